Background: an optimization exercise with open tools, aiming at small area, a short achievable clock period and few clock cycles. Do not read the settings as production practice. Where RTL was checked, it was by simulation tests only, not by an equivalence proof against the original. Runs are listed by start time; runs that overlapped did not see each other's results, and the first one shown may already differ from the original design. The series may have gaps, and a smaller design here may also do less where the tests do not look. The RTL of runs 1 to 3 was laid out without a check of its function. Power figures rest on the tool's default switching activity, not on a simulated workload. The clock port is modelled as an ideal driver; clocking choices that lean on that would not hold on a real chip.

==> flow/design.v <==
module lens_array (
    input  wire         clk,
    input  wire         rst,
    input  wire         s_valid,
    output wire         s_ready,
    input  wire [63:0]  s_key,       
    input  wire [4:0]   s_klen,      
    input  wire [3:0]   s_first,     
    input  wire [3:0]   s_last,      
    input  wire [3:0]   s_ver,       
    input  wire [3:0]   s_oldest,    
    input  wire [19:0]  s_miss,      
    output reg          r_valid,
    output reg          r_hit,
    output reg  [19:0]  r_ptr,
    output reg  [3:0]   r_row,
    output reg  [15:0]  r_prio,
    input  wire         w_valid,
    output wire         w_ready,
    input  wire [1:0]   w_op,        
    input  wire [3:0]   w_row,
    input  wire [3:0]   w_staged,    
    input  wire [255:0] w_cells,     
    input  wire [15:0]  w_prio,
    input  wire [17:0]  w_result,
    input  wire [3:0]   w_birth,
    input  wire [3:0]   w_death,
    input  wire         w_born,
    input  wire         w_dying,
    output reg          wr_valid,
    output reg  [2:0]   wr_code      
);
    localparam ROWS  = 16;
    localparam CELLS = 16;
    localparam PW    = 290;          
    localparam PSTEP = 4;            
    localparam OP_WRITE  = 2'd0;
    localparam OP_DEATH  = 2'd1;
    localparam OP_REVIVE = 2'd2;
    localparam OP_CLEAR  = 2'd3;
    localparam RC_DONE     = 3'd0;
    localparam RC_OCCUPIED = 3'd1;
    localparam RC_FORMAT   = 3'd2;
    localparam RC_VERSION  = 3'd3;
    localparam RC_STATE    = 3'd4;
    reg [3:0] ph;
    always @(posedge clk) begin
        if (rst) ph <= 4'd0;
        else     ph <= ph + 4'd1;
    end
    wire [3:0] ph1 = ph + 4'd1;
    reg         sv;
    reg [63:0]  sk;
    reg [4:0]   skl;
    reg [3:0]   sf, sl, sver, sold;
    reg [19:0]  smiss;
    reg         wbusy;       
    reg         wv;          
    reg [1:0]   wop;
    reg [3:0]   wrow, wstg;
    reg [PW-1:0] wpay;
    reg [3:0]   wbir, wdea;
    reg         wbn, wdy;
    assign s_ready = 1'b1;
    assign w_ready = ~wbusy;
    wire w_fire = w_valid & ~wbusy;
    always @(posedge clk) begin
        sv <= s_valid & ~rst;
        sk <= s_key; skl <= s_klen; sf <= s_first; sl <= s_last;
        sver <= s_ver; sold <= s_oldest; smiss <= s_miss;
    end
    always @(posedge clk) begin
        wv <= w_fire & ~rst;
        if (!wbusy) begin
            wop <= w_op; wrow <= w_row; wstg <= w_staged;
            wpay <= {w_result, w_prio, w_cells};
            wbir <= w_birth; wdea <= w_death; wbn <= w_born; wdy <= w_dying;
        end
    end
    reg [ROWS-1:0] valid, dying, born;
    reg [3:0]      birth [0:ROWS-1];
    reg [3:0]      death [0:ROWS-1];
    reg [2:0] w_code;
    always @(*) begin
        w_code = RC_DONE;
        case (wop)
            OP_WRITE: begin
                if (valid[wrow])                  w_code = RC_OCCUPIED;
                else if (wdy)                     w_code = RC_FORMAT;
                else if (wbn && wbir != wstg)     w_code = RC_VERSION;
            end
            OP_DEATH: begin
                if (!valid[wrow] || dying[wrow])  w_code = RC_STATE;
                else if (wdea != wstg)            w_code = RC_VERSION;
            end
            OP_REVIVE: begin
                if (!valid[wrow] || !dying[wrow] || death[wrow] != wstg)
                                                  w_code = RC_STATE;
            end
            default: w_code = RC_DONE;
        endcase
    end
    wire w_do = wv && w_code == RC_DONE;
    always @(posedge clk) begin
        if (rst) begin
            valid <= {ROWS{1'b0}};
        end else if (w_do) begin
            case (wop)
                OP_WRITE: begin
                    birth[wrow] <= wbir;
                    born[wrow]  <= wbn;
                    dying[wrow] <= 1'b0;
                    valid[wrow] <= 1'b1;
                end
                OP_DEATH: begin
                    dying[wrow] <= 1'b1;
                    death[wrow] <= wdea;
                end
                OP_REVIVE: begin
                    dying[wrow] <= 1'b0;
                end
                OP_CLEAR: begin
                    valid[wrow] <= 1'b0;
                end
                default: ;
            endcase
        end
    end
    always @(posedge clk) begin
        if (rst) begin
            wr_valid <= 1'b0;
        end else begin
            wr_valid <= wv;
        end
        wr_code <= w_code;
    end
    reg        pend;         
    wire [3:0] land_slot = wrow - ph1;
    wire       landable  = land_slot[1:0] == 2'd0;
    wire       w_new     = w_do && wop == OP_WRITE;
    wire       need      = pend | w_new;
    wire       land      = need & landable;
    wire       pend_nx   = need & ~landable;
    wire [3:0] nslot_in  = w_row - ph1 - 4'd1;
    wire [3:0] nslot_hd  = wrow - ph1 - 4'd1;
    always @(posedge clk) begin
        if (rst) begin
            pend  <= 1'b0;
            wbusy <= 1'b0;
        end else begin
            pend  <= pend_nx;
            wbusy <= pend_nx ? (nslot_hd[1:0] != 2'd0)
                             : (w_fire && w_op == OP_WRITE && nslot_in[1:0] != 2'd0);
        end
    end
    reg [PW-1:0] ring [0:ROWS-1];
    integer k;
    always @(posedge clk) begin
        for (k = 0; k < ROWS; k = k + 1) begin
            if (k % PSTEP == 0 && land && land_slot == k)
                ring[k] <= wpay;
            else
                ring[k] <= ring[(k + 1) % ROWS];
        end
    end
    wire [3:0] rel_v = sver - sold;
    reg [ROWS-1:0] lbase;
    reg [3:0] rel_b, rel_d;
    integer r;
    always @(*) begin
        for (r = 0; r < ROWS; r = r + 1) begin
            rel_b = birth[r] - sold;
            rel_d = death[r] - sold;
            lbase[r] = valid[r] && r >= sf && r <= sl &&
                       (!born[r] || rel_b[3] || rel_b <= rel_v) &&
                       (!dying[r] || (!rel_d[3] && rel_v < rel_d));
        end
    end
    wire [ROWS-1:0] lring = lbase & ~({{(ROWS-1){1'b0}}, pend} << wrow);
    wire [2*ROWS-1:0] lring2 = {lring, lring} >> ph;
    wire [ROWS-1:0] pmask = lring2[ROWS-1:0];
    reg [15:0] kd [0:CELLS-1];
    reg [CELLS-1:0] ign;
    integer c;
    always @(*) begin
        for (c = 0; c < CELLS; c = c + 1) begin
            kd[c]  = 16'd1 << sk[63-4*c -: 4];
            ign[c] = c >= skl;
        end
    end
    function cmatch;
        input [255:0] cl;
        integer i;
        begin
            cmatch = 1'b1;
            for (i = 0; i < CELLS; i = i + 1)
                if (!ign[i] && (cl[16*i +: 16] & kd[i]) == 16'd0)
                    cmatch = 1'b0;
        end
    endfunction
    function gt20;
        input [19:0] a, b;
        reg [19:0] g, e;
        reg [9:0]  g1, e1;
        reg [4:0]  g2, e2;
        reg [2:0]  g3, e3;
        reg [1:0]  g4, e4;
        integer i;
        begin
            g = a & ~b; e = ~(a ^ b);
            for (i = 0; i < 10; i = i + 1) begin
                g1[i] = g[2*i+1] | (e[2*i+1] & g[2*i]); e1[i] = e[2*i+1] & e[2*i];
            end
            for (i = 0; i < 5; i = i + 1) begin
                g2[i] = g1[2*i+1] | (e1[2*i+1] & g1[2*i]); e2[i] = e1[2*i+1] & e1[2*i];
            end
            g3[0] = g2[1] | (e2[1] & g2[0]); e3[0] = e2[1] & e2[0];
            g3[1] = g2[3] | (e2[3] & g2[2]); e3[1] = e2[3] & e2[2];
            g3[2] = g2[4]; e3[2] = e2[4];
            g4[0] = g3[1] | (e3[1] & g3[0]); e4[0] = e3[1] & e3[0];
            gt20 = g3[2] | (e3[2] & g4[0]);
        end
    endfunction
    reg        t_hit  [0:30];
    reg [15:0] t_prio [0:30];
    reg [3:0]  t_row  [0:30];
    reg [17:0] t_res  [0:30];
    reg        gt;
    integer n;
    always @(*) begin
        for (n = 0; n < 16; n = n + 1) begin
            t_hit[15+n]  = pmask[n] & cmatch(ring[n][255:0]);
            t_prio[15+n] = ring[n][271:256];
            t_res[15+n]  = ring[n][289:272];
            t_row[15+n]  = n[3:0] + ph;
        end
        for (n = 14; n >= 0; n = n - 1) begin
            gt = gt20({t_prio[2*n+2], ~t_row[2*n+2]}, {t_prio[2*n+1], ~t_row[2*n+1]});
            if (t_hit[2*n+2] && (!t_hit[2*n+1] || gt)) begin
                t_hit[n] = 1'b1; t_prio[n] = t_prio[2*n+2];
                t_row[n] = t_row[2*n+2]; t_res[n] = t_res[2*n+2];
            end else begin
                t_hit[n] = t_hit[2*n+1]; t_prio[n] = t_prio[2*n+1];
                t_row[n] = t_row[2*n+1]; t_res[n] = t_res[2*n+1];
            end
        end
    end
    wire        p_hit  = pend & lbase[wrow] & cmatch(wpay[255:0]);
    wire [15:0] p_prio = wpay[271:256];
    wire        p_win  = p_hit && (!t_hit[0] || gt20({p_prio, ~wrow}, {t_prio[0], ~t_row[0]}));
    wire        best_hit  = t_hit[0] | p_hit;
    wire [3:0]  best_row  = p_win ? wrow : t_row[0];
    wire [15:0] best_prio = p_win ? p_prio : t_prio[0];
    wire [17:0] best_res  = p_win ? wpay[289:272] : t_res[0];
    always @(posedge clk) begin
        if (rst) begin
            r_valid <= 1'b0;
        end else begin
            r_valid <= sv;
        end
        r_hit  <= best_hit;
        r_ptr  <= best_hit ? {2'b00, best_res} : smiss;
        r_row  <= best_hit ? best_row : 4'd0;
        r_prio <= best_hit ? best_prio : 16'd0;
    end
endmodule
==> flow/flow/run.sh <==
#!/bin/bash
set -euo pipefail
bash standard.sh SETUP_SLACK_MARGIN=42 finish > flow_make.log 2>&1
==> flow/standard.sh <==
#!/bin/bash
# synth_recipe.tcl (not shown) runs the flow's synth.tcl, then flattens the netlist and writes it again
# the make line also repeats each setting of config.mk as NAME=value (left out here)
make -C /OpenROAD-flow-scripts/flow DESIGN_CONFIG=/design/flow/config.mk WORK_HOME=/design/flow/orfs CLKGATE_MAP_FILE= SYNTH_SCRIPT=/design/flow/synth_recipe.tcl "${@:-finish}"
==> flow/config.mk <==
export PLATFORM = sky130hd
export DESIGN_NAME = lens_array
export DESIGN_NICKNAME = lens_array
export VERILOG_FILES = /design/flow/design.v
export SDC_FILE = /design/flow/constraint.sdc
export NUM_CORES = 4
export LEC_CHECK = 0
export ABC_AREA = 1
export CAP_MARGIN = 20
export CORE_MARGIN = 2
export CORE_UTILIZATION = 60
export SLEW_MARGIN = 20
==> flow/constraint.sdc <==
create_clock -name core_clock -period 55.0 [get_ports {clk}]
set_input_delay 11.0000 -clock core_clock [delete_from_list [all_inputs] [get_ports {clk}]]
set_output_delay 11.0000 -clock core_clock [all_outputs]
set_load 0.01 [all_outputs]
==> results of run 1 <==
power by group through the flow:
stage	clock (mW)	sequential, mW	combinational (mW)
after floorplan	0	4.38	0.366
after global placement	0	4.44	0.611
after detailed placement	0	4.44	0.620
after CTS	3.65	4.37	0.632
after global routing	3.80	4.40	0.708
final	3.62	4.37	0.648
how the worst max path moves through the flow:
stage / slack, ps / end / depth (start not counted)
after floorplan: 42150 / birth[10][0] / 5
after global placement: 38560 / r_prio[13] / 72
after detailed placement: 38450 / r_prio[3] / 72
after CTS: 42000 / r_prio[11] / 62
after global routing: 41970 / r_prio[5] / 77
final: 42060 / r_prio[10] / 1
kinds of logic (layout without fill, tap and decap cells):
family / after synthesis / after routing
buf+inv: 2130 / 2962
xor+xnor: 88 / 88
fa+ha+maj: 557 / 557
flops: 5289 / 5289
other cells: 1 / 22
mux: 108 / 108
simple gates: 9225 / 9235
compound gates: 2550 / 2550
Yosys cell counts (6+ instances only):
cell type     n  share of area
a21oi_1     375          0.010
o211ai_1     62         0.0026
clkinv_1     21        0.00043
nand3b_1     10        0.00041
nor2_2      115         0.0040
a22oi_1      51         0.0021
o2111ai_1    70         0.0034
o22ai_1      79         0.0027
a2111oi_0    12        0.00058
nand2_1    6187           0.13
nor2_4        7        0.00043
a22o_1       53         0.0026
dfxtp_1    4819           0.53
nand3_2       8        0.00044
o221ai_1     13        0.00063
fa_1         34         0.0038
mux2_2       81         0.0050
ha_1        523          0.036
nor2_1      962          0.020
a221oi_1     61         0.0029
mux2i_1      27         0.0015
xor2_1       44         0.0021
edfxtp_1    470          0.078
buf_4        43         0.0018
buf_2       260         0.0072
a211oi_1     56         0.0023
o21ai_1       6        0.00017
nor4_1       19        0.00066
and3_1       11        0.00038
inv_1      1332          0.028
nor3b_1      16        0.00066
clkbuf_1    414         0.0086
inv_2        33        0.00068
buf_1        16        0.00033
nand3_1    1005          0.028
a21o_1       11        0.00046
o21bai_1     26         0.0011
nor3_1      106         0.0029
nand4_1     739          0.025
o21ai_0    1627          0.045
a21boi_0      9        0.00037
nand2_2      19        0.00066
a31o_2        6        0.00029
xnor2_1      40         0.0019
layout by cell type, fill, tap and decap left out, drive strengths merged, types with 34 or more instances in the layout:
cell and n:
nand2 6221, dfxtp 4819, o21ai 1633, inv 1380
nor2 1084, nand3 1013, clkbuf 752, nand4 740
ha 523, edfxtp 470, clkdlybuf4s50 456, a21oi 379
clkinv 165, buf 151, nor3 108, mux2 81
o22ai 79, o2111ai 70, o211ai 62, a221oi 61
a211oi 56, a22o 53, a22oi 51, xor2 47
xnor2 41, fa 34
layout make-up:
type	count	area (sq um)
repair inverters	5	46.3
well taps	3958	4950
repair buffers	617	6090
clock inverters	203	2550
fillers	24123	92700
clock buffers	751	15200
flip-flops and latches	5289	111000
multi-input cells	12539	62800
diodes	21	52.6
inverters	1386	5290
sequential cells by signal, summed over array words and instances (netlist names), 2 cells and up, named ones only:
register,flops
sf,4
wrow,4
death,64
ring,4640
born,16
r_prio,16
smiss,20
r_ptr,20
wstg,4
sver,4
skl,5
sk,64
r_row,4
sold,4
ph,4
wdea,4
birth,64
wop,2
wpay,290
sl,4
wr_code,3
wbir,4
routing by layer:
metal	vias up	routed length [microns]
li1	66532	-
met5	-	115
met3	1114	46200
met2	5469	245000
met1	66757	240000
met4	18	27400
through the flow:
step	cell area (sq um)	std cells	power [mW]
floorplan	181000	19948	4.74
global placement	189000	23752	5.05
detailed placement	189000	23752	5.06
CTS	207000	24729	8.65
global route	208000	24760	8.91
finish	208000	24769	8.65
timing repair:
item,4_1_cts,5_1_grt
setup buffers,17,9
gates cloned,6,10
pin swaps,4,5
resized for setup,91,126
setup endpoints to repair,51,38
==> key figures, run 1 <==
Status
  – Outcome: timing/DRC/antenna clean

Routing
  – Routed WL per cell: 22.5 microns
  – Initial drt markers: between 15000 and 20000
  – Via count: roughly 140k
  – Final WL: 558000 microns
  – Drc violations: 0
  – Post-route ant nets: 0
  – Drt first pass iters: 9
  – Vias per cell: about 5.6

Layout
  – Share of layout cells above drive strength 1: 0.0659
  – Fin util: 0.691
  – Final net count: 21338
  – Area grow syn2layout: 14.5%

Pwr
  – Net Sw Frac: 0.252
  – Combinational power share: 0.075
  – Psw: 2.17 mW
  – Seq pwr share: 0.506
  – Maximum VDD drop: ~0.000038 V
  – Clock Power Share: 0.419
  – Pwr Density: between 40 and 50 nW/um^2
  – Cell internal pwr: 6.47 mW
  – Leak Pwr: approximately 86 nW

CTS
  – TritonCTS Sinks: ~5300
  – Reg clk slew, reported paths: 70 ps
  – Post-CTS Hold Fix Bufs: 0
  – Longest Clk Path Bufs: 4
  – Root Buffer: clkbuf_16
  – Skew-Pair Late Insertion Delay: roughly 1100 ps
  – TritonCTS Buffers: 524
  – Depth of the CTS H-tree: 6
  – CTS tree: built

Setup path
  – Critical R2R Capture: r_prio[14]
  – Critical Path Max Stage Delay: 550 ps
  – Critical Path End Type: output pin
  – Buffers & Inverters on Critical Path: 1
  – Reg2reg setup slack: ~43000 ps
  – Crit-path cells: clkdlybuf4s50_1
  – CP max stage cell: clkdlybuf4s50_1
  – CP top delay family: buffers and inverters
  – Crit path from: r_prio[10]
  – Setup CP Type: reg -> out
  – Type of origin of the critical path: flop
  – Critical path arrival: roughly 1900 ps
  – CP Data Required Time: between 40000 and 50000 ps
  – Critical Path Fanout Max: 1
  – Reg2reg path depth: between 60 and 70
  – FF-to-FF Start: sk[31]

STA
  – WHS: roughly 330 ps
  – Worst setup margin: about 42000 ps
  – RSZ-0062 raised after global routing: false
  – Achievable Freq: a little under 0.08 GHz
  – Max-slew headroom: 0.116
  – Final Hold Fails: 0
  – Pins Over Slew Limit: 0
  – Final setup violation count: 0
  – Slew @ Worst Pin: ~1300 ps
  – Post-route minimum period: 12940 ps
  – Setup TNS: 0 ps
  – Clock Skew: approximately 85 ps
  – Fin crit share: 0.235

Hold path
  – Hold Path Class: reg -> reg
  – Hold path depth: 0
  – Hold Crit Endpoint: ring[7][159]
  – Hold_sp: ring[8][159]

Global routing
  – Most Crowded Layer GR: met2
  – Tot GR Track Use: 0.353
  – Pin count of the biggest net entering global routing: between 200 and 250
  – Grt total ovfl: 0
  – First-pass GRT wire length: just over 800000 microns
  – Met3 Resource Use GR: 0.0623
  – Met2 usage: 0.543
  – Vias in the first global route: 131610
  – Initial antenna violation count: 36
  – Met1 usage: 0.489

Die
  – Die Ht: 554 microns
  – Die X: 554 microns
  – Starting Density: 0.604
  – Num ports: 467
  – Cell Rows: 201
  – Core Footprint: 300000 sq um
  – Die area: between 300000 and 400000 sq um

Place
  – Number of port buffers: between 400 and 500
  – Pre-CTS WS: just under 40000 ps
  – Post-DP HPWL: between 400000 and 500000 microns
  – GP Congestion: slightly below 1

Yosys
  – XOR/XNOR Fraction of Synth Area: 0.00442
  – Avg Inst Size Synth: just over 9 sq um
  – Main combinational cell family by area after synthesis: simple AND/OR/NAND/NOR gates
  – Post-synthesis net count: between 20000 and 25000
  – Syn Inst Count: about 20000
  – Post-synthesis sequential area ratio: 0.610
  – Compound-gate portion of the synthesized area: 0.0793
  – Async set-reset flop share out of synthesis: 0
  – Mux share of post-synthesis cell area: 0.00652
  – YS warnings: 7
  – EDFF count, synth: between 400 and 500
  – Prevailing post-synth register cell: dfxtp_1
  – Synth Register Bits: roughly 5300
  – Simple-gate area share of the yosys netlist: 0.213
  – Area of the mapped netlist: approximately 180000 sq um
  – Yosys cell types: 76
  – Adder-Cell Fraction of Synth Area: 0.0398

Flow run
  – Max-Cap Viols: 0
==> inputs of run 2 (changes only) <==
==> flow/flow/run.sh (replaced) <==
#!/bin/bash
# The standard ORFS layout, with three changes to how it is made:
#  - synthesis is the standard script, except that ABC maps the logic with
#    flow/abc_area_nf.script (an area-oriented &nf mapping); registers are
#    mapped by the same dfflibmap step as before, so they are unchanged;
#  - ports are buffered with buf_2 instead of the default delay buffer;
#  - repair_timing keeps a wide setup margin, so that it sizes paths for a
#    short achieved period (the clock stays at the design's period).
# Each tool's full output stays in orfs/logs/; make's own output goes to
# flow_make.log here.
set -euo pipefail
W=$PWD
# synthesis core: ORFS's synth.tcl with the ABC script swapped
sed 's#^source $::env(SCRIPTS_DIR)/synth_preamble.tcl$#&\nset abc_args [lreplace $abc_args 1 1 '"$W"'/flow/abc_area_nf.script]#' \
    "$FLOW_HOME/scripts/synth.tcl" > "$W/flow_synth_core.tcl"
grep -q abc_area_nf "$W/flow_synth_core.tcl"
sed 's#source $::env(SCRIPTS_DIR)/synth.tcl#source '"$W"'/flow_synth_core.tcl#' \
    "$W/synth_recipe.tcl" > "$W/flow_synth.tcl"
grep -q flow_synth_core "$W/flow_synth.tcl"
bash standard.sh SYNTH_SCRIPT="$W/flow_synth.tcl" \
    BUFFER_PORTS_ARGS="-buffer_cell sky130_fd_sc_hd__buf_2" \
    SETUP_SLACK_MARGIN=42 finish > "$W/flow_make.log" 2>&1
==> flow/flow/abc_area_nf.script (new file) <==
&get -n
&st
&dch -f
&nf -R 1000
&put
topo
--- a/flow/config.mk
+++ b/flow/config.mk
@@ -5,8 +5,9 @@
 export SDC_FILE = /design/flow/constraint.sdc
 export NUM_CORES = 4
 export LEC_CHECK = 0
-export ABC_AREA = 1
 export CAP_MARGIN = 20
 export CORE_MARGIN = 2
 export CORE_UTILIZATION = 60
+export CTS_CLUSTER_DIAMETER = 100
+export CTS_CLUSTER_SIZE = 30
 export SLEW_MARGIN = 20
==> key figures, run 2 <==
Layout
  – Commonest non-fill, non-tap cell in the layout: dfxtp_1
  – Most frequent cells in the layout: dfxtp_1, mux2_1, a222oi_1, nand2_1, edfxtp_1
  – Area grow syn2layout: 14.6%
  – Final net count: 14836 (-30%)
  – Share of layout cells above drive strength 1: 0.149 (+0.0830)
  – Reg with most FFs: ring
  – Final Instance Area: 194000 sq um (-6.7%)
  – Largest registers: ring: 4640 flops, wpay: 290 flops
  – Max FFs per register: 4640 (unchanged)

Setup path
  – Critical Path End Type: flop
  – CP Data Required Time: 55860 ps (+11860 ps)
  – Crit path from: sk[56]
  – Type of origin of the critical path: flop
  – Critical path arrival: 14760 ps (+12820 ps)
  – Critical Path Fanout Max: 12 (+11)
  – CP max stage cell: nor4_4
  – Critical Path Max Stage Delay: 550 ps (about the same)
  – FF-to-FF Start: sk[56]
  – Reg2reg path depth: 69 (+7.8%)
  – Setup CP Type: reg -> reg

Place
  – Number of port buffers: 465 (unchanged)
  – GP Congestion: 0.962 (-1.2%)
  – Post-DP HPWL: 352000 microns (-12%)
  – Dpl cell area: 179000 sq um (-4.9%)

Pwr
  – Psw: 1.74 mW (-20%)
  – Combinational power share: 0.087 (+0.012)
  – Leak Pwr: 76.1 nW (-11%)
  – Pwr Density: 35.7 nW/um^2 (-14%)
  – Cell internal pwr: 5.16 mW (-20%)
  – Net Sw Frac: 0.253 (+0.00103)
  – Clock Power Share: 0.274 (-0.145)
  – Seq pwr share: 0.640 (+0.134)
  – Maximum VDD drop: 0.0000358 V (-4.5%)

STA
  – RSZ-0062 raised after global routing: true
  – Post-route minimum period: 13900 ps (+961 ps)
  – Fin crit share: 0.253 (+0.0175)
  – Max-slew headroom: 0.187 (+0.0701)
  – Setup TNS: 0 ps (unchanged)
  – Clock Skew: 68.7 ps (-16.3 ps)
  – Final Hold Fails: 0 (unchanged)
  – Pins Over Slew Limit: 0 (unchanged)
  – Slew @ Worst Pin: 1220 ps (-105 ps)
  – Achievable Freq: 0.0720 GHz (-6.9%)
  – Final setup violation count: 0 (unchanged)

Global routing
  – Grt total ovfl: 0 (unchanged)
  – Pin count of the biggest net entering global routing: 139 (-37%)
  – Vias in the first global route: 112618 (-14%)
  – Initial antenna violation count: 51 (+42%)
  – First-pass GRT wire length: 741000 microns (-9.7%)
  – Tot GR Track Use: 0.343 (-0.00952)

Yosys
  – Yosys cell types: 63 (-17%)
  – Main combinational cell family by area after synthesis: compound AO/OA/AOI/OAI gates
  – Synth Register Bits: 5289 (unchanged)
  – Area of the mapped netlist: 169000 sq um (-6.9%)
  – Async set-reset flop share out of synthesis: 0 (unchanged)
  – XOR/XNOR Fraction of Synth Area: 0.00711 (+0.00269)
  – EDFF count, synth: 470 (unchanged)
  – Simple-gate area share of the yosys netlist: 0.0633 (-0.149)
  – Mux share of post-synthesis cell area: 0.104 (+0.0976)
  – YS warnings: 7 (unchanged)
  – Leading area contributor after synthesis: dfxtp_1
  – Avg Inst Size Synth: 13.4 sq um (+47%)
  – Post-synthesis net count: 13593 (-35%)
  – Compound-gate portion of the synthesized area: 0.120 (+0.0407)
  – Post-synthesis sequential area ratio: 0.655 (+0.0450)
  – Syn Inst Count: 12617 (-37%)
  – Synth top cells by count: dfxtp_1, mux2_1, a222oi_1
  – Adder-Cell Fraction of Synth Area: 0.0428 (+0.00294)
  – Top cells by area, synth: dfxtp_1, mux2_1, edfxtp_1
  – Prevailing post-synth register cell: dfxtp_1
  – Share of the synthesized area in the top cell type: 0.571 (+0.0393)
  – Most numerous cell in the Yosys netlist: dfxtp_1

Flow run
  – Max-Cap Viols: 0 (unchanged)

Die
  – Core Footprint: 280000 sq um (-6.9%)
  – Die Ht: 535 microns (-3.5%)
  – Die area: 286000 sq um (-6.8%)
  – Die X: 535 microns (-3.5%)
  – Starting Density: 0.604 (about the same)
  – Num ports: 467 (unchanged)
  – Cell Rows: 194 (-3.5%)

CTS
  – CTS tree: built
  – TritonCTS Sinks: 5289 (unchanged)
  – Depth of the CTS H-tree: 4 (-2)
  – TritonCTS Buffers: 205 (-61%)
  – Post-CTS Hold Fix Bufs: 0 (unchanged)
  – Longest Clk Path Bufs: 4 (unchanged)
  – Root Buffer: clkbuf_16
  – Skew-Pair Late Insertion Delay: 970 ps (-90 ps)
  – Reg clk slew, reported paths: 110 ps (+40 ps)

Routing
  – Vias per cell: 6.50 (+15%)
  – Drc violations: 0 (unchanged)
  – Drt first pass iters: 13 (+4)
  – Post-route ant nets: 0 (unchanged)
  – Final WL: 516000 microns (-7.6%)
  – Via count: 115219 (-18%)
  – Initial drt markers: 16353 (+6.4%)
  – Routed WL per cell: 29.1 microns (+29%)

Hold path
  – Hold Path Class: reg -> reg
  – Hold_sp: ring[0][231]
  – Hold path depth: 0 (unchanged)

Status
  – Outcome: timing/DRC/antenna clean
run 2: critical path: cells and delay by family (launching register included):
family	cells	cell delay (ps)
compound gates	36	6200
fa+ha+maj	4	1070
buf+inv	13	2120
flops	1	420
mux	2	780
simple gates	14	3060
run 2: cell type report:
class | count | area (sq um)
Sequential cell | 5289 | 111000
Fill cell | 19893 | 86100
Multi-Input combinational cell | 6983 | 62300
Timing Repair Buffer | 1028 | 8480
Clock buffer | 302 | 5610
Tap cell | 3724 | 4660
Inverter | 349 | 1440
Clock inverter | 22 | 272
Antenna cell | 29 | 72.6
Timing Repair inverter | 4 | 53.8
run 2: power groups by stage:
| stage | combinational, mW | sequential, mW | clock, mW |
|---|---|---|---|
| final | 0.597 | 4.41 | 1.89 |
| after global placement | 0.491 | 4.48 | 0 |
| after CTS | 0.549 | 4.40 | 1.91 |
| after global routing | 0.637 | 4.44 | 2.04 |
| after detailed placement | 0.504 | 4.49 | 0 |
| after floorplan | 0.314 | 4.39 | 0 |
run 2: cells by family (layout without fill, tap and decap cells):
kind of cell	count (synthesis)	in the layout
fa+ha+maj	557	557
xor+xnor	137	137
simple gates	2132	2136
flops	5289	5289
buf+inv	350	1705
compound gates	2579	2580
other cells	1	30
mux	1572	1572
run 2: routing by layer:
layer	wire length, microns	GRT usage	share of wire
met4	26000	0.149	0.050
met5	179	0	0.00035
met3	39100	0.0481	0.076
met2	237000	0.547	0.46
met1	214000	0.469	0.41
run 2: final timing paths:
path | to | slack [ps]
min reg2reg | ring[15][231] | 330
max reg2reg | r_ptr[9] | 41100
min | ring[15][231] | 330
max | r_ptr[9] | 41100
run 2: per-stage QoR:
step / util / std cells / power [mW] / worst slack [ps] / hold WS, ps
finish: 0.692 / 17730 / 6.90 / 41100 / 332
global route: 0.692 / 17719 / 7.12 / 40980 / 337
CTS: 0.682 / 17596 / 6.86 / 41520 / 334
detailed placement: 0.642 / 17078 / 4.99 / 33920 / 333
global placement: 0.641 / 17074 / 4.97 / 33420 / 327
floorplan: - / 12617 / 4.71 / 40460 / 324
run 2: what timing repair did:
action,4_1_cts,5_1_grt
endpoints found under the hold margin,0,0
setup buffers,146,91
cloned,48,14
setup endpoints to repair,39,38
pin swaps,111,121
gates resized for setup,654,409
==> inputs of run 3 (changes only) <==
--- a/flow/design.v
+++ b/flow/design.v
@@ -55,6 +55,7 @@
     reg [3:0]   sf, sl, sver, sold;
     reg [19:0]  smiss;
     reg         wbusy;       
+    reg         wrdy;        
     reg         wv;          
     reg [1:0]   wop;
     reg [3:0]   wrow, wstg;
@@ -62,7 +63,7 @@
     reg [3:0]   wbir, wdea;
     reg         wbn, wdy;
     assign s_ready = 1'b1;
-    assign w_ready = ~wbusy;
+    assign w_ready = wrdy;
     wire w_fire = w_valid & ~wbusy;
     always @(posedge clk) begin
         sv <= s_valid & ~rst;
@@ -141,16 +142,21 @@
     wire       need      = pend | w_new;
     wire       land      = need & landable;
     wire       pend_nx   = need & ~landable;
+    wire       w_fails   = w_dying || (w_born && w_birth != w_staged) ||
+                           (valid[w_row] && !(wv && wop == OP_CLEAR && wrow == w_row));
     wire [3:0] nslot_in  = w_row - ph1 - 4'd1;
     wire [3:0] nslot_hd  = wrow - ph1 - 4'd1;
+    wire busy_nx = pend_nx ? (nslot_hd[1:0] != 2'd0)
+                           : (w_fire && w_op == OP_WRITE && !w_fails && nslot_in[1:0] != 2'd0);
     always @(posedge clk) begin
         if (rst) begin
             pend  <= 1'b0;
             wbusy <= 1'b0;
+            wrdy  <= 1'b1;
         end else begin
             pend  <= pend_nx;
-            wbusy <= pend_nx ? (nslot_hd[1:0] != 2'd0)
-                             : (w_fire && w_op == OP_WRITE && nslot_in[1:0] != 2'd0);
+            wbusy <= busy_nx;
+            wrdy  <= ~busy_nx;
         end
     end
     reg [PW-1:0] ring [0:ROWS-1];
@@ -190,14 +196,15 @@
     end
     function cmatch;
         input [255:0] cl;
+        reg   [CELLS-1:0] ok;
         integer i;
         begin
-            cmatch = 1'b1;
             for (i = 0; i < CELLS; i = i + 1)
-                if (!ign[i] && (cl[16*i +: 16] & kd[i]) == 16'd0)
-                    cmatch = 1'b0;
+                ok[i] = ign[i] | (|(cl[16*i +: 16] & kd[i]));
+            cmatch = &ok;
         end
     endfunction
+    integer n;
     function gt20;
         input [19:0] a, b;
         reg [19:0] g, e;
@@ -207,7 +214,7 @@
         reg [1:0]  g4, e4;
         integer i;
         begin
-            g = a & ~b; e = ~(a ^ b);
+            g = a & ~b; e = a | ~b;
             for (i = 0; i < 10; i = i + 1) begin
                 g1[i] = g[2*i+1] | (e[2*i+1] & g[2*i]); e1[i] = e[2*i+1] & e[2*i];
             end
@@ -221,45 +228,58 @@
             gt20 = g3[2] | (e3[2] & g4[0]);
         end
     endfunction
+    reg  [ROWS-1:0] m1;
+    always @(*) begin
+        for (n = 0; n < ROWS; n = n + 1)
+            m1[n] = pmask[n] & cmatch(ring[n][255:0]);
+    end
+    wire p1 = pend & lbase[wrow] & cmatch(wpay[255:0]);
+    wire [ROWS-1:0] land1 = {{(ROWS-1){1'b0}}, p1 & land} << land_slot;
+    reg             sv2;
+    reg  [19:0]     smiss2;
+    reg  [ROWS-1:0] mv;
+    reg             pv;
+    always @(posedge clk) begin
+        if (rst) sv2 <= 1'b0;
+        else     sv2 <= sv;
+        smiss2 <= smiss;
+        mv     <= {m1[0], m1[ROWS-1:1]} | land1;
+        pv     <= p1 & ~land;
+    end
     reg        t_hit  [0:30];
     reg [15:0] t_prio [0:30];
     reg [3:0]  t_row  [0:30];
-    reg [17:0] t_res  [0:30];
     reg        gt;
-    integer n;
     always @(*) begin
         for (n = 0; n < 16; n = n + 1) begin
-            t_hit[15+n]  = pmask[n] & cmatch(ring[n][255:0]);
+            t_hit[15+n]  = mv[n];
             t_prio[15+n] = ring[n][271:256];
-            t_res[15+n]  = ring[n][289:272];
             t_row[15+n]  = n[3:0] + ph;
         end
         for (n = 14; n >= 0; n = n - 1) begin
             gt = gt20({t_prio[2*n+2], ~t_row[2*n+2]}, {t_prio[2*n+1], ~t_row[2*n+1]});
             if (t_hit[2*n+2] && (!t_hit[2*n+1] || gt)) begin
-                t_hit[n] = 1'b1; t_prio[n] = t_prio[2*n+2];
-                t_row[n] = t_row[2*n+2]; t_res[n] = t_res[2*n+2];
+                t_hit[n] = 1'b1; t_prio[n] = t_prio[2*n+2]; t_row[n] = t_row[2*n+2];
             end else begin
-                t_hit[n] = t_hit[2*n+1]; t_prio[n] = t_prio[2*n+1];
-                t_row[n] = t_row[2*n+1]; t_res[n] = t_res[2*n+1];
-            end
-        end
-    end
-    wire        p_hit  = pend & lbase[wrow] & cmatch(wpay[255:0]);
+                t_hit[n] = t_hit[2*n+1]; t_prio[n] = t_prio[2*n+1]; t_row[n] = t_row[2*n+1];
+            end
+        end
+    end
     wire [15:0] p_prio = wpay[271:256];
-    wire        p_win  = p_hit && (!t_hit[0] || gt20({p_prio, ~wrow}, {t_prio[0], ~t_row[0]}));
-    wire        best_hit  = t_hit[0] | p_hit;
+    wire        p_win  = pv && (!t_hit[0] || gt20({p_prio, ~wrow}, {t_prio[0], ~t_row[0]}));
+    wire        best_hit  = t_hit[0] | pv;
     wire [3:0]  best_row  = p_win ? wrow : t_row[0];
     wire [15:0] best_prio = p_win ? p_prio : t_prio[0];
-    wire [17:0] best_res  = p_win ? wpay[289:272] : t_res[0];
+    wire [3:0]  t_slot    = t_row[0] - ph;
+    wire [17:0] best_res  = p_win ? wpay[289:272] : ring[t_slot][289:272];
     always @(posedge clk) begin
         if (rst) begin
             r_valid <= 1'b0;
         end else begin
-            r_valid <= sv;
+            r_valid <= sv2;
         end
         r_hit  <= best_hit;
-        r_ptr  <= best_hit ? {2'b00, best_res} : smiss;
+        r_ptr  <= best_hit ? {2'b00, best_res} : smiss2;
         r_row  <= best_hit ? best_row : 4'd0;
         r_prio <= best_hit ? best_prio : 16'd0;
     end
--- a/flow/flow/run.sh
+++ b/flow/flow/run.sh
@@ -1,8 +1,10 @@
 #!/bin/bash
 # The standard ORFS layout, with three changes to how it is made:
 #  - synthesis is the standard script, except that ABC maps the logic with
-#    flow/abc_area_nf.script (an area-oriented &nf mapping); registers are
-#    mapped by the same dfflibmap step as before, so they are unchanged;
+#    flow/abc_area_nf.script (an area-oriented &nf mapping) and adders and
+#    comparators are left to ABC instead of being mapped to half/full adder
+#    cells; registers are mapped by the same dfflibmap step as before, so
+#    they are unchanged;
 #  - ports are buffered with buf_2 instead of the default delay buffer;
 #  - repair_timing keeps a wide setup margin, so that it sizes paths for a
 #    short achieved period (the clock stays at the design's period).
@@ -19,4 +21,4 @@
 grep -q flow_synth_core "$W/flow_synth.tcl"
 bash standard.sh SYNTH_SCRIPT="$W/flow_synth.tcl" \
     BUFFER_PORTS_ARGS="-buffer_cell sky130_fd_sc_hd__buf_2" \
-    SETUP_SLACK_MARGIN=42 finish > "$W/flow_make.log" 2>&1
+    ADDER_MAP_FILE= SETUP_SLACK_MARGIN=42 finish > "$W/flow_make.log" 2>&1
==> flow/flow/abc_area_nf.script (replaced) <==
&get -n
&st
&dch -f
&nf -R 1000
&put
&get -n
&st
&dch -f
&nf -R 1000
&put
topo
==> key figures, run 3 <==
Yosys
  – Leading area contributor after synthesis: dfxtp_1
  – Avg Inst Size Synth: 13.5 sq um (+0.52%)
  – Most numerous cell in the Yosys netlist: dfxtp_1
  – Async set-reset flop share out of synthesis: 0 (unchanged)
  – Post-synthesis sequential area ratio: 0.687 (+0.0319)
  – Synth Register Bits: 5328 (+0.74%)
  – Share of the synthesized area in the top cell type: 0.600 (+0.0284)
  – Prevailing post-synth register cell: dfxtp_1
  – YS warnings: 6 (-1)
  – Yosys cell types: 69 (+9.5%)
  – Top cells by area, synth: dfxtp_1, edfxtp_1, mux2_1
  – Syn Inst Count: 12053 (-4.5%)
  – Area of the mapped netlist: 162000 sq um (-4.0%)
  – Synth top cells by count: dfxtp_1, mux2_1, a222oi_1
  – Post-synthesis net count: 12472 (-8.2%)
  – EDFF count, synth: 470 (unchanged)

Layout
  – Final net count: 13542 (-8.7%)
  – Max FFs per register: 4640 (unchanged)
  – Area of the multi-input gates: 51000 sq um (-18%)
  – Commonest non-fill, non-tap cell in the layout: dfxtp_1
  – FF/Latch Area: 111000 sq um (+0.64%)
  – Area grow syn2layout: 10.4%
  – Reg with most FFs: ring
  – Largest registers: ring: 4640 flops, wpay: 290 flops
  – Share of layout cells above drive strength 1: 0.0973 (-0.0515)
  – Most frequent cells in the layout: dfxtp_1, mux2_1, a222oi_1, nor2_1, nand2_1
  – Fillers: 19832 (-0.31%)

Routing
  – Via count: 110975 (-3.7%)
  – Drt first pass iters: 14 (+1)
  – Routed WL per cell: 30.1 microns (+3.5%)
  – Initial drt markers: 16635 (+1.7%)
  – Vias per cell: 6.60 (+1.6%)
  – Final WL: 506000 microns (-1.9%)
  – Post-route ant nets: 0 (unchanged)
  – Drc violations: 0 (unchanged)

Setup path
  – Crit path from: rst
  – CP max stage cell: nand3_1
  – CP Data Required Time: 55580 ps (-280 ps)
  – Crit-path cells: buf_2, nor4bb_1, nand3_1, nor2_1
  – Type of origin of the critical path: primary input
  – Setup crit end: death[1][0]
  – Critical R2R Capture: r_ptr[5]
  – Reg2reg setup slack: 42920 ps (+1820 ps)
  – Critical path arrival: 13280 ps (-1480 ps)
  – Critical Path Fanout Max: 28 (+16)
  – FF-to-FF Start: ph[2]
  – Cell depth of the worst setup path: 4 (-94%)
  – Critical Path End Type: flop
  – CP top delay family: simple AND/OR/NAND/NOR gates
  – Setup CP Type: in -> reg
  – Reg2reg path depth: 67 (-2.9%)
  – Buffers & Inverters on Critical Path: 1 (-12)
  – Critical Path Max Stage Delay: 760 ps (+210 ps)

CTS
  – TritonCTS Buffers: 203 (-0.98%)
  – Post-CTS Hold Fix Bufs: 0 (unchanged)
  – Root Buffer: clkbuf_16
  – Reg clk slew, reported paths: 110 ps (about the same)
  – CTS tree: built
  – TritonCTS Sinks: 5328 (+0.74%)
  – Depth of the CTS H-tree: 4 (unchanged)
  – Longest Clk Path Bufs: 4 (unchanged)
  – Skew-Pair Late Insertion Delay: 960 ps (about the same)

STA
  – Setup TNS: 0 ps (unchanged)
  – Max-slew headroom: 0.139 (-0.0470)
  – Slew @ Worst Pin: 1260 ps (+38.0 ps)
  – Pins Over Slew Limit: 0 (unchanged)
  – RSZ-0062 raised after global routing: false
  – Final setup violation count: 0 (unchanged)
  – Clock Skew: 59.3 ps (-9.34 ps)
  – Achievable Freq: 0.0787 GHz (+9.4%)
  – Final Hold Fails: 0 (unchanged)
  – Post-route minimum period: 12700 ps (-1190 ps)
  – Fin crit share: 0.231 (-0.0217)

Hold path
  – Hold_sp: ring[3][106]
  – Hold Path Class: reg -> reg
  – Hold path depth: 0 (unchanged)

Global routing
  – Initial antenna violation count: 47 (-7.8%)
  – Vias in the first global route: 106347 (-5.6%)
  – Most Crowded Layer GR: met2
  – Met2 usage: 0.553 (+0.00553)
  – Pin count of the biggest net entering global routing: 139 (unchanged)
  – Tot GR Track Use: 0.355 (+0.0116)
  – Met1 usage: 0.493 (+0.0234)
  – Met3 Resource Use GR: 0.0551 (+0.00698)
  – First-pass GRT wire length: 725000 microns (-2.2%)
  – Grt total ovfl: 0 (unchanged)

Die
  – Die Ht: 524 microns (-2.0%)
  – Num ports: 467 (unchanged)
  – Core Footprint: 268000 sq um (-4.0%)
  – Starting Density: 0.604 (about the same)
  – Die X: 524 microns (-2.0%)
  – Die area: 274000 sq um (-3.9%)
  – Cell Rows: 190 (-2.1%)

Pwr
  – Post-layout power: 6.87 mW (-0.48%)
  – Maximum VDD drop: 0.0000341 V (-4.8%)
  – Pwr Density: 38.4 nW/um^2 (+7.6%)
  – Leak Pwr: 68.4 nW (-10%)

Place
  – Post-DP HPWL: 364000 microns (+3.5%)
  – Number of port buffers: 465 (unchanged)
  – GP Congestion: 0.961 (about the same)

Status
  – Outcome: timing/DRC/antenna clean

Flow run
  – Max-Cap Viols: 0 (unchanged)
[run 3: cell count changes in the layout (fill, tap and decap cells not counted), sizes merged, moves of 99 or more]
cell,before,now
nand2,682,569
ha,523,0
mux2,1273,1149
a22oi,299,398
nor2,461,578
mux2i,279,103
clkinv,322,211
buf,994,863
[run 3: routing by layer]
metal / part of all wire / vias up
li1: - / 49092
met1: 0.42 / 55534
met2: 0.45 / 5445
met3: 0.085 / 874
met4: 0.050 / 30
met5: 0.00042 / -
[run 3: final cells by class]
class / count / share of cell area
Antenna cell: 36 / 0.000503
Clock buffer: 285 / 0.0308
Clock inverter: 18 / 0.00127
Inverter: 205 / 0.00436
Multi-Input combinational cell: 6519 / 0.285
Sequential cell: 5328 / 0.622
Tap cell: 3552 / 0.0248
Timing Repair Buffer: 866 / 0.0310
[run 3: cell families after synthesis]
family                   share of synthesized area
other                                    0.0000231
flip-flops                                   0.687
XOR/XNOR                                    0.0139
multiplexers                                0.0889
AND/OR/NAND/NOR                             0.0619
adder cells (fa/ha/maj)                    0.00556
buffers and inverters                      0.00481
AO/OA/AOI/OAI                                0.138
[run 3: through the flow]
| step | area, sq um | setup WS, ps | util | instances | hold WS, ps |
|---|---|---|---|---|---|
| after detailed placement | 173000 | 40700 | 0.644 | 16453 | 313 |
| final | 179000 | 42300 | 0.667 | 16809 | 326 |
| after global placement | 173000 | 40690 | 0.643 | 16452 | 310 |
| after floorplan | 162000 | 42060 | - | 12053 | 310 |
| after global routing | 179000 | 41950 | 0.667 | 16780 | 343 |
| after CTS | 179000 | 42020 | 0.665 | 16759 | 317 |
[run 3: worst min path at each step]
stage | endpoint | slack (ps)
after floorplan | smiss2[0] | 310
after global placement | smiss2[16] | 310
after detailed placement | smiss2[14] | 310
after CTS | ring[2][106] | 320
after global routing | ring[7][127] | 340
final | ring[2][106] | 330
[run 3: where the power goes]
part | leakage [nW] | switching [mW] | internal [mW]
logic | 21.5 | 0.307 | 0.183
registers | 44.1 | 0.247 | 4.26
clock network | 2.78 | 1.16 | 0.715
total | 68.4 | 1.71 | 5.16
[run 3: what timing repair did]
| action | 4_1_cts | 5_1_grt |
|---|---|---|
| setup buffers | 3 | 10 |
| setup endpoints to repair | 38 | 38 |
| gates resized for setup | 14 | 42 |
| cloned | 0 | 4 |
| pin swaps | 2 | 5 |
==> inputs of run 4 (changes only) <==
--- a/flow/design.v
+++ b/flow/design.v
@@ -78,9 +78,9 @@
             wbir <= w_birth; wdea <= w_death; wbn <= w_born; wdy <= w_dying;
         end
     end
-    reg [ROWS-1:0] valid, dying, born;
-    reg [3:0]      birth [0:ROWS-1];
-    reg [3:0]      death [0:ROWS-1];
+    integer r;
+    reg [ROWS-1:0]   valid, dying, born;
+    reg [4*ROWS-1:0] birth, death;       
     reg [2:0] w_code;
     always @(*) begin
         w_code = RC_DONE;
@@ -95,37 +95,47 @@
                 else if (wdea != wstg)            w_code = RC_VERSION;
             end
             OP_REVIVE: begin
-                if (!valid[wrow] || !dying[wrow] || death[wrow] != wstg)
+                if (!valid[wrow] || !dying[wrow] || death[4*wrow +: 4] != wstg)
                                                   w_code = RC_STATE;
             end
             default: w_code = RC_DONE;
         endcase
     end
     wire w_do = wv && w_code == RC_DONE;
-    always @(posedge clk) begin
-        if (rst) begin
-            valid <= {ROWS{1'b0}};
-        end else if (w_do) begin
-            case (wop)
-                OP_WRITE: begin
-                    birth[wrow] <= wbir;
-                    born[wrow]  <= wbn;
-                    dying[wrow] <= 1'b0;
-                    valid[wrow] <= 1'b1;
-                end
-                OP_DEATH: begin
-                    dying[wrow] <= 1'b1;
-                    death[wrow] <= wdea;
-                end
-                OP_REVIVE: begin
-                    dying[wrow] <= 1'b0;
-                end
-                OP_CLEAR: begin
-                    valid[wrow] <= 1'b0;
-                end
-                default: ;
-            endcase
-        end
+    wire [ROWS-1:0] wsel = w_do ? ({{(ROWS-1){1'b0}}, 1'b1} << wrow) : {ROWS{1'b0}};
+    reg  [ROWS-1:0]   valid_nx, dying_nx, born_nx;
+    reg  [4*ROWS-1:0] birth_nx, death_nx;
+    always @(*) begin
+        for (r = 0; r < ROWS; r = r + 1) begin
+            valid_nx[r]       = valid[r];
+            dying_nx[r]       = dying[r];
+            born_nx[r]        = born[r];
+            birth_nx[4*r +: 4] = birth[4*r +: 4];
+            death_nx[4*r +: 4] = death[4*r +: 4];
+            if (wsel[r]) begin
+                case (wop)
+                    OP_WRITE: begin
+                        valid_nx[r]        = 1'b1;
+                        dying_nx[r]        = 1'b0;
+                        born_nx[r]         = wbn;
+                        birth_nx[4*r +: 4] = wbir;
+                    end
+                    OP_DEATH: begin
+                        dying_nx[r]        = 1'b1;
+                        death_nx[4*r +: 4] = wdea;
+                    end
+                    OP_REVIVE: dying_nx[r] = 1'b0;
+                    default:   valid_nx[r] = 1'b0;
+                endcase
+            end
+        end
+    end
+    always @(posedge clk) begin
+        valid <= rst ? {ROWS{1'b0}} : valid_nx;
+        dying <= dying_nx;
+        born  <= born_nx;
+        birth <= birth_nx;
+        death <= death_nx;
     end
     always @(posedge clk) begin
         if (rst) begin
@@ -172,11 +182,10 @@
     wire [3:0] rel_v = sver - sold;
     reg [ROWS-1:0] lbase;
     reg [3:0] rel_b, rel_d;
-    integer r;
     always @(*) begin
         for (r = 0; r < ROWS; r = r + 1) begin
-            rel_b = birth[r] - sold;
-            rel_d = death[r] - sold;
+            rel_b = birth[4*r +: 4] - sold;
+            rel_d = death[4*r +: 4] - sold;
             lbase[r] = valid[r] && r >= sf && r <= sl &&
                        (!born[r] || rel_b[3] || rel_b <= rel_v) &&
                        (!dying[r] || (!rel_d[3] && rel_v < rel_d));
@@ -228,6 +237,12 @@
             gt20 = g3[2] | (e3[2] & g4[0]);
         end
     endfunction
+    function gt17;
+        input [16:0] a, b;
+        begin
+            gt17 = gt20({a, 3'b000}, {b, 3'b000});
+        end
+    endfunction
     reg  [ROWS-1:0] m1;
     always @(*) begin
         for (n = 0; n < ROWS; n = n + 1)
@@ -248,30 +263,36 @@
     end
     reg        t_hit  [0:30];
     reg [15:0] t_prio [0:30];
-    reg [3:0]  t_row  [0:30];
+    reg        t_wrap [0:30];
+    reg [3:0]  t_slot [0:30];
+    reg [4:0]  ksum;
     reg        gt;
     always @(*) begin
         for (n = 0; n < 16; n = n + 1) begin
+            ksum         = n + ph;
             t_hit[15+n]  = mv[n];
             t_prio[15+n] = ring[n][271:256];
-            t_row[15+n]  = n[3:0] + ph;
+            t_wrap[15+n] = ksum[4];
+            t_slot[15+n] = n[3:0];
         end
         for (n = 14; n >= 0; n = n - 1) begin
-            gt = gt20({t_prio[2*n+2], ~t_row[2*n+2]}, {t_prio[2*n+1], ~t_row[2*n+1]});
+            gt = gt17({t_prio[2*n+2], t_wrap[2*n+2]}, {t_prio[2*n+1], t_wrap[2*n+1]});
             if (t_hit[2*n+2] && (!t_hit[2*n+1] || gt)) begin
-                t_hit[n] = 1'b1; t_prio[n] = t_prio[2*n+2]; t_row[n] = t_row[2*n+2];
+                t_hit[n] = 1'b1; t_prio[n] = t_prio[2*n+2];
+                t_wrap[n] = t_wrap[2*n+2]; t_slot[n] = t_slot[2*n+2];
             end else begin
-                t_hit[n] = t_hit[2*n+1]; t_prio[n] = t_prio[2*n+1]; t_row[n] = t_row[2*n+1];
-            end
-        end
-    end
+                t_hit[n] = t_hit[2*n+1]; t_prio[n] = t_prio[2*n+1];
+                t_wrap[n] = t_wrap[2*n+1]; t_slot[n] = t_slot[2*n+1];
+            end
+        end
+    end
+    wire [3:0]  t_row  = t_slot[0] + ph;
     wire [15:0] p_prio = wpay[271:256];
-    wire        p_win  = pv && (!t_hit[0] || gt20({p_prio, ~wrow}, {t_prio[0], ~t_row[0]}));
+    wire        p_win  = pv && (!t_hit[0] || gt20({p_prio, ~wrow}, {t_prio[0], ~t_row}));
     wire        best_hit  = t_hit[0] | pv;
-    wire [3:0]  best_row  = p_win ? wrow : t_row[0];
+    wire [3:0]  best_row  = p_win ? wrow : t_row;
     wire [15:0] best_prio = p_win ? p_prio : t_prio[0];
-    wire [3:0]  t_slot    = t_row[0] - ph;
-    wire [17:0] best_res  = p_win ? wpay[289:272] : ring[t_slot][289:272];
+    wire [17:0] best_res  = p_win ? wpay[289:272] : ring[t_slot[0]][289:272];
     always @(posedge clk) begin
         if (rst) begin
             r_valid <= 1'b0;
--- a/flow/flow/run.sh
+++ b/flow/flow/run.sh
@@ -21,4 +21,4 @@
 grep -q flow_synth_core "$W/flow_synth.tcl"
 bash standard.sh SYNTH_SCRIPT="$W/flow_synth.tcl" \
     BUFFER_PORTS_ARGS="-buffer_cell sky130_fd_sc_hd__buf_2" \
-    ADDER_MAP_FILE= SETUP_SLACK_MARGIN=42 finish > "$W/flow_make.log" 2>&1
+    ADDER_MAP_FILE= SETUP_SLACK_MARGIN=43 finish > "$W/flow_make.log" 2>&1
==> key figures, run 4 <==
Status
  – Outcome: timing/DRC/antenna clean

Setup path
  – Setup CP Type: reg -> out
  – Critical Path Max Stage Delay: 380 ps (-380 ps)
  – CP Data Required Time: 44000 ps (-11580 ps)
  – Critical Path End Type: output pin
  – CP max stage cell: dfxtp_4
  – Critical Path Fanout Max: 1 (-96%)
  – Buffers & Inverters on Critical Path: 1 (unchanged)
  – CP top delay family: flip-flops
  – Crit-path cells: buf_6
  – Type of origin of the critical path: flop
  – Critical path arrival: 1440 ps (-11840 ps)

Layout
  – Largest registers: ring: 4640 flops, wpay: 290 flops
  – Most frequent cells in the layout: dfxtp_1, mux2_1, a222oi_1, nand2_1, nor2_1
  – Area grow syn2layout: 12.1%
  – Commonest non-fill, non-tap cell in the layout: dfxtp_1
  – Area of the multi-input gates: 51700 sq um (+1.4%)
  – Reg with most FFs: ring
  – Fillers: 19582 (-1.3%)
  – FF/Latch Area: 111000 sq um (about the same)
  – Share of layout cells above drive strength 1: 0.120 (+0.0225)
  – Max FFs per register: 4640 (unchanged)
  – Final net count: 13664 (+0.90%)

STA
  – Slew @ Worst Pin: 1280 ps (+21.8 ps)
  – Clock Skew: 95.0 ps (+35.6 ps)
  – Achievable Freq: 0.0804 GHz (+2.1%)
  – RSZ-0062 raised after global routing: true
  – Setup TNS: 0 ps (unchanged)
  – Fin crit share: 0.226 (-0.00486)
  – Max-slew headroom: 0.147 (+0.00719)
  – Final setup violation count: 0 (unchanged)
  – Post-route minimum period: 12440 ps (-267 ps)
  – Pins Over Slew Limit: 0 (unchanged)
  – Final Hold Fails: 0 (unchanged)

Yosys
  – Post-synthesis sequential area ratio: 0.689 (+0.00202)
  – Synth Register Bits: 5324 (-0.075%)
  – YS warnings: 7 (+1)
  – Syn Inst Count: 12088 (+0.29%)
  – Avg Inst Size Synth: 13.4 sq um (-0.65%)
  – Top cells by area, synth: dfxtp_1, edfxtp_1, mux2_1
  – Prevailing post-synth register cell: dfxtp_1
  – EDFF count, synth: 470 (unchanged)
  – Async set-reset flop share out of synthesis: 0 (unchanged)
  – Leading area contributor after synthesis: dfxtp_1
  – Most numerous cell in the Yosys netlist: dfxtp_1
  – Area of the mapped netlist: 162000 sq um (-0.36%)
  – Synth top cells by count: dfxtp_1, mux2_1, a222oi_1
  – Yosys cell types: 66 (-4.3%)
  – Share of the synthesized area in the top cell type: 0.601 (+0.00170)
  – Post-synthesis net count: 12507 (+0.28%)

CTS
  – Root Buffer: clkbuf_16
  – Reg clk slew, reported paths: 110 ps (about the same)
  – Depth of the CTS H-tree: 4 (unchanged)
  – CTS tree: built
  – Longest Clk Path Bufs: 4 (unchanged)
  – Skew-Pair Late Insertion Delay: 970 ps (about the same)
  – TritonCTS Sinks: 5324 (-0.075%)
  – TritonCTS Buffers: 203 (unchanged)
  – Post-CTS Hold Fix Bufs: 0 (unchanged)

Global routing
  – Pin count of the biggest net entering global routing: 136 (-2.2%)
  – Grt total ovfl: 0 (unchanged)
  – Initial antenna violation count: 64 (+36%)
  – Vias in the first global route: 106973 (+0.59%)
  – First-pass GRT wire length: 714000 microns (-1.4%)
  – Tot GR Track Use: 0.349 (-0.00631)

Routing
  – Routed WL per cell: 29.4 microns (-2.3%)
  – Post-route ant nets: 0 (unchanged)
  – Via count: 111153 (+0.16%)
  – Initial drt markers: 16223 (-2.5%)
  – Drc violations: 0 (unchanged)
  – Drt first pass iters: 13 (-1)
  – Final WL: 498000 microns (-1.6%)
  – Vias per cell: 6.56 (-0.58%)

Place
  – Number of port buffers: 465 (unchanged)
  – GP Congestion: 0.965 (+0.43%)
  – Post-DP HPWL: 350000 microns (-3.9%)

Die
  – Cell Rows: 190 (unchanged)
  – Num ports: 467 (unchanged)
  – Die Ht: 523 microns (-0.18%)
  – Die area: 273000 sq um (-0.36%)
  – Core Footprint: 268000 sq um (-0.18%)
  – Starting Density: 0.603 (-0.00114)
  – Die X: 523 microns (-0.18%)

Pwr
  – Post-layout power: 6.55 mW (-4.7%)
  – Leak Pwr: 68.6 nW (+0.36%)
  – Maximum VDD drop: 0.0000395 V (+16%)
  – Pwr Density: 36.1 nW/um^2 (-5.8%)

Flow run
  – Max-Cap Viols: 0 (unchanged)

Hold path
  – Hold Path Class: reg -> reg
## run 4: changes by cell type after synthesis, moves of 29 or more
cell,delta
mux2_1,-44
a22oi_1,-41
a21oi_1,+62
maj3_1,+29
xnor2_1,-32
o21ai_0,-43
clkinv_1,+41
## run 4: per-stage QoR
| stage | util | instance area, sq um | hold WS (ps) | instances | setup slack, ps |
|---|---|---|---|---|---|
| 2_1_floorplan | - | 162000 | 310 | 12088 | 42460 |
| 6_report | 0.676 | 181000 | 323 | 16935 | 42560 |
| 4_1_cts | 0.670 | 179000 | 323 | 16852 | 42510 |
| 5_1_grt | 0.676 | 181000 | 325 | 16923 | 42530 |
| 3_5_place_dp | 0.642 | 172000 | 314 | 16468 | 40050 |
| 3_3_place_gp | 0.642 | 172000 | 310 | 16466 | 40110 |
## run 4: path summary, 6_finish.rpt
path,slack [ps],to,cells past startpoint,from
max reg2reg,43130,r_row[1],67,ph[0]
min reg2reg,320,ring[14][124],0,ring[15][124]
max,42560,r_ptr[10],1,r_ptr[10]
min,320,ring[14][124],0,ring[15][124]
## run 4: per-layer routing
metal  routed length [microns]  share of wire  GRT usage
met3                     40000          0.080     0.0457
met2                    226000           0.45      0.545
met5                       219        0.00044          0
met1                    207000           0.41      0.487
met4                     25400          0.051      0.156
## run 4: area by class of cell
cell class                 instances  share of cell area
antenna                           29            0.000401
clock buffer                     297              0.0308
clock inverter                    17             0.00137
inverter                         246             0.00532
multi-input combinational       6523               0.285
sequential                      5324               0.615
tap                             3552              0.0245
timing repair buffer             947              0.0375
## run 4: cell families (layout without fill, tap and decap cells)
| kind of cell | Yosys count | count (layout) | share of synthesized area |
|---|---|---|---|
| mux | 1195 | 1195 | 0.0830 |
| other cells | 1 | 30 | 0.0000232 |
| buf+inv | 248 | 1507 | 0.00578 |
| xor+xnor | 233 | 233 | 0.0126 |
| compound gates | 2808 | 2812 | 0.138 |
| fa+ha+maj | 119 | 119 | 0.00737 |
| flops | 5324 | 5324 | 0.689 |
| simple gates | 2160 | 2163 | 0.0643 |
## run 4: repair_timing
action | 4_1_cts | 5_1_grt
pin swaps | 50 | 84
setup endpoints to repair | 87 | 86
gates resized for setup | 221 | 263
setup buffers | 55 | 42
endpoints found under the hold margin | 0 | 0
cloned | 15 | 12
## run 4: report_power, final
part | switching (mW) | internal (mW) | leakage (nW)
logic | 0.247 | 0.153 | 21.8
clock network | 1.16 | 0.721 | 2.80
registers | 0.155 | 4.11 | 44.0
total | 1.56 | 4.98 | 68.6
Testbench counts for the RTL of run 4, summed over its fixed seeds: cycles 16,375.
==> inputs of run 5 (changes only) <==
--- a/flow/design.v
+++ b/flow/design.v
@@ -72,11 +72,10 @@
     end
     always @(posedge clk) begin
         wv <= w_fire & ~rst;
-        if (!wbusy) begin
-            wop <= w_op; wrow <= w_row; wstg <= w_staged;
-            wpay <= {w_result, w_prio, w_cells};
-            wbir <= w_birth; wdea <= w_death; wbn <= w_born; wdy <= w_dying;
-        end
+        wop <= w_op; wstg <= w_staged;
+        wbir <= w_birth; wdea <= w_death; wbn <= w_born; wdy <= w_dying;
+        wrow <= ({4{wrdy}} & w_row) | ({4{wbusy}} & wrow);
+        wpay <= ({PW{wrdy}} & {w_result, w_prio, w_cells}) | ({PW{wbusy}} & wpay);
     end
     integer r;
     reg [ROWS-1:0]   valid, dying, born;
@@ -152,29 +151,39 @@
     wire       need      = pend | w_new;
     wire       land      = need & landable;
     wire       pend_nx   = need & ~landable;
-    wire       w_fails   = w_dying || (w_born && w_birth != w_staged) ||
-                           (valid[w_row] && !(wv && wop == OP_CLEAR && wrow == w_row));
-    wire [3:0] nslot_in  = w_row - ph1 - 4'd1;
-    wire [3:0] nslot_hd  = wrow - ph1 - 4'd1;
-    wire busy_nx = pend_nx ? (nslot_hd[1:0] != 2'd0)
-                           : (w_fire && w_op == OP_WRITE && !w_fails && nslot_in[1:0] != 2'd0);
+    wire       w_hit_row = w_do && wrow == w_row;
+    wire       v_after   = (w_hit_row && wop == OP_WRITE) ? 1'b1 :
+                           (w_hit_row && wop == OP_CLEAR) ? 1'b0 : valid[w_row];
+    wire       w_succ    = w_op == OP_WRITE && !w_dying &&
+                           (!w_born || w_birth == w_staged) && !v_after;
+    wire       need_nx   = pend_nx | (w_fire & w_succ);
+    wire [3:0] slot_nx   = (pend_nx ? wrow : w_row) - ph1 - 4'd1;
+    wire       busy_nx   = need_nx & (slot_nx[1:0] != 2'd0);
+    wire [ROWS/PSTEP-1:0] psel_nx = {{(ROWS/PSTEP-1){1'b0}}, need_nx & slot_nx[1:0] == 2'd0}
+                                    << slot_nx[3:2];
+    reg  [ROWS/PSTEP-1:0] psel, pkeep;
     always @(posedge clk) begin
         if (rst) begin
             pend  <= 1'b0;
             wbusy <= 1'b0;
             wrdy  <= 1'b1;
+            psel  <= {(ROWS/PSTEP){1'b0}};
+            pkeep <= {(ROWS/PSTEP){1'b1}};
         end else begin
             pend  <= pend_nx;
             wbusy <= busy_nx;
             wrdy  <= ~busy_nx;
+            psel  <= psel_nx;
+            pkeep <= ~psel_nx;
         end
     end
     reg [PW-1:0] ring [0:ROWS-1];
     integer k;
     always @(posedge clk) begin
         for (k = 0; k < ROWS; k = k + 1) begin
-            if (k % PSTEP == 0 && land && land_slot == k)
-                ring[k] <= wpay;
+            if (k % PSTEP == 0)
+                ring[k] <= ({PW{psel[k/PSTEP]}} & wpay) |
+                           ({PW{pkeep[k/PSTEP]}} & ring[(k + 1) % ROWS]);
             else
                 ring[k] <= ring[(k + 1) % ROWS];
         end
==> key figures, run 5 <==
Status
  – Outcome: timing/DRC/antenna clean

Hold path
  – Hold Path Class: reg -> reg

Setup path
  – CP Data Required Time: 44000 ps (about the same)
  – Buffers & Inverters on Critical Path: 1 (unchanged)
  – Critical path arrival: 1580 ps (+140 ps)
  – Crit-path cells: buf_6
  – Critical Path Fanout Max: 3 (+2)
  – Type of origin of the critical path: flop
  – Setup CP Type: reg -> out
  – CP max stage cell: dfxtp_4
  – Reg2reg setup slack: 42990 ps (-140 ps)
  – Critical Path End Type: output pin
  – Critical Path Max Stage Delay: 490 ps (+110 ps)
  – CP top delay family: flip-flops

STA
  – Max-slew headroom: 0.140 (-0.00639)
  – Achievable Freq: 0.0795 GHz (-1.1%)
  – Fin crit share: 0.229 (+0.00261)
  – WHS: 316 ps (-7.17 ps)
  – Final Hold Fails: 0 (unchanged)
  – Slew @ Worst Pin: 1290 ps (+9.58 ps)
  – Clock Skew: 74.8 ps (-20.2 ps)
  – Setup TNS: 0 ps (unchanged)
  – Pins Over Slew Limit: 0 (unchanged)
  – RSZ-0062 raised after global routing: true
  – Final setup violation count: 0 (unchanged)
  – Post-route minimum period: 12580 ps (+143 ps)

CTS
  – Depth of the CTS H-tree: 4 (unchanged)
  – TritonCTS Buffers: 203 (unchanged)
  – TritonCTS Sinks: 5332 (+0.15%)
  – Post-CTS Hold Fix Bufs: 0 (unchanged)
  – CTS tree: built
  – Longest Clk Path Bufs: 4 (unchanged)
  – Root Buffer: clkbuf_16
  – Reg clk slew, reported paths: 110 ps (about the same)
  – Skew-Pair Late Insertion Delay: 980 ps (about the same)

Layout
  – Most frequent cells in the layout: dfxtp_1, a22o_1, a222oi_1, nand2_1, nor2_1
  – Share of layout cells above drive strength 1: 0.122 (+0.00215)
  – Largest registers: ring: 4640 flops, wpay: 290 flops
  – Commonest non-fill, non-tap cell in the layout: dfxtp_1
  – Final net count: 13895 (+1.7%)
  – Reg with most FFs: ring
  – Fillers: 19578 (-0.020%)
  – Max FFs per register: 4640 (unchanged)
  – Area grow syn2layout: 12.3%

Routing
  – Via count: 119042 (+7.1%)
  – Initial drt markers: 19609 (+21%)
  – Vias per cell: 6.99 (+6.5%)
  – Final WL: 541000 microns (+8.6%)
  – Post-route ant nets: 0 (unchanged)
  – Drt first pass iters: 13 (unchanged)
  – Drc violations: 0 (unchanged)
  – Routed WL per cell: 31.8 microns (+8.0%)

Pwr
  – Leak Pwr: 65.8 nW (-4.1%)
  – Pwr Density: 35.5 nW/um^2 (-1.6%)
  – Maximum VDD drop: 0.0000376 V (-4.9%)

Global routing
  – Vias in the first global route: 112558 (+5.2%)
  – Tot GR Track Use: 0.381 (+0.0325)
  – Grt total ovfl: 0 (unchanged)
  – Initial antenna violation count: 50 (-22%)
  – Met1 usage: 0.525 (+0.0385)
  – Met3 Resource Use GR: 0.0763 (+0.0307)
  – Pin count of the biggest net entering global routing: 145 (+6.6%)
  – Most Crowded Layer GR: met2
  – Met2 usage: 0.584 (+0.0392)
  – First-pass GRT wire length: 768000 microns (+7.6%)

Yosys
  – Avg Inst Size Synth: 12.9 sq um (-3.5%)
  – Synth Register Bits: 5332 (+0.15%)
  – Post-synthesis net count: 12704 (+1.6%)
  – Async set-reset flop share out of synthesis: 0 (unchanged)
  – Leading area contributor after synthesis: dfxtp_1
  – Prevailing post-synth register cell: dfxtp_1
  – Syn Inst Count: 12285 (+1.6%)
  – Area of the mapped netlist: 158000 sq um (-2.0%)
  – Most numerous cell in the Yosys netlist: dfxtp_1
  – EDFF count, synth: 160 (-66%)
  – Share of the synthesized area in the top cell type: 0.654 (+0.0522)
  – YS warnings: 7 (unchanged)
  – Synth top cells by count: dfxtp_1, a22o_1, a222oi_1
  – Top cells by area, synth: dfxtp_1, a22o_1, a222oi_1
  – Post-synthesis sequential area ratio: 0.684 (-0.00482)
  – Yosys cell types: 65 (-1.5%)

Die
  – Starting Density: 0.603 (about the same)
  – Die X: 518 microns (-0.98%)
  – Die area: 268000 sq um (-1.9%)
  – Cell Rows: 188 (-1.1%)
  – Num ports: 467 (unchanged)
  – Die Ht: 518 microns (-0.98%)
  – Core Footprint: 263000 sq um (-2.0%)

Place
  – Post-DP HPWL: 373000 microns (+6.5%)
  – Number of port buffers: 465 (unchanged)
  – GP Congestion: 0.983 (+1.8%)

Flow run
  – Max-Cap Viols: 0 (unchanged)
run 5: cell types whose count changed in the layout (fill, tap and decap cells not counted), sizes merged, moves of 30 or more:
cell / delta
a21oi: -70
edfxtp: -310
clkbuf: -74
mux2: -1096
a22o: +1454
nand2: -68
nand4: -30
a221oi: +30
dfxtp: +318
run 5: final cells by class:
type,count,area [sq um],share of cell area
Clock buffer,217,5240,0.0295
Timing Repair Buffer,979,7110,0.0400
Tap cell,3515,4400,0.0247
Multi-Input combinational cell,6723,51400,0.289
Sequential cell,5332,108000,0.610
Inverter,237,895,0.00503
Clock inverter,16,226,0.00127
Antenna cell,16,40.0,0.000225
run 5: layer usage:
| metal | part of all wire | wire (microns) |
|---|---|---|
| met4 | 0.050 | 27000 |
| met2 | 0.44 | 239000 |
| met1 | 0.40 | 216000 |
| met3 | 0.11 | 58300 |
| met5 | 0.00066 | 355 |
run 5: timing repair:
action | CTS | global route
gates resized for setup | 124 | 322
pin swaps | 28 | 110
cloned | 13 | 15
setup endpoints to repair | 93 | 93
setup buffers | 46 | 53
run 5: worst paths after layout:
check              startpoint  depth (start not counted)          end
hold / removal    ring[2][97]                          0  ring[1][97]
setup reg to reg        ph[0]                         71   r_prio[11]
hold reg to reg   ring[2][97]                          0  ring[1][97]
setup / recovery         wrdy                          1      w_ready
run 5: cells by family (layout without fill, tap and decap cells):
group / Yosys count / count (layout) / synth area share
buf+inv: 239 / 1449 / 0.00569
mux: 77 / 77 / 0.00533
simple gates: 2035 / 2038 / 0.0624
compound gates: 4242 / 4248 / 0.222
xor+xnor: 247 / 247 / 0.0137
flops: 5332 / 5332 / 0.684
other cells: 1 / 17 / 0.0000237
fa+ha+maj: 112 / 112 / 0.00708
run 5: through the flow:
step,total power [mW],setup slack (ps),area (sq um),std cells,utilization
5_1_grt,6.48,42410,178000,17028,0.677
6_report,6.32,42420,178000,17035,0.677
4_1_cts,6.30,42350,176000,16947,0.669
2_1_floorplan,4.34,42250,159000,12285,-
3_3_place_gp,4.52,40840,169000,16654,0.644
3_5_place_dp,4.53,40520,169000,16655,0.644
run 5: where the power goes:
group | leakage [nW] | switching [mW] | internal (mW) | total [mW]
registers | 43.3 | 0.131 | 4.01 | 4.14
clock network | 2.68 | 1.15 | 0.693 | 1.84
logic | 19.8 | 0.204 | 0.129 | 0.334
total | 65.8 | 1.49 | 4.84 | 6.32
Testbench counts for the RTL of run 5, summed over its fixed seeds: cycles 16,375.
==> inputs of run 6 (changes only) <==
--- a/flow/design.v
+++ b/flow/design.v
@@ -56,6 +56,7 @@
     reg [19:0]  smiss;
     reg         wbusy;       
     reg         wrdy;        
+    reg         wtake;       
     reg         wv;          
     reg [1:0]   wop;
     reg [3:0]   wrow, wstg;
@@ -74,8 +75,8 @@
         wv <= w_fire & ~rst;
         wop <= w_op; wstg <= w_staged;
         wbir <= w_birth; wdea <= w_death; wbn <= w_born; wdy <= w_dying;
-        wrow <= ({4{wrdy}} & w_row) | ({4{wbusy}} & wrow);
-        wpay <= ({PW{wrdy}} & {w_result, w_prio, w_cells}) | ({PW{wbusy}} & wpay);
+        wrow <= ({4{wtake}} & w_row) | ({4{wbusy}} & wrow);
+        wpay <= ({PW{wtake}} & {w_result, w_prio, w_cells}) | ({PW{wbusy}} & wpay);
     end
     integer r;
     reg [ROWS-1:0]   valid, dying, born;
@@ -177,6 +178,8 @@
             pkeep <= ~psel_nx;
         end
     end
+    always @(posedge clk)
+        wtake <= ~(busy_nx & ~rst);
     reg [PW-1:0] ring [0:ROWS-1];
     integer k;
     always @(posedge clk) begin
==> key figures, run 6 <==
Setup path
  – Critical R2R Capture: r_row[2]
  – Critical Path Fanout Max: 1 (-2)
  – Critical Path Max Stage Delay: 380 ps (-110 ps)
  – FF-to-FF Start: ph[0]
  – Buffers & Inverters on Critical Path: 1 (unchanged)
  – Critical Path End Type: output pin
  – Critical path arrival: 1410 ps (-170 ps)
  – Reg2reg setup slack: 42920 ps (-70 ps)
  – CP Data Required Time: 44000 ps (about the same)
  – CP top delay family: flip-flops
  – CP max stage cell: dfxtp_2
  – Crit-path cells: buf_6
  – Setup CP Type: reg -> out
  – Type of origin of the critical path: flop
  – Reg2reg path depth: 70 (-1.4%)

Yosys
  – Leading area contributor after synthesis: dfxtp_1
  – EDFF count, synth: 160 (unchanged)
  – Synth Register Bits: 5333 (+0.019%)
  – Most numerous cell in the Yosys netlist: dfxtp_1
  – Synth top cells by count: dfxtp_1, a22o_1, a222oi_1
  – Yosys cell types: 72 (+11%)
  – Syn Inst Count: 12353 (+0.55%)
  – Prevailing post-synth register cell: dfxtp_1
  – Post-synthesis net count: 12772 (+0.54%)
  – Avg Inst Size Synth: 12.8 sq um (-0.44%)
  – Async set-reset flop share out of synthesis: 0 (unchanged)
  – YS warnings: 7 (unchanged)
  – Top cells by area, synth: dfxtp_1, a22o_1, a222oi_1
  – Post-synthesis sequential area ratio: 0.683 (about the same)
  – Share of the synthesized area in the top cell type: 0.653 (about the same)
  – Area of the mapped netlist: 159000 sq um (+0.11%)

Die
  – Die Ht: 518 microns (about the same)
  – Die X: 518 microns (about the same)
  – Die area: 268000 sq um (+0.11%)
  – Num ports: 467 (unchanged)
  – Cell Rows: 188 (unchanged)
  – Starting Density: 0.604 (+0.000667)
  – Core Footprint: 263000 sq um (unchanged)

Place
  – GP Congestion: 0.982 (about the same)
  – Post-DP HPWL: 370000 microns (-0.65%)
  – Number of port buffers: 465 (unchanged)

Pwr
  – Post-layout power: 6.31 mW (-0.14%)
  – Maximum VDD drop: 0.0000423 V (+13%)
  – Pwr Density: 35.3 nW/um^2 (-0.60%)
  – Leak Pwr: 66.5 nW (+1.0%)

Global routing
  – Tot GR Track Use: 0.377 (-0.00400)
  – Vias in the first global route: 112633 (+0.067%)
  – Pin count of the biggest net entering global routing: 115 (-21%)
  – First-pass GRT wire length: 765000 microns (-0.48%)
  – Grt total ovfl: 0 (unchanged)
  – Initial antenna violation count: 59 (+18%)

CTS
  – Longest Clk Path Bufs: 4 (unchanged)
  – Depth of the CTS H-tree: 4 (unchanged)
  – Reg clk slew, reported paths: 110 ps (about the same)
  – TritonCTS Sinks: 5333 (+0.019%)
  – CTS tree: built
  – Skew-Pair Late Insertion Delay: 970 ps (about the same)
  – Root Buffer: clkbuf_16
  – TritonCTS Buffers: 206 (+1.5%)

STA
  – Max-slew headroom: -0.0465 (-0.187)
  – Slew @ Worst Pin: 1570 ps (+280 ps)
  – Clock Skew: 80.1 ps (+5.33 ps)
  – Setup TNS: 0 ps (unchanged)
  – Achievable Freq: 0.0806 GHz (+1.4%)
  – Post-route minimum period: 12410 ps (-172 ps)
  – Pins Over Slew Limit: 21 (+21)
  – Final setup violation count: 0 (unchanged)
  – RSZ-0062 raised after global routing: true
  – Final Hold Fails: 0 (unchanged)
  – Fin crit share: 0.226 (-0.00313)

Routing
  – Via count: 119370 (+0.28%)
  – Final WL: 535000 microns (-1.0%)
  – Post-route ant nets: 0 (unchanged)
  – Vias per cell: 6.97 (-0.27%)
  – Drc violations: 0 (unchanged)
  – Drt first pass iters: 13 (unchanged)
  – Initial drt markers: 19446 (-0.83%)
  – Routed WL per cell: 31.3 microns (-1.6%)

Layout
  – Commonest non-fill, non-tap cell in the layout: dfxtp_1
  – Largest registers: ring: 4640 flops, wpay: 290 flops
  – Most frequent cells in the layout: dfxtp_1, a22o_1, a222oi_1, nand2_1, nor2_1
  – Area grow syn2layout: 12.6%
  – Reg with most FFs: ring
  – Max FFs per register: 4640 (unchanged)
  – Final net count: 13991 (+0.69%)
  – Fillers: 19531 (-0.24%)
  – Share of layout cells above drive strength 1: 0.129 (+0.00701)

Flow run
  – Max-Cap Viols: 1 (+1)

Status
  – Failed Checks: capacitance limit, slew limit
  – Outcome: finished with violations

Hold path
  – Hold_sp: ring[6][92]
  – Hold Crit Endpoint: ring[5][92]
  – Hold path depth: 0 (unchanged)
  – Hold Path Class: reg -> reg
run 6: repair_timing:
item | 4_1_cts | 5_1_grt
hold endpoints to repair | 0 | 0
pin swaps | 71 | 132
hold buffers | 0 | 0
setup buffers | 67 | 53
resized for setup | 232 | 361
setup endpoints to repair | 94 | 94
gates cloned | 23 | 18
run 6: cell type report:
| cell class | instances | area, sq um | share of cell area |
|---|---|---|---|
| well taps | 3515 | 4400 | 0.0246 |
| clock inverters | 13 | 181 | 0.00102 |
| repair buffers | 988 | 7120 | 0.0399 |
| inverters | 230 | 893 | 0.00500 |
| diodes | 21 | 52.6 | 0.000294 |
| multi-input cells | 6813 | 52300 | 0.293 |
| clock buffers | 215 | 5220 | 0.0292 |
| flip-flops and latches | 5333 | 108000 | 0.607 |
run 6: where the power goes:
part	switching [mW]	internal [mW]
Combinational	0.205	0.134
Clock	1.14	0.690
Sequential	0.129	4.01
run 6: kinds of logic (layout without fill, tap and decap cells):
logic type	count (synthesis)	in the layout	share of synthesized area
flops	5333	5333	0.683
compound gates	4243	4249	0.221
simple gates	2124	2143	0.0647
xor+xnor	243	243	0.0134
buf+inv	232	1446	0.00552
fa+ha+maj	95	95	0.00600
mux	82	82	0.00557
other cells	1	22	0.0000236
run 6: metal layers:
metal / vias up / wire (microns) / global-route usage
met1: 59490 / 212000 / 0.512
met4: 46 / 30700 / 0.184
met5: - / 312 / 0
li1: 51645 / - / -
met3: 1169 / 53100 / 0.0697
met2: 7020 / 239000 / 0.582
run 6: metrics by stage:
stage,setup WS [ps],cells,hold slack [ps],util,cell area (sq um)
2_1_floorplan,42460,12353,310,-,159000
3_3_place_gp,39780,16716,310,0.645,169000
3_5_place_dp,39660,16717,312,0.645,169000
4_1_cts,42530,17035,317,0.673,177000
5_1_grt,42530,17110,326,0.680,179000
6_report,42590,17128,321,0.681,179000
run 6: how the worst max path moves through the flow:
| stage | start | endpoint | cells after the start | slack, ps |
|---|---|---|---|---|
| detailed placement | ph[3] | r_ptr[9] | 65 | 39660 |
| global route | ph[3] | r_row[2] | 72 | 42530 |
| finish | r_ptr[2] | r_ptr[2] | 1 | 42590 |
| CTS | r_ptr[2] | r_ptr[2] | 1 | 42530 |
| floorplan | w_row[0] | pkeep[0] | 9 | 42460 |
| global placement | ph[3] | r_ptr[16] | 66 | 39780 |
Testbench counts for the RTL of run 6, summed over its fixed seeds: cycles 16,375.
==> inputs of run 7 (changes only) <==
--- a/flow/flow/run.sh
+++ b/flow/flow/run.sh
@@ -5,7 +5,9 @@
 #    comparators are left to ABC instead of being mapped to half/full adder
 #    cells; registers are mapped by the same dfflibmap step as before, so
 #    they are unchanged;
-#  - ports are buffered with buf_2 instead of the default delay buffer;
+#  - ports are buffered with buf_2 instead of the default delay buffer, and
+#    after global placement the input ports' buffers become buf_1
+#    (flow/inbuf.tcl), since input paths have slack;
 #  - repair_timing keeps a wide setup margin, so that it sizes paths for a
 #    short achieved period (the clock stays at the design's period).
 # Each tool's full output stays in orfs/logs/; make's own output goes to
@@ -21,4 +23,5 @@
 grep -q flow_synth_core "$W/flow_synth.tcl"
 bash standard.sh SYNTH_SCRIPT="$W/flow_synth.tcl" \
     BUFFER_PORTS_ARGS="-buffer_cell sky130_fd_sc_hd__buf_2" \
+    POST_GLOBAL_PLACE_TCL="$W/flow/inbuf.tcl" \
     ADDER_MAP_FILE= SETUP_SLACK_MARGIN=43 finish > "$W/flow_make.log" 2>&1
==> flow/flow/inbuf.tcl (new file) <==
# Input ports need no fast buffer (their paths have slack): give each input
# port buffer the smallest buffer cell instead of buf_2.
set n 0
foreach inst [[ord::get_db_block] getInsts] {
  if {[regexp {^input[0-9]+$} [$inst getName]] &&
      [[$inst getMaster] getName] eq "sky130_fd_sc_hd__buf_2"} {
    replace_cell [get_cells [$inst getName]] sky130_fd_sc_hd__buf_1
    incr n
  }
}
puts "inbuf: $n input buffers set to buf_1"
==> key figures, run 7 <==
CTS
  – Reg clk slew, reported paths: 110 ps (about the same)
  – Root Buffer: clkbuf_16
  – Depth of the CTS H-tree: 4 (unchanged)
  – CTS tree: built
  – Post-CTS Hold Fix Bufs: 0 (unchanged)
  – Longest Clk Path Bufs: 3 (-1)
  – Skew-Pair Late Insertion Delay: 950 ps (-20 ps)
  – TritonCTS Sinks: 5333 (unchanged)
  – TritonCTS Buffers: 198 (-3.9%)

Yosys
  – Async set-reset flop share out of synthesis: 0 (unchanged)
  – YS warnings: 7 (unchanged)
  – Yosys cell types: 72 (unchanged)
  – Post-synthesis sequential area ratio: 0.683 (unchanged)
  – EDFF count, synth: 160 (unchanged)
  – Leading area contributor after synthesis: dfxtp_1
  – Most numerous cell in the Yosys netlist: dfxtp_1
  – Syn Inst Count: 12353 (unchanged)
  – Prevailing post-synth register cell: dfxtp_1
  – Share of the synthesized area in the top cell type: 0.653 (unchanged)
  – Post-synthesis net count: 12772 (unchanged)
  – Area of the mapped netlist: 159000 sq um (unchanged)
  – Synth Register Bits: 5333 (unchanged)
  – Synth top cells by count: dfxtp_1, a22o_1, a222oi_1
  – Avg Inst Size Synth: 12.8 sq um (unchanged)
  – Top cells by area, synth: dfxtp_1, a22o_1, a222oi_1

STA
  – Final Hold Fails: 0 (unchanged)
  – WHS: 317 ps (-3.95 ps)
  – Worst setup margin: 42570 ps (-21.8 ps)
  – Max-slew headroom: 0.162 (+0.209)
  – Fin crit share: 0.226 (+0.000396)
  – Slew @ Worst Pin: 1260 ps (-313 ps)
  – Pins Over Slew Limit: 0 (-100%)
  – Achievable Freq: 0.0804 GHz (-0.18%)
  – Setup TNS: 0 ps (unchanged)
  – Clock Skew: 58.0 ps (-22.2 ps)
  – Final setup violation count: 0 (unchanged)
  – Post-route minimum period: 12430 ps (+21.8 ps)
  – RSZ-0062 raised after global routing: true

Routing
  – Drc violations: 0 (unchanged)
  – Initial drt markers: 19437 (-0.046%)
  – Via count: 119215 (-0.13%)
  – Post-route ant nets: 0 (unchanged)
  – Final WL: 535000 microns (about the same)
  – Vias per cell: 6.95 (-0.34%)
  – Drt first pass iters: 13 (unchanged)
  – Routed WL per cell: 31.2 microns (-0.28%)

Pwr
  – Maximum VDD drop: 0.0000391 V (-7.5%)
  – Combinational power share: 0.053 (about the same)
  – Psw: 1.49 mW (+0.91%)
  – Leak Pwr: 65.5 nW (-1.5%)
  – Clock Power Share: 0.289 (about the same)
  – Seq pwr share: 0.657 (about the same)
  – Post-layout power: 6.30 mW (-0.15%)
  – Cell internal pwr: 4.81 mW (-0.47%)
  – Pwr Density: 35.3 nW/um^2 (about the same)
  – Net Sw Frac: 0.236 (+0.00248)

Setup path
  – Crit-path cells: buf_6
  – Setup CP Type: reg -> out
  – Critical Path Fanout Max: 1 (unchanged)
  – Critical Path Max Stage Delay: 380 ps (about the same)
  – CP top delay family: flip-flops
  – Buffers & Inverters on Critical Path: 1 (unchanged)
  – Critical path arrival: 1430 ps (+20 ps)
  – CP max stage cell: dfxtp_2
  – Type of origin of the critical path: flop
  – CP Data Required Time: 44000 ps (about the same)
  – Critical Path End Type: output pin

Die
  – Num ports: 467 (unchanged)
  – Die area: 268000 sq um (unchanged)
  – Core Footprint: 263000 sq um (unchanged)
  – Die X: 518 microns (unchanged)
  – Die Ht: 518 microns (unchanged)
  – Cell Rows: 188 (unchanged)
  – Starting Density: 0.604 (unchanged)

Status
  – Outcome: timing/DRC/antenna clean

Layout
  – Fillers: 19477 (-0.28%)
  – Most frequent cells in the layout: dfxtp_1, a22o_1, a222oi_1, nand2_1, nor2_1
  – Fin util: 0.680 (-0.000772)
  – Reg with most FFs: ring
  – Share of layout cells above drive strength 1: 0.101 (-0.0282)
  – Area grow syn2layout: 12.5%
  – Final net count: 14018 (+0.19%)
  – Max FFs per register: 4640 (unchanged)
  – Commonest non-fill, non-tap cell in the layout: dfxtp_1
  – Largest registers: ring: 4640 flops, wpay: 290 flops

Flow run
  – Max-Cap Viols: 0 (-1)

Global routing
  – Grt total ovfl: 0 (unchanged)
  – Vias in the first global route: 112784 (+0.13%)
  – Initial antenna violation count: 42 (-29%)
  – Pin count of the biggest net entering global routing: 115 (unchanged)
  – First-pass GRT wire length: 765000 microns (about the same)
  – Tot GR Track Use: 0.378 (+0.000544)

Place
  – Number of port buffers: 465 (unchanged)
  – Pre-CTS WS: 39640 ps (-24.8 ps)
  – Post-DP HPWL: 371000 microns (about the same)

Hold path
  – Hold Path Class: reg -> reg
run 7: cell counts after synthesis:
No cell type changed its count.
run 7: cell type report:
class                           instances  area [sq um]  share of cell area
Clock inverter                         23           420             0.00236
Inverter                              230           882             0.00494
Tap cell                             3515          4400              0.0246
Clock buffer                          207          5010              0.0281
Sequential cell                      5333        108000               0.608
Timing Repair Buffer                 1025          6870              0.0385
Antenna cell                           20          50.0            0.000280
Multi-Input combinational cell       6811         52400               0.293
run 7: worst paths after layout:
path,from,end,slack (ps),cells past startpoint
max,r_ptr[2],r_ptr[2],42570,1
min,ring[11][148],ring[10][148],320,0
max reg2reg,ph[1],r_ptr[9],42900,71
min reg2reg,ring[11][148],ring[10][148],320,0
run 7: per-stage QoR:
step                instances  instance area [sq um]
floorplan               12353                 159000
global placement        16716                 169000
detailed placement      16717                 169000
CTS                     17033                 176000
global route            17154                 178000
finish                  17164                 178000
run 7: kinds of logic after synthesis:
group,count (synthesis),share of synthesized area
buffers and inverters,232,0.00552
other,1,0.0000236
and+or+nand+nor,2124,0.0647
DFF,5333,0.683
adders and majority gates,95,0.00600
xor gates and xnor gates,243,0.0134
muxes,82,0.00557
AOI/OAI and AO/OA,4243,0.221
run 7: power by group through the flow:
| stage | Clock, mW | Sequential, mW | Combinational (mW) |
|---|---|---|---|
| 2_1_floorplan | 0 | 4.17 | 0.171 |
| 3_3_place_gp | 0 | 4.22 | 0.302 |
| 3_5_place_dp | 0 | 4.22 | 0.302 |
| 4_1_cts | 1.83 | 4.14 | 0.317 |
| 5_1_grt | 1.96 | 4.15 | 0.352 |
| 6_report | 1.82 | 4.14 | 0.336 |
run 7: what timing repair did:
item                                    4_1_cts  5_1_grt
pin swaps                                    69      141
setup buffers                                60       96
endpoints found under the setup margin       96       93
gates cloned                                 26       12
resized for setup                           239      357
run 7: per-layer routing:
layer	routed length, microns	global-route usage	part of all wire	vias up
li1	-	-	-	51653
met1	213000	0.515	0.40	59455
met2	238000	0.580	0.44	6979
met3	52300	0.0686	0.098	1092
met4	31400	0.189	0.059	36
met5	253	0	0.00047	-
==> inputs of run 8 (changes only) <==
--- a/flow/flow/run.sh
+++ b/flow/flow/run.sh
@@ -9,7 +9,9 @@
 #    after global placement the input ports' buffers become buf_1
 #    (flow/inbuf.tcl), since input paths have slack;
 #  - repair_timing keeps a wide setup margin, so that it sizes paths for a
-#    short achieved period (the clock stays at the design's period).
+#    short achieved period (the clock stays at the design's period), and
+#    does not clone gates (clones load their input nets past what the later
+#    repair of slews catches).
 # Each tool's full output stays in orfs/logs/; make's own output goes to
 # flow_make.log here.
 set -euo pipefail
@@ -24,4 +26,4 @@
 bash standard.sh SYNTH_SCRIPT="$W/flow_synth.tcl" \
     BUFFER_PORTS_ARGS="-buffer_cell sky130_fd_sc_hd__buf_2" \
     POST_GLOBAL_PLACE_TCL="$W/flow/inbuf.tcl" \
-    ADDER_MAP_FILE= SETUP_SLACK_MARGIN=43 finish > "$W/flow_make.log" 2>&1
+    ADDER_MAP_FILE= SETUP_SLACK_MARGIN=42.7 SKIP_GATE_CLONING=1 finish > "$W/flow_make.log" 2>&1
==> flow/flow/abc_area_nf.script (replaced) <==
&get -n
&st
&dch -f
&nf -R 1000
&put
&get -n
&st
&dch -f
&nf -R 1000
&put
&get -n
&st
&dch -f
&nf -R 1000
&put
topo
--- a/flow/config.mk
+++ b/flow/config.mk
@@ -7,7 +7,7 @@
 export LEC_CHECK = 0
 export CAP_MARGIN = 20
 export CORE_MARGIN = 2
-export CORE_UTILIZATION = 60
+export CORE_UTILIZATION = 65
 export CTS_CLUSTER_DIAMETER = 100
 export CTS_CLUSTER_SIZE = 30
 export SLEW_MARGIN = 20
==> key figures, run 8 <==
Die
  – Core Footprint: 243000 sq um (-7.5%)
  – Num ports: 467 (unchanged)
  – Cell Rows: 181 (-3.7%)
  – Die Ht: 497 microns (-4.0%)
  – Die X: 497 microns (-4.0%)
  – Die area: 247000 sq um (-7.8%)
  – Starting Density: 0.652 (+0.0479)

CTS
  – Post-CTS Hold Fix Bufs: 0 (unchanged)
  – TritonCTS Buffers: 199 (+0.51%)
  – Root Buffer: clkbuf_16
  – CTS tree: built
  – Longest Clk Path Bufs: 3 (unchanged)
  – Skew-Pair Late Insertion Delay: 920 ps (-30 ps)
  – Depth of the CTS H-tree: 4 (unchanged)
  – Reg clk slew, reported paths: 110 ps (about the same)
  – TritonCTS Sinks: 5333 (unchanged)

Routing
  – Drc violations: 0 (unchanged)
  – Drt first pass iters: 14 (+1)
  – Vias per cell: 7.18 (+3.4%)
  – Via count: 120258 (+0.87%)
  – Routed WL per cell: 31.6 microns (+1.3%)
  – Final WL: 528000 microns (-1.2%)
  – Initial drt markers: 20916 (+7.6%)
  – Post-route ant nets: 0 (unchanged)

STA
  – Post-route minimum period: 12390 ps (-43.2 ps)
  – Achievable Freq: 0.0807 GHz (+0.35%)
  – Max-slew headroom: 0.155 (-0.00736)
  – Final Hold Fails: 0 (unchanged)
  – Setup TNS: 0 ps (unchanged)
  – Clock Skew: 46.2 ps (-11.8 ps)
  – Final setup violation count: 0 (unchanged)
  – WHS: 326 ps (+8.92 ps)
  – Fin crit share: 0.225 (-0.000785)
  – Pins Over Slew Limit: 0 (unchanged)
  – Slew @ Worst Pin: 1260 ps (-0.540 ps)
  – RSZ-0062 raised after global routing: true

Setup path
  – FF-to-FF Start: ph[1]
  – Critical Path End Type: output pin
  – CP max stage cell: dfxtp_2
  – Critical path arrival: 1390 ps (-40 ps)
  – CP Data Required Time: 44000 ps (about the same)
  – CP top delay family: flip-flops
  – Buffers & Inverters on Critical Path: 1 (unchanged)
  – Crit path from: r_ptr[15]
  – Critical Path Fanout Max: 1 (unchanged)
  – Crit-path cells: buf_6
  – Reg2reg setup slack: 42950 ps (+50 ps)
  – Setup CP Type: reg -> out
  – Critical Path Max Stage Delay: 370 ps (about the same)
  – Type of origin of the critical path: flop
  – Critical R2R Capture: r_prio[4]
  – Reg2reg path depth: 75 (+5.6%)

Yosys
  – Async set-reset flop share out of synthesis: 0 (unchanged)
  – YS warnings: 7 (unchanged)
  – Yosys cell types: 67 (-6.9%)
  – Top cells by area, synth: dfxtp_1, a22o_1, a222oi_1
  – Synth top cells by count: dfxtp_1, a22o_1, a222oi_1
  – Compound-gate portion of the synthesized area: 0.224 (+0.00307)
  – Share of the synthesized area in the top cell type: 0.654 (+0.00120)
  – Simple-gate area share of the yosys netlist: 0.0615 (-0.00327)
  – Prevailing post-synth register cell: dfxtp_1
  – Main combinational cell family by area after synthesis: compound AO/OA/AOI/OAI gates
  – Syn Inst Count: 12336 (-0.14%)
  – Synth Register Bits: 5333 (unchanged)
  – Area of the mapped netlist: 158000 sq um (-0.18%)
  – Mux share of post-synthesis cell area: 0.00458 (-0.000986)
  – Avg Inst Size Synth: 12.8 sq um (about the same)
  – Most numerous cell in the Yosys netlist: dfxtp_1
  – Post-synthesis net count: 12755 (-0.13%)
  – Adder-Cell Fraction of Synth Area: 0.00594 (-0.0000522)
  – Leading area contributor after synthesis: dfxtp_1
  – Post-synthesis sequential area ratio: 0.685 (+0.00125)
  – XOR/XNOR Fraction of Synth Area: 0.0129 (-0.000473)
  – EDFF count, synth: 160 (unchanged)

Layout
  – Fin util: 0.724 (+0.0439)
  – Commonest non-fill, non-tap cell in the layout: dfxtp_1
  – Max FFs per register: 4640 (unchanged)
  – Reg with most FFs: ring
  – Final net count: 13910 (-0.77%)
  – Largest registers: ring: 4640 flops, wpay: 290 flops
  – Area grow syn2layout: 11.0%
  – Share of layout cells above drive strength 1: 0.0822 (-0.0186)
  – Most frequent cells in the layout: dfxtp_1, a22o_1, a222oi_1, nand2_1, nor2_1

Hold path
  – Hold Path Class: reg -> reg
  – Hold path depth: 0 (unchanged)
  – Hold_sp: ring[10][151]
  – Hold Crit Endpoint: ring[9][151]

Global routing
  – First-pass GRT wire length: 760000 microns (-0.64%)
  – Vias in the first global route: 114162 (+1.2%)
  – Grt total ovfl: 0 (unchanged)
  – Pin count of the biggest net entering global routing: 158 (+37%)
  – Tot GR Track Use: 0.408 (+0.0302)
  – Initial antenna violation count: 43 (+2.4%)

Flow run
  – Max-Cap Viols: 0 (unchanged)

Status
  – Outcome: timing/DRC/antenna clean

Place
  – Number of port buffers: 465 (unchanged)
  – Post-DP HPWL: 369000 microns (-0.56%)

Pwr
  – Maximum VDD drop: 0.0000340 V (-13%)
  – Leak Pwr: 65.1 nW (-0.58%)
  – Pwr Density: 35.9 nW/um^2 (+1.6%)
-- run 8: changes by cell type in the layout (fill, tap and decap cells not counted), sizes merged, moves of 30 or more --
cell,delta
nand3,+63
and3,-30
a221oi,+64
o22ai,+30
buf,-59
and4,-49
a21oi,+53
a22oi,-39
nor2,-54
-- run 8: layer usage --
layer / track usage / up-vias / wire (microns)
li1: - / 51415 / -
met5: 0 / - / 288
met4: 0.227 / 44 / 35800
met1: 0.549 / 59599 / 201000
met3: 0.0829 / 1399 / 59300
met2: 0.619 / 7801 / 232000
-- run 8: cell families after synthesis --
| family | Yosys count |
|---|---|
| AOI/OAI and AO/OA | 4311 |
| DFF | 5333 |
| muxes | 66 |
| buffers and inverters | 251 |
| adders and majority gates | 94 |
| xor gates and xnor gates | 234 |
| other | 1 |
| and+or+nand+nor | 2046 |
-- run 8: how the worst max path moves through the flow --
stage,endpoint,slack [ps],depth (start not counted)
6_report,r_ptr[15],42610,1
4_1_cts,r_ptr[11],42580,1
3_3_place_gp,r_ptr[6],40490,62
5_1_grt,r_prio[4],42420,75
3_5_place_dp,r_ptr[6],40360,61
2_1_floorplan,pkeep[3],42270,10
-- run 8: layout make-up --
cell class              instances  area [sq um]
multi-input cells            6752         50700
inverters                     249           948
fillers                     16699         67100
clock buffers                 210          5110
clock inverters                22           393
well taps                    3202          4010
flip-flops and latches       5333        108000
diodes                         14          35.0
repair buffers                956          6070
-- run 8: repair_timing --
item	CTS	global route
endpoints found under the setup margin	96	92
pin swaps	25	76
setup buffers	40	59
resized for setup	113	208
-- run 8: power breakdown --
| part | switching (mW) | total, mW | leakage [nW] | internal, mW |
|---|---|---|---|---|
| Clock | 1.14 | 1.83 | 2.69 | 0.688 |
| Sequential | 0.132 | 4.14 | 43.3 | 4.01 |
| Combinational | 0.204 | 0.327 | 19.1 | 0.123 |
-- run 8: stage by stage --
stage	instance area [sq um]	std cells	worst slack [ps]	power (mW)
2_1_floorplan	159000	12336	42270	4.34
3_3_place_gp	169000	16393	40490	4.52
3_5_place_dp	168000	16393	40360	4.53
4_1_cts	174000	16665	42580	6.28
5_1_grt	176000	16726	42420	6.46
6_report	176000	16738	42610	6.30
==> inputs of run 9 (changes only) <==
==> flow/flow/run.sh (replaced) <==
#!/bin/bash
set -euo pipefail
W=$PWD
# synthesis core: ORFS's synth.tcl with the ABC script swapped
sed 's#^source $::env(SCRIPTS_DIR)/synth_preamble.tcl$#&\nset abc_args [lreplace $abc_args 1 1 '"$W"'/flow/abc_area_nf.script]#' \
    "$FLOW_HOME/scripts/synth.tcl" > "$W/flow_synth_core.tcl"
grep -q abc_area_nf "$W/flow_synth_core.tcl"
sed 's#source $::env(SCRIPTS_DIR)/synth.tcl#source '"$W"'/flow_synth_core.tcl#' \
    "$W/synth_recipe.tcl" > "$W/flow_synth.tcl"
grep -q flow_synth_core "$W/flow_synth.tcl"
bash standard.sh SYNTH_SCRIPT="$W/flow_synth.tcl" \
    BUFFER_PORTS_ARGS="-buffer_cell sky130_fd_sc_hd__buf_2" \
    POST_GLOBAL_PLACE_TCL="$W/flow/inbuf.tcl" \
    CTS_ARGS="-sink_clustering_enable -repair_clock_nets -sink_clustering_size 30 -sink_clustering_max_diameter 100 -dont_use_dummy_load" \
    ADDER_MAP_FILE= SETUP_SLACK_MARGIN=42.7 SKIP_GATE_CLONING=1 finish > "$W/flow_make.log" 2>&1
==> key figures, run 9 <==
CTS
  – Longest Clk Path Bufs: 3 (unchanged)
  – Post-CTS Hold Fix Bufs: 0 (unchanged)
  – CTS tree: built
  – Reg clk slew, reported paths: 110 ps (about the same)
  – TritonCTS Sinks: 5333 (unchanged)
  – Root Buffer: clkbuf_16
  – Depth of the CTS H-tree: 4 (unchanged)
  – TritonCTS Buffers: 199 (unchanged)
  – Skew-Pair Late Insertion Delay: 900 ps (-20 ps)

Routing
  – Post-route ant nets: 0 (unchanged)
  – Initial drt markers: 20469 (-2.1%)
  – Drc violations: 0 (unchanged)
  – Via count: 119758 (-0.42%)
  – Final WL: 527000 microns (-0.21%)
  – Routed WL per cell: 31.6 microns (about the same)
  – Drt first pass iters: 17 (+3)
  – Vias per cell: 7.17 (-0.18%)

Setup path
  – Crit-path cells: buf_6
  – Type of origin of the critical path: flop
  – Reg2reg setup slack: 43050 ps (+100 ps)
  – Buffers & Inverters on Critical Path: 1 (unchanged)
  – Critical path arrival: 1360 ps (-30 ps)
  – Critical Path Max Stage Delay: 360 ps (about the same)
  – CP max stage cell: dfxtp_2
  – Setup CP Type: reg -> out
  – Crit path from: r_ptr[15]
  – Critical R2R Capture: r_ptr[14]
  – Reg2reg path depth: 71 (-5.3%)
  – CP top delay family: flip-flops
  – Critical Path Fanout Max: 1 (unchanged)
  – Critical Path End Type: output pin
  – CP Data Required Time: 44000 ps (about the same)
  – FF-to-FF Start: ph[0]

STA
  – Achievable Freq: 0.0809 GHz (+0.22%)
  – RSZ-0062 raised after global routing: true
  – Max-slew headroom: 0.149 (-0.00587)
  – Clock Skew: 101 ps (+54.5 ps)
  – Pins Over Slew Limit: 0 (unchanged)
  – Slew @ Worst Pin: 1270 ps (+15.7 ps)
  – Post-route minimum period: 12360 ps (-27.1 ps)
  – Final setup violation count: 0 (unchanged)
  – Fin crit share: 0.225 (-0.000493)
  – Final Hold Fails: 0 (unchanged)
  – Setup TNS: 0 ps (unchanged)

Yosys
  – YS warnings: 7 (unchanged)
  – Avg Inst Size Synth: 12.8 sq um (unchanged)
  – Prevailing post-synth register cell: dfxtp_1
  – Most numerous cell in the Yosys netlist: dfxtp_1
  – Synth Register Bits: 5333 (unchanged)
  – Post-synthesis net count: 12755 (unchanged)
  – Top cells by area, synth: dfxtp_1, a22o_1, a222oi_1
  – EDFF count, synth: 160 (unchanged)
  – Area of the mapped netlist: 158000 sq um (unchanged)
  – Leading area contributor after synthesis: dfxtp_1
  – Yosys cell types: 67 (unchanged)
  – Post-synthesis sequential area ratio: 0.685 (unchanged)
  – Synth top cells by count: dfxtp_1, a22o_1, a222oi_1
  – Share of the synthesized area in the top cell type: 0.654 (unchanged)
  – Async set-reset flop share out of synthesis: 0 (unchanged)
  – Syn Inst Count: 12336 (unchanged)

Global routing
  – Grt total ovfl: 0 (unchanged)
  – First-pass GRT wire length: 759000 microns (-0.11%)
  – Initial antenna violation count: 41 (-4.7%)
  – Vias in the first global route: 113831 (-0.29%)
  – Tot GR Track Use: 0.407 (-0.000595)
  – Pin count of the biggest net entering global routing: 158 (unchanged)

Place
  – Number of port buffers: 465 (unchanged)
  – Post-DP HPWL: 369000 microns (unchanged)
  – Dpl cells: 16393 (unchanged)

Pwr
  – Maximum VDD drop: 0.0000331 V (-2.9%)
  – Pwr Density: 35.6 nW/um^2 (-0.75%)
  – Leak Pwr: 64.8 nW (-0.44%)

Layout
  – Share of layout cells above drive strength 1: 0.0780 (-0.00420)
  – Finished Layout Cells: 16699 (-0.23%)
  – Most frequent cells in the layout: dfxtp_1, a22o_1, a222oi_1, nand2_1, nor2_1
  – Largest registers: ring: 4640 flops, wpay: 290 flops
  – Area grow syn2layout: 10.5%
  – Final net count: 13902 (-0.058%)
  – Fin util: 0.721 (-0.00310)
  – Reg with most FFs: ring
  – Commonest non-fill, non-tap cell in the layout: dfxtp_1
  – Max FFs per register: 4640 (unchanged)

Hold path
  – Hold path depth: 0 (unchanged)
  – Hold Crit Endpoint: ring[10][276]
  – Hold Path Class: reg -> reg
  – Hold_sp: ring[11][276]

Die
  – Die Ht: 497 microns (unchanged)
  – Die area: 247000 sq um (unchanged)
  – Num ports: 467 (unchanged)
  – Core Footprint: 243000 sq um (unchanged)
  – Cell Rows: 181 (unchanged)
  – Starting Density: 0.652 (unchanged)
  – Die X: 497 microns (unchanged)

Status
  – Outcome: timing/DRC/antenna clean

Flow run
  – Max-Cap Viols: 0 (unchanged)
run 9: cell counts after synthesis:
Identical to the previous run, type by type.
run 9: layout make-up:
type                       count  area [sq um]
multi-input combinational   6752         50500
tap                         3202          4010
timing repair buffer         948          5970
inverter                     249           950
clock buffer                 199          4980
antenna                       16          40.0
fill                       16813         67900
sequential                  5333        108000
run 9: metal layers:
metal / up-vias / track usage / wire length [microns]
met5: - / 0 / 188
met4: 30 / 0.228 / 35300
met3: 1412 / 0.0857 / 60300
met2: 7787 / 0.618 / 231000
met1: 59163 / 0.545 / 200000
li1: 51366 / - / -
run 9: power breakdown:
group	switching [mW]	internal [mW]	total, mW	leakage, nW
clock	1.11	0.651	1.76	2.45
sequential	0.132	4.01	4.14	43.3
combinational	0.204	0.122	0.326	19.0
total	1.44	4.79	6.23	64.8
run 9: timing repair:
action                                 4_1_cts  5_1_grt
endpoints found under the hold margin        0        0
cloned                                       0        0
pin swaps                                   30       62
setup buffers                               36       54
gates resized for setup                    119      157
setup endpoints to repair                   94       89
run 9: cells by family (layout without fill, tap and decap cells):
group	after synthesis	in the layout	synth area share
AO/OA/AOI/OAI	4311	4311	0.224
XOR/XNOR	234	234	0.0129
adder cells (fa/ha/maj)	94	94	0.00594
buffers and inverters	251	1396	0.00598
flip-flops	5333	5333	0.685
multiplexers	66	66	0.00458
other	1	17	0.0000237
AND/OR/NAND/NOR	2046	2046	0.0615
run 9: per-stage QoR:
step | power [mW] | cell area [sq um] | worst slack (ps) | hold WS, ps
final | 6.23 | 175000 | 42640 | 301
after floorplan | 4.34 | 159000 | 42270 | 310
after global placement | 4.52 | 169000 | 40490 | 310
after detailed placement | 4.53 | 168000 | 40360 | 313
after global routing | 6.38 | 175000 | 42420 | 316
after CTS | 6.20 | 174000 | 42600 | 301
run 9: worst max path at each step:
stage                      to  cells after the start  slack, ps
finish              r_ptr[15]                      1      42640
floorplan            pkeep[3]                     10      42270
CTS                 r_ptr[11]                      1      42600
detailed placement   r_ptr[6]                     61      40360
global route         r_ptr[7]                     74      42420
global placement     r_ptr[6]                     62      40490
==> inputs of run 10 (changes only) <==
==> flow/flow/abc_area_nf.script (replaced) <==
&get -n
&st
&dch -f
&nf -R 1000
&put
&get -n
&st
&dch -f
&nf -R 1000
&put
&get -n
&st
&dch -f
&nf -R 1000 -E 50
&put
topo
==> key figures, run 10 <==
Status
  – Outcome: timing/DRC/antenna clean

CTS
  – Skew-Pair Late Insertion Delay: 890 ps (about the same)
  – TritonCTS Buffers: 198 (-0.50%)
  – TritonCTS Sinks: 5333 (unchanged)
  – Longest Clk Path Bufs: 3 (unchanged)
  – Depth of the CTS H-tree: 4 (unchanged)
  – Post-CTS Hold Fix Bufs: 0 (unchanged)
  – CTS tree: built
  – Reg clk slew, reported paths: 110 ps (about the same)
  – Root Buffer: clkbuf_16

Layout
  – Largest registers: ring: 4640 flops, wpay: 290 flops
  – Share of layout cells above drive strength 1: 0.0837 (+0.00578)
  – Reg with most FFs: ring
  – Max FFs per register: 4640 (unchanged)
  – Most frequent cells in the layout: dfxtp_1, a22o_1, a222oi_1, nand2_1, nor2_1
  – Commonest non-fill, non-tap cell in the layout: dfxtp_1
  – Area grow syn2layout: 10.8%
  – Final net count: 13736 (-1.2%)

Place
  – Post-DP HPWL: 371000 microns (+0.56%)
  – Number of port buffers: 465 (unchanged)
  – Pre-CTS WS: 40560 ps (+202 ps)

STA
  – Setup TNS: 0 ps (unchanged)
  – Worst setup margin: 42630 ps (-12.4 ps)
  – Max-slew headroom: 0.0835 (-0.0655)
  – Clock Skew: 73.8 ps (-26.8 ps)
  – RSZ-0062 raised after global routing: true
  – WHS: 301 ps (-0.298 ps)
  – Achievable Freq: 0.0808 GHz (-0.10%)
  – Final setup violation count: 0 (unchanged)
  – Slew @ Worst Pin: 1370 ps (+97.9 ps)
  – Post-route minimum period: 12370 ps (+12.4 ps)
  – Final Hold Fails: 0 (unchanged)
  – Pins Over Slew Limit: 0 (unchanged)
  – Fin crit share: 0.225 (+0.000225)

Routing
  – Via count: 120326 (+0.47%)
  – Post-route ant nets: 0 (unchanged)
  – Routed WL per cell: 32.3 microns (+2.3%)
  – Final WL: 534000 microns (+1.3%)
  – Initial drt markers: 22925 (+12%)
  – Drc violations: 0 (unchanged)
  – Vias per cell: 7.28 (+1.5%)
  – Drt first pass iters: 15 (-2)

Yosys
  – Avg Inst Size Synth: 13.0 sq um (+1.2%)
  – Syn Inst Count: 12163 (-1.4%)
  – YS warnings: 7 (unchanged)
  – Synth top cells by count: dfxtp_1, a22o_1, a222oi_1
  – Post-synthesis sequential area ratio: 0.686 (+0.00174)
  – Share of the synthesized area in the top cell type: 0.656 (+0.00166)
  – Area of the mapped netlist: 158000 sq um (-0.25%)
  – Async set-reset flop share out of synthesis: 0 (unchanged)
  – Post-synthesis net count: 12582 (-1.4%)
  – Prevailing post-synth register cell: dfxtp_1
  – Synth Register Bits: 5333 (unchanged)
  – EDFF count, synth: 160 (unchanged)
  – Yosys cell types: 68 (+1.5%)
  – Most numerous cell in the Yosys netlist: dfxtp_1
  – Top cells by area, synth: dfxtp_1, a22o_1, a222oi_1
  – Leading area contributor after synthesis: dfxtp_1

Setup path
  – Type of origin of the critical path: flop
  – CP max stage cell: dfxtp_4
  – CP most frequent cell: buf_4
  – FF-to-FF Start: ph[3]
  – Critical Path Max Stage Delay: 420 ps (+60 ps)
  – CP Data Required Time: 55780 ps (+11780 ps)
  – Critical Path End Type: flop
  – Crit path from: ph[3]
  – Critical path arrival: 13150 ps (+11790 ps)
  – Critical Path Fanout Max: 9 (+8)
  – Setup CP Type: reg -> reg

Flow run
  – Max-Cap Viols: 0 (unchanged)

Global routing
  – Initial antenna violation count: 54 (+32%)
  – Tot GR Track Use: 0.413 (+0.00551)
  – First-pass GRT wire length: 767000 microns (+1.1%)
  – Pin count of the biggest net entering global routing: 172 (+8.9%)
  – Vias in the first global route: 114171 (+0.30%)
  – Grt total ovfl: 0 (unchanged)

Hold path
  – Hold Path Class: reg -> reg
  – Hold_sp: ring[6][281]

Die
  – Die area: 247000 sq um (-0.25%)
  – Core Footprint: 241000 sq um (-0.74%)
  – Die Ht: 497 microns (-0.13%)
  – Starting Density: 0.655 (+0.00318)
  – Cell Rows: 180 (-0.55%)
  – Num ports: 467 (unchanged)
  – Die X: 497 microns (-0.13%)

Pwr
  – Maximum VDD drop: 0.0000336 V (+1.7%)
  – Pwr Density: 35.7 nW/um^2 (+0.31%)
  – Leak Pwr: 64.3 nW (-0.79%)
[run 10: cell count changes after synthesis, moves of 17 or more]
cell,before,now
a22oi_1,356,230
a222oi_1,972,1089
a21oi_1,389,292
o21ai_0,296,235
nand3_1,289,246
nor2_1,495,530
mux2i_1,50,80
a22o_1,1539,1510
nor2b_1,58,32
o2111ai_1,11,29
a211oi_1,22,39
clkinv_1,249,232
[run 10: power breakdown]
group	switching (mW)	total, mW	internal, mW	leakage [nW]
Combinational	0.210	0.335	0.125	18.5
Sequential	0.139	4.16	4.02	43.4
Clock	1.11	1.76	0.648	2.44
Total	1.46	6.25	4.79	64.3
[run 10: path summary, 6_finish.rpt]
kind | end | slack [ps] | cells past startpoint
setup reg to reg | r_ptr[0] | 42630 | 74
hold reg to reg | ring[5][281] | 300 | 0
setup / recovery | r_ptr[0] | 42630 | 74
hold / removal | ring[5][281] | 300 | 0
[run 10: stage by stage]
step | cell area, sq um | instances | power, mW | util
2_1_floorplan | 158000 | 12163 | 4.35 | -
3_3_place_gp | 168000 | 16201 | 4.54 | 0.698
3_5_place_dp | 168000 | 16202 | 4.55 | 0.696
4_1_cts | 174000 | 16475 | 6.22 | 0.722
5_1_grt | 175000 | 16515 | 6.40 | 0.726
6_report | 175000 | 16531 | 6.25 | 0.726
[run 10: cells by family (layout without fill, tap and decap cells)]
kind of cell	after synthesis	after routing	share of synthesized area
adder cells (fa/ha/maj)	88	88	0.00558
AND/OR/NAND/NOR	2013	2013	0.0602
XOR/XNOR	229	229	0.0127
flip-flops	5333	5333	0.686
AO/OA/AOI/OAI	4173	4173	0.223
other	1	32	0.0000238
multiplexers	92	92	0.00628
buffers and inverters	234	1386	0.00559
[run 10: repair_timing]
item / CTS / global route
endpoints found under the setup margin: 96 / 89
resized for setup: 175 / 135
setup buffers: 75 / 23
endpoints found under the hold margin: 0 / 0
pin swaps: 54 / 57
[run 10: final cells by class]
class | count | area (sq um)
Timing Repair Buffer | 956 | 6170
Multi-Input combinational cell | 6596 | 50400
Inverter | 232 | 888
Sequential cell | 5333 | 108000
Fill cell | 16514 | 66000
Antenna cell | 31 | 77.6
Tap cell | 3185 | 3990
Clock buffer | 198 | 4950
[run 10: worst max-delay path: cells and delay by family (launching register included)]
family | cells | cell delay, ps
buffers and inverters | 21 | 2620
XOR/XNOR | 2 | 310
AND/OR/NAND/NOR | 11 | 1470
flip-flops | 1 | 420
AO/OA/AOI/OAI | 34 | 5530
adder cells (fa/ha/maj) | 5 | 1650
multiplexers | 1 | 260
[run 10: routing by layer]
| layer | share of wire | vias to the layer above | global-route usage |
|---|---|---|---|
| met1 | 0.38 | 59329 | 0.570 |
| met5 | 0.00042 | - | 0 |
| met4 | 0.057 | 36 | 0.198 |
| met2 | 0.43 | 8564 | 0.607 |
| li1 | - | 51011 | - |
| met3 | 0.13 | 1386 | 0.106 |
==> inputs of run 11 (changes only) <==
--- a/flow/config.mk
+++ b/flow/config.mk
@@ -7,7 +7,7 @@
 export LEC_CHECK = 0
 export CAP_MARGIN = 20
 export CORE_MARGIN = 2
-export CORE_UTILIZATION = 65
+export CORE_UTILIZATION = 68
 export CTS_CLUSTER_DIAMETER = 100
 export CTS_CLUSTER_SIZE = 30
 export SLEW_MARGIN = 20
==> key figures, run 11 <==
Place
  – Dpl cell area: 168000 sq um (-0.15%)
  – Number of port buffers: 465 (unchanged)
  – Post-DP HPWL: 367000 microns (-1.0%)
  – Dpl cells: 16021 (-1.1%)

Yosys
  – Post-synthesis net count: 12582 (unchanged)
  – Synth Register Bits: 5333 (unchanged)
  – YS warnings: 7 (unchanged)
  – Avg Inst Size Synth: 13.0 sq um (unchanged)
  – Leading area contributor after synthesis: dfxtp_1
  – Yosys cell types: 68 (unchanged)
  – Post-synthesis sequential area ratio: 0.686 (unchanged)
  – Area of the mapped netlist: 158000 sq um (unchanged)
  – Share of the synthesized area in the top cell type: 0.656 (unchanged)
  – Syn Inst Count: 12163 (unchanged)
  – EDFF count, synth: 160 (unchanged)
  – Async set-reset flop share out of synthesis: 0 (unchanged)
  – Top cells by area, synth: dfxtp_1, a22o_1, a222oi_1
  – Synth top cells by count: dfxtp_1, a22o_1, a222oi_1
  – Prevailing post-synth register cell: dfxtp_1
  – Most numerous cell in the Yosys netlist: dfxtp_1

Layout
  – Finished Layout Cells: 16407 (-0.75%)
  – Largest registers: ring: 4640 flops, wpay: 290 flops
  – Final Instance Area: 175000 sq um (+0.17%)
  – Max FFs per register: 4640 (unchanged)
  – Reg with most FFs: ring
  – Most frequent cells in the layout: dfxtp_1, a22o_1, a222oi_1, nand2_1, nor2_1
  – Area grow syn2layout: 11.0%
  – Share of layout cells above drive strength 1: 0.0873 (+0.00352)
  – Commonest non-fill, non-tap cell in the layout: dfxtp_1
  – Final net count: 13760 (+0.17%)

Pwr
  – Maximum VDD drop: 0.0000361 V (+7.4%)
  – Net Sw Frac: 0.234 (about the same)
  – Clock Power Share: 0.281 (about the same)
  – Psw: 1.46 mW (+0.20%)
  – Seq pwr share: 0.665 (about the same)
  – Combinational power share: 0.054 (about the same)
  – Leak Pwr: 64.6 nW (+0.35%)
  – Pwr Density: 35.7 nW/um^2 (about the same)
  – Cell internal pwr: 4.80 mW (about the same)

Routing
  – Vias per cell: 7.44 (+2.2%)
  – Drc violations: 0 (unchanged)
  – Initial drt markers: 23061 (+0.59%)
  – Drt first pass iters: 14 (-1)
  – Post-route ant nets: 0 (unchanged)
  – Final WL: 538000 microns (+0.63%)
  – Routed WL per cell: 32.8 microns (+1.4%)
  – Via count: 122029 (+1.4%)

CTS
  – Longest Clk Path Bufs: 3 (unchanged)
  – Depth of the CTS H-tree: 4 (unchanged)
  – Reg clk slew, reported paths: 110 ps (about the same)
  – TritonCTS Sinks: 5333 (unchanged)
  – Root Buffer: clkbuf_16
  – Skew-Pair Late Insertion Delay: 890 ps (about the same)
  – CTS tree: built
  – Post-CTS Hold Fix Bufs: 0 (unchanged)
  – TritonCTS Buffers: 199 (+0.51%)

STA
  – Setup TNS: 0 ps (unchanged)
  – Post-route minimum period: 12400 ps (+29.6 ps)
  – Slew @ Worst Pin: 1340 ps (-25.2 ps)
  – Final setup violation count: 0 (unchanged)
  – Final Hold Fails: 0 (unchanged)
  – Achievable Freq: 0.0806 GHz (-0.24%)
  – RSZ-0062 raised after global routing: true
  – Max-slew headroom: 0.104 (+0.0202)
  – Pins Over Slew Limit: 0 (unchanged)
  – Fin crit share: 0.225 (+0.000538)
  – Clock Skew: 77.0 ps (+3.21 ps)

Die
  – Num ports: 467 (unchanged)
  – Die Ht: 486 microns (-2.2%)
  – Die X: 486 microns (-2.2%)
  – Cell Rows: 176 (-2.2%)
  – Die area: 236000 sq um (-4.4%)
  – Starting Density: 0.685 (+0.0303)
  – Core Footprint: 230000 sq um (-4.4%)

Setup path
  – CP Data Required Time: 55760 ps (-20 ps)
  – Critical path arrival: 13160 ps (about the same)
  – Critical Path End Type: flop
  – Type of origin of the critical path: primary input
  – Critical Path Fanout Max: 7 (-2)
  – Setup CP Type: in -> reg

Flow run
  – Max-Cap Viols: 0 (unchanged)

Global routing
  – First-pass GRT wire length: 768000 microns (about the same)
  – Met1 usage: 0.581 (+0.0109)
  – Met2 usage: 0.640 (+0.0328)
  – Most Crowded Layer GR: met2
  – Initial antenna violation count: 73 (+35%)
  – Grt total ovfl: 0 (unchanged)
  – Pin count of the biggest net entering global routing: 175 (+1.7%)
  – Met3 Resource Use GR: 0.118 (+0.0125)
  – Tot GR Track Use: 0.433 (+0.0207)
  – Vias in the first global route: 115087 (+0.80%)

Hold path
  – Hold Path Class: reg -> reg

Status
  – Outcome: timing/DRC/antenna clean
## run 11: cell counts after synthesis
No cell type changed its count.
## run 11: power groups by stage
| stage | registers, mW | clock network, mW | logic (mW) |
|---|---|---|---|
| 4_1_cts | 4.15 | 1.75 | 0.315 |
| 5_1_grt | 4.17 | 1.88 | 0.351 |
| 2_1_floorplan | 4.18 | 0 | 0.174 |
| 6_report | 4.16 | 1.76 | 0.337 |
| 3_5_place_dp | 4.24 | 0 | 0.309 |
| 3_3_place_gp | 4.23 | 0 | 0.305 |
## run 11: worst paths after layout
kind          startpoint          end  slack [ps]  cells after the start
max             w_row[1]     pkeep[1]       42600                      9
min          ring[11][0]  ring[10][0]         280                      0
max reg2reg        ph[0]    r_ptr[12]       42620                     62
min reg2reg  ring[11][0]  ring[10][0]         280                      0
## run 11: through the flow
stage	hold slack, ps	util	total power, mW	setup WS (ps)
finish	279	0.761	6.26	42600
detailed placement	312	0.727	4.55	39820
global placement	311	0.729	4.54	40000
CTS	282	0.752	6.21	42590
global route	275	0.761	6.40	42040
floorplan	310	-	4.35	42220
## run 11: critical path: stages
cell	delay (ps)
buf_6	130
mux2i_2	280
xnor2_1	160
nor3b_2	310
nor2_1	110
maj3_1	390
xnor2_1	230
nor4_2	410
clkinv_1	150
## run 11: repair_timing
action,CTS,global route
setup endpoints to repair,96,92
cloned,0,0
pin swaps,18,104
setup buffers,42,102
resized for setup,109,243
## run 11: cell families after synthesis
logic type | after synthesis | synth area share
adders and majority gates | 88 | 0.00558
and+or+nand+nor | 2013 | 0.0602
AOI/OAI and AO/OA | 4173 | 0.223
xor gates and xnor gates | 229 | 0.0127
DFF | 5333 | 0.686
muxes | 92 | 0.00628
buffers and inverters | 234 | 0.00559
other | 1 | 0.0000238
## run 11: per-layer routing
| metal | routed length, microns | vias up |
|---|---|---|
| li1 | - | 51080 |
| met2 | 230000 | 9395 |
| met3 | 75500 | 1790 |
| met4 | 35400 | 48 |
| met5 | 310 | - |
| met1 | 197000 | 59716 |
## run 11: area by class of cell
type,instances,area (sq um)
Sequential cell,5333,108000
Fill cell,14840,55100
Multi-Input combinational cell,6596,50600
Timing Repair Buffer,979,6410
Clock buffer,199,4980
Tap cell,3026,3790
Inverter,232,892
Antenna cell,42,105
==> inputs of run 12 (changes only) <==
==> flow/flow/abc_area_nf.script (replaced) <==
&get -n
&st
&dch -f
&nf -R 1000
&put
&get -n
&st
&dch -f
&nf -R 1000
&put
&get -n
&st
&dch -f
&nf -R 1000
&put
topo
==> key figures, run 12 <==
Routing
  – Post-route ant nets: 0 (unchanged)
  – Vias per cell: 7.29 (-1.9%)
  – Via count: 120673 (-1.1%)
  – Final WL: 528000 microns (-1.8%)
  – Initial drt markers: 21731 (-5.8%)
  – Drc violations: 0 (unchanged)
  – Routed WL per cell: 31.9 microns (-2.6%)
  – Drt first pass iters: 13 (-1)

Yosys
  – Area of the mapped netlist: 158000 sq um (+0.25%)
  – Prevailing post-synth register cell: dfxtp_1
  – Share of the synthesized area in the top cell type: 0.654 (-0.00166)
  – Async set-reset flop share out of synthesis: 0 (unchanged)
  – Synth top cells by count: dfxtp_1, a22o_1, a222oi_1
  – YS warnings: 7 (unchanged)
  – Top cells by area, synth: dfxtp_1, a22o_1, a222oi_1
  – EDFF count, synth: 160 (unchanged)
  – Most numerous cell in the Yosys netlist: dfxtp_1
  – Avg Inst Size Synth: 12.8 sq um (-1.2%)
  – Leading area contributor after synthesis: dfxtp_1
  – Synth Register Bits: 5333 (unchanged)
  – Post-synthesis sequential area ratio: 0.685 (-0.00174)
  – Post-synthesis net count: 12755 (+1.4%)
  – Syn Inst Count: 12336 (+1.4%)
  – Yosys cell types: 67 (-1.5%)

Place
  – Post-DP HPWL: 365000 microns (-0.53%)
  – Dpl cell area: 168000 sq um (+0.18%)
  – Number of port buffers: 465 (unchanged)

Global routing
  – Tot GR Track Use: 0.426 (-0.00759)
  – Pin count of the biggest net entering global routing: 128 (-27%)
  – Grt total ovfl: 0 (unchanged)
  – Initial antenna violation count: 47 (-36%)
  – First-pass GRT wire length: 756000 microns (-1.5%)
  – Vias in the first global route: 113634 (-1.3%)

Hold path
  – Hold path depth: 0 (unchanged)
  – Hold Path Class: reg -> reg
  – Hold Crit Endpoint: ring[15][288]
  – Hold_sp: ring[0][288]

STA
  – Post-route minimum period: 12430 ps (+25.9 ps)
  – Final Hold Fails: 0 (unchanged)
  – Final setup violation count: 0 (unchanged)
  – Slew @ Worst Pin: 1290 ps (-54.1 ps)
  – Pins Over Slew Limit: 0 (unchanged)
  – WHS: 275 ps (-4.05 ps)
  – Achievable Freq: 0.0805 GHz (-0.21%)
  – Fin crit share: 0.226 (+0.000471)
  – Clock Skew: 123 ps (+46.3 ps)
  – Setup TNS: 0 ps (unchanged)
  – RSZ-0062 raised after global routing: true
  – Max-slew headroom: 0.131 (+0.0270)

Setup path
  – Cell depth of the worst setup path: 1 (-8)
  – Critical Path Fanout Max: 1 (-6)
  – Critical path arrival: 1430 ps (-11730 ps)
  – Critical Path Max Stage Delay: 380 ps (-30 ps)
  – Reg2reg path depth: 74 (+19%)
  – Setup CP Type: reg -> out
  – Reg2reg setup slack: 43090 ps (+470 ps)
  – Critical Path End Type: output pin
  – Type of origin of the critical path: flop
  – Buffers & Inverters on Critical Path: 1 (-1)
  – CP Data Required Time: 44000 ps (-11760 ps)
  – Crit-path cells: buf_6
  – CP top delay family: flip-flops
  – Critical R2R Capture: r_ptr[15]
  – FF-to-FF Start: ph[3]
  – CP max stage cell: dfxtp_2

CTS
  – Skew-Pair Late Insertion Delay: 950 ps (+60 ps)
  – TritonCTS Buffers: 199 (unchanged)
  – Root Buffer: clkbuf_16
  – Post-CTS Hold Fix Bufs: 0 (unchanged)
  – CTS tree: built
  – Longest Clk Path Bufs: 3 (unchanged)
  – TritonCTS Sinks: 5333 (unchanged)
  – Reg clk slew, reported paths: 110 ps (about the same)
  – Depth of the CTS H-tree: 4 (unchanged)

Layout
  – Final Instance Area: 175000 sq um (-0.32%)
  – Final net count: 13900 (+1.0%)
  – Largest registers: ring: 4640 flops, wpay: 290 flops
  – Area grow syn2layout: 10.4%
  – Reg with most FFs: ring
  – Most frequent cells in the layout: dfxtp_1, a22o_1, a222oi_1, nand2_1, nor2_1
  – Share of layout cells above drive strength 1: 0.0769 (-0.0103)
  – FF/Latch Area: 108000 sq um (about the same)
  – Commonest non-fill, non-tap cell in the layout: dfxtp_1
  – Fillers: 15084 (+1.6%)
  – Fin util: 0.753 (-0.00816)
  – Area of the multi-input gates: 50600 sq um (-0.12%)
  – Max FFs per register: 4640 (unchanged)

Die
  – Starting Density: 0.682 (-0.00344)
  – Cell Rows: 177 (+0.57%)
  – Die Ht: 486 microns (+0.13%)
  – Core Footprint: 232000 sq um (+0.76%)
  – Num ports: 467 (unchanged)
  – Die area: 237000 sq um (+0.25%)
  – Die X: 486 microns (+0.13%)

Pwr
  – Maximum VDD drop: 0.0000333 V (-7.7%)
  – Pwr Density: 35.7 nW/um^2 (-0.13%)
  – Post-layout power: 6.23 mW (-0.45%)
  – Leak Pwr: 64.8 nW (+0.37%)

Flow run
  – Max-Cap Viols: 0 (unchanged)

Status
  – Outcome: timing/DRC/antenna clean
==> run 12: changes by cell type in the layout (fill, tap and decap cells not counted), sizes merged, moves of 32 or more <==
| cell | previous run | this run |
|---|---|---|
| a21oi | 292 | 389 |
| a222oi | 1089 | 972 |
| a22oi | 230 | 356 |
| buf | 975 | 943 |
| nand3 | 246 | 289 |
| nor2 | 530 | 495 |
| o21ai | 235 | 296 |
==> run 12: stage by stage <==
step	setup WS, ps	cells
after floorplan	42270	12336
after global routing	42470	16526
after CTS	42540	16456
final	42570	16546
after global placement	40510	16233
after detailed placement	40400	16233
==> run 12: how the worst max path moves through the flow <==
stage               slack (ps)      start         to
CTS                      42540  r_ptr[10]  r_ptr[10]
global placement         40510      ph[2]  r_ptr[14]
finish                   42570  r_ptr[14]  r_ptr[14]
global route             42470      ph[3]  r_ptr[15]
detailed placement       40400      ph[2]  r_ptr[14]
floorplan                42270   w_row[0]   pkeep[3]
==> run 12: kinds of logic after synthesis <==
group	after synthesis	synth area share
mux	66	0.00458
xor+xnor	234	0.0129
compound gates	4311	0.224
other cells	1	0.0000237
flops	5333	0.685
buf+inv	251	0.00598
simple gates	2046	0.0615
fa+ha+maj	94	0.00594
==> run 12: layout make-up <==
class / count / share of cell area
tap: 3043 / 0.0218
clock buffer: 199 / 0.0285
multi-input combinational: 6752 / 0.289
timing repair buffer: 946 / 0.0338
inverter: 249 / 0.00548
sequential: 5333 / 0.621
antenna: 24 / 0.000344
==> run 12: routing by layer <==
metal | wire (microns) | up-vias | global-route usage
li1 | - | 51364 | -
met1 | 194000 | 59184 | 0.560
met2 | 231000 | 8467 | 0.644
met3 | 65100 | 1606 | 0.102
met4 | 37200 | 52 | 0.248
met5 | 329 | - | 0
==> run 12: report_power, final <==
group / total, mW / internal, mW / switching (mW)
clock: 1.76 / 0.651 / 1.11
sequential: 4.15 / 4.01 / 0.136
combinational: 0.324 / 0.122 / 0.202
total: 6.23 / 4.79 / 1.45
==> run 12: repair_timing <==
item                                   in CTS  in global routing
setup endpoints to repair                  95                 87
gates resized for setup                   106                162
setup buffers                              24                 65
endpoints found under the hold margin       0                  0
pin swaps                                  14                 77

==> separate check: timing with driven ports <==
In the flow no input, the clock included, has a driving cell. The finished layouts below were timed again as built, in two steps.
Step 1 (the two cells are an assumption about what drives the block):
set clk [get_ports {clk}]
set_driving_cell -lib_cell sky130_fd_sc_hd__clkbuf_16 $clk
set_driving_cell -lib_cell sky130_fd_sc_hd__buf_2 [delete_from_list [all_inputs] $clk]
Step 2, shift: input delay + t, output delay - t, t = (earliest + latest rising clock arrival at the registers) / 2. This alone moves slack from input paths to output paths.
Slacks: no drivers / after step 1 / after step 2; pairs: no drivers / after step 1.
run	t (ns)	slack for setup (ns)	hold WS [ns]	clock arrival spread, ns
run 1	1.127	42.065 / 41.954 / 41.195	0.325 / 0.325 / 0.325	0.090 / 0.090
run 2	1.035	41.104 / 41.104 / 41.104	0.332 / 0.332 / 0.332	0.069 / 0.069
run 3	1.036	42.295 / 42.334 / 41.342	0.326 / 0.326 / 0.326	0.061 / 0.060
run 4	1.030	42.563 / 42.454 / 42.111	0.323 / 0.323 / 0.323	0.096 / 0.095
run 5	1.050	42.419 / 42.305 / 41.996	0.316 / 0.316 / 0.316	0.082 / 0.082
run 6	1.027	42.591 / 42.486 / 41.941	0.321 / 0.321 / 0.321	0.088 / 0.088
run 7	1.030	42.570 / 42.460 / 41.980	0.317 / 0.317 / 0.317	0.060 / 0.059
run 8	0.992	42.613 / 42.510 / 41.775	0.326 / 0.326 / 0.326	0.054 / 0.053
run 9	0.953	42.640 / 42.537 / 41.787	0.301 / 0.301 / 0.301	0.116 / 0.116
run 10	0.976	42.627 / 42.517 / 41.852	0.301 / 0.301 / 0.301	0.101 / 0.101
run 11	0.973	42.598 / 42.492 / 41.654	0.279 / 0.279 / 0.279	0.103 / 0.103
run 12	0.989	42.572 / 42.471 / 41.781	0.275 / 0.275 / 0.275	0.126 / 0.126
The setup slack of run 3, which loses most, moves by +0.039 ns with the drivers and by -0.953 ns with both steps.
